Background: an optimization exercise with open tools, aiming at small area. Do not read the settings as production practice. At most, simulation tests tie the RTL to the original design; equivalence was not proved. Order is by start time. A run may have started before the one above it ended, and the first run may already hold edits. Not every run is shown, and edits may drop behaviour that the tests do not exercise. The RTL of runs 4 to 8 was laid out without a check of its function.

$ cat flow/run.sh
#!/bin/bash
# synth_recipe.tcl (not shown) runs the flow's synth.tcl, then flattens the netlist and writes it again
# the make line also repeats each setting of config.mk as NAME=value (left out here)
make -C /OpenROAD-flow-scripts/flow DESIGN_CONFIG=/design/flow/config.mk WORK_HOME=/design/flow/orfs CLKGATE_MAP_FILE= SYNTH_SCRIPT=/design/flow/synth_recipe.tcl finish
$ cat flow/config.mk
export PLATFORM = sky130hd
export DESIGN_NAME = fs_comp
export DESIGN_NICKNAME = fs_comp
export VERILOG_FILES = /design/flow/design.v
export SDC_FILE = /design/flow/constraint.sdc
export NUM_CORES = 4
export LEC_CHECK = 0
export CAP_MARGIN = 20
export CORE_MARGIN = 2
export CORE_UTILIZATION = 25
export PLACE_DENSITY = 0.5
export SLEW_MARGIN = 20
$ cat flow/constraint.sdc
create_clock -name core_clock -period 15.0 [get_ports {clk}]
set_input_delay 3.0000 -clock core_clock [delete_from_list [all_inputs] [get_ports {clk}]]
set_output_delay 3.0000 -clock core_clock [all_outputs]
set_load 0.01 [all_outputs]
$ cat flow/design.v
module fs_comp (
    input  wire        clk,
    input  wire        rst,
    input  wire        start,
    input  wire        restart,
    input  wire [15:0] d_hold,
    input  wire [15:0] s,
    input  wire [15:0] p,
    input  wire [1:0]  form,
    input  wire [5:0]  eb,
    input  wire [5:0]  ea,
    input  wire [23:0] mb0,
    input  wire [23:0] mb1,
    input  wire [23:0] mb2,
    input  wire [23:0] mb3,
    input  wire [23:0] ma1,
    input  wire [23:0] ma2,
    input  wire [23:0] ma3,
    input  wire [15:0] drv_lo,
    input  wire [15:0] drv_hi,
    input  wire [15:0] fe_lim,
    input  wire [15:0] fe_time,
    output wire        ready,
    output reg         done,
    output reg  [15:0] d,
    output reg  [31:0] v,
    output reg         sat,
    output reg         fe_over,
    output reg         fe_fault,
    output reg  [15:0] fe_timer,
    output reg  [31:0] sat_cnt
);
    localparam [1:0] S_IDLE = 2'd0, S_MUL = 2'd1, S_ACC = 2'd2, S_CLAMP = 2'd3;
    reg [1:0] state;
    assign ready = (state == S_IDLE);
    reg signed [16:0] e1, e2, e3;
    reg signed [31:0] v1, v2, v3;
    reg signed [16:0] ek;
    reg signed [40:0] pb0, pb1, pb2, pb3;
    reg signed [55:0] pa1, pa2, pa3;
    reg signed [31:0] vk;
    wire three = (form == 2'd2);
    wire signed [23:0] smb0 = mb0;
    wire signed [23:0] smb1 = mb1;
    wire signed [23:0] smb2 = mb2;
    wire signed [23:0] smb3 = three ? mb3 : 24'sd0;
    wire signed [23:0] sma1 = ma1;
    wire signed [23:0] sma2 = ma2;
    wire signed [23:0] sma3 = three ? ma3 : 24'sd0;
    wire signed [44:0] acc_b = pb0 + pb1 + pb2 + pb3;
    wire signed [59:0] acc_a = pa1 + pa2 + pa3;
    wire signed [81:0] xb = acc_b;
    wire signed [81:0] xa = acc_a;
    wire signed [81:0] one82 = 82'sd1;
    reg signed [81:0] rb;
    always @* begin
        if (eb >= 6'd38)
            rb = xb <<< (eb - 6'd38);
        else
            rb = (xb + (one82 <<< (6'd37 - eb))) >>> (6'd38 - eb);
    end
    reg signed [81:0] ra;
    always @* begin
        if (ea >= 6'd46)
            ra = xa <<< (ea - 6'd46);
        else
            ra = (xa + (one82 <<< (6'd45 - ea))) >>> (6'd46 - ea);
    end
    wire signed [81:0] vdiff = rb - ra;
    wire signed [81:0] S32_MAX = 82'sd2147483647;
    wire signed [81:0] S32_MIN = -82'sd2147483648;
    wire signed [31:0] vsat = (vdiff > S32_MAX) ? 32'sh7fffffff :
                              (vdiff < S32_MIN) ? 32'sh80000000 :
                              vdiff[31:0];
    wire signed [33:0] vr   = ($signed({{2{vk[31]}}, vk}) + 34'sd128) >>> 8;
    wire signed [33:0] dd   = vr + 34'sd32768;
    wire signed [33:0] lo34 = $signed({18'd0, drv_lo});
    wire signed [33:0] hi34 = $signed({18'd0, drv_hi});
    wire               below = dd < lo34;
    wire               above = dd > hi34;
    wire        [15:0] dcl   = below ? drv_lo : above ? drv_hi : dd[15:0];
    wire signed [31:0] vaw   = $signed({16'd0, dcl} - 32'd32768) <<< 8;
    wire signed [31:0] vout  = (below | above) ? vaw : vk;
    wire        [16:0] eabs  = ek[16] ? -ek : ek;
    wire               over  = eabs > {1'b0, fe_lim};
    wire        [15:0] tnext = !over ? 16'd0 :
                               (fe_timer == 16'hffff) ? 16'hffff : fe_timer + 16'd1;
    always @(posedge clk) begin
        if (rst) begin
            state    <= S_IDLE;
            done     <= 1'b0;
            e1 <= 17'sd0; e2 <= 17'sd0; e3 <= 17'sd0;
            v1 <= 32'sd0; v2 <= 32'sd0; v3 <= 32'sd0;
            ek       <= 17'sd0;
            vk       <= 32'sd0;
            pb0 <= 41'sd0; pb1 <= 41'sd0; pb2 <= 41'sd0; pb3 <= 41'sd0;
            pa1 <= 56'sd0; pa2 <= 56'sd0; pa3 <= 56'sd0;
            d        <= 16'd0;
            v        <= 32'd0;
            sat      <= 1'b0;
            fe_over  <= 1'b0;
            fe_fault <= 1'b0;
            fe_timer <= 16'd0;
            sat_cnt  <= 32'd0;
        end else begin
            done <= 1'b0;
            case (state)
                S_IDLE: begin
                    if (start) begin
                        ek <= $signed({1'b0, s}) - $signed({1'b0, p});
                        if (restart) begin
                            e1 <= 17'sd0; e2 <= 17'sd0; e3 <= 17'sd0;
                            v1 <= $signed({16'd0, d_hold} - 32'd32768) <<< 8;
                            v2 <= $signed({16'd0, d_hold} - 32'd32768) <<< 8;
                            v3 <= $signed({16'd0, d_hold} - 32'd32768) <<< 8;
                            fe_timer <= 16'd0;
                            fe_fault <= 1'b0;
                        end
                        state <= S_MUL;
                    end
                end
                S_MUL: begin
                    pb0 <= smb0 * ek;
                    pb1 <= smb1 * e1;
                    pb2 <= smb2 * e2;
                    pb3 <= smb3 * e3;
                    pa1 <= sma1 * v1;
                    pa2 <= sma2 * v2;
                    pa3 <= sma3 * v3;
                    state <= S_ACC;
                end
                S_ACC: begin
                    vk    <= vsat;
                    state <= S_CLAMP;
                end
                S_CLAMP: begin
                    d        <= dcl;
                    v        <= vout;
                    sat      <= below | above;
                    fe_over  <= over;
                    fe_timer <= tnext;
                    if (tnext >= fe_time)
                        fe_fault <= 1'b1;
                    if ((below | above) && sat_cnt != 32'hffffffff)
                        sat_cnt <= sat_cnt + 32'd1;
                    e3 <= e2; e2 <= e1; e1 <= ek;
                    v3 <= v2; v2 <= v1; v1 <= vout;
                    done  <= 1'b1;
                    state <= S_IDLE;
                end
            endcase
        end
    end
endmodule
==> results of run 1 <==
-- stage by stage --
| stage | setup slack (ns) | cells | area, um^2 | util (%) |
|---|---|---|---|---|
| after floorplan | 1.711 | 25020 | 208300 | - |
| after global placement | 0.3167 | 36390 | 231400 | 27.84 |
| after detailed placement | 0.3828 | 36400 | 231500 | 27.85 |
| after CTS | 0.9110 | 36560 | 234600 | 28.22 |
| after global routing | 0.1959 | 36570 | 234600 | 28.23 |
| final | 0.7675 | 36630 | 234800 | 28.25 |
-- cell type report --
type / count / area share [%]
repair buffers: 1776 / 6.152
clock inverters: 40 / 0.2318
well taps: 11120 / 5.927
diodes: 67 / 0.07141
flip-flops and latches: 630 / 5.377
inverters: 4200 / 6.719
clock buffers: 123 / 1.103
multi-input cells: 18670 / 74.42
-- layer usage --
layer  global-route usage, %  vias to the layer above  wire length, um
li1                        -                    80250                -
met1                   26.09                    92370           360900
met2                   34.18                     5590           410900
met3                   2.688                     1298            47890
met4                   10.56                       24            55220
met5                       0                        -              172
-- flip-flops by register name (all words and copies together), names as in the netlist, 2 cells and up --
register  flops
pb3          41
vk           32
ek           17
state         2
e3           17
pa1          56
v1           32
v            32
pa3          56
v3           32
pb0          41
pa2          56
e2           17
fe_timer     16
pb2          41
pb1          41
e1           17
v2           32
d            16
sat_cnt      32
-- cells in the mapped netlist (all sizes together) (235+ instances only) --
master,instances,share of area (%)
clkbuf,1368,2.5
and3,566,1.7
mux2i,483,2.3
nand2,3502,6.3
nand3,358,0.86
nand2b,258,0.77
dfxtp,630,6.1
a21oi,1249,3.0
inv,4197,7.6
ha,1255,7.5
nor3,235,0.57
fa,4098,39
xnor2,504,2.1
and2,1069,3.2
a21o,432,1.6
o21ai,822,2.0
nor2,1359,2.4
-- cell families (layout without fill, tap and decap cells) --
family,after synthesis,in the layout,share of synthesized area [%]
xor+xnor,711,711,2.997
other cells,0,67,0
fa+ha+maj,5353,5353,46.92
flops,630,630,6.055
buf+inv,5725,6139,10.34
simple gates,7892,7892,17.61
compound gates,4068,4068,12.52
mux,645,645,3.554
-- worst min-delay path by stage --
stage,startpoint,endpoint,depth (start not counted)
2_1_floorplan,pb1[33]$_SDFFE_PP0N_,pb1[33]$_SDFFE_PP0N_,2
4_1_cts,v1[7]$_SDFFE_PP0P_,v1[7]$_SDFFE_PP0P_,2
3_5_place_dp,v[30]$_SDFFE_PP0P_,v[30]$_SDFFE_PP0P_,1
3_3_place_gp,e2[2]$_SDFFE_PP0P_,e2[2]$_SDFFE_PP0P_,2
6_report,v1[5]$_SDFFE_PP0P_,v1[5]$_SDFFE_PP0P_,2
5_1_grt,e1[3]$_SDFFE_PP0P_,e1[3]$_SDFFE_PP0P_,2
-- tightest hold or removal path, delay by kind of cell, from the launching register on --
family,cells,cell delay (ns)
flip-flops,1,0.30
AO/OA/AOI/OAI,1,0.05
AND/OR/NAND/NOR,1,0.05
-- cell usage in the layout, fill, tap and decap left out, drive strengths merged, types with 206 or more instances in the layout --
master	Yosys	routed
buf	157	1390
nand2	3502	3502
and2	1069	1069
nand3	358	358
fa	4098	4098
and3	566	566
a211oi	223	223
nor2	1359	1359
xnor2	504	504
mux2i	483	483
xor2	206	206
dfxtp	630	630
nand2b	258	258
inv	4197	4208
nor3	235	235
ha	1255	1255
a21oi	1249	1249
o21ai	822	822
clkdlybuf4s50	0	386
a21o	432	432
==> results.yml, run 1 <==
status:
  status: "timing/DRC/antenna clean"
setup_path:
  crit_required_ns: 15.73
  r2r_cells: 52
  crit_cells: 52
  crit_end: "vk[20]$_SDFFE_PP0P_"
  cp.arrival_ns: 14.96
  r2r-start: "pb0[2]$_SDFFE_PP0N_"
  rrSetupSlack_ns: 0.77
  critPathMaxFanout: 30
  cp_common_cell: "buf_4"
  crit_path_max_incr_delay_ns: 0.65
  crit_type: "flip-flop to flip-flop"
  start_kind: "flip-flop"
  cp-startpoint: "pb0[2]$_SDFFE_PP0N_"
  crit_buf_inv: 12
  crit_slowest_cell: "xnor2_1"
  cp_top_family: "compound AO/OA/AOI/OAI gates"
  crit_path_end_kind: "flip-flop"
  r2r-end: "vk[20]$_SDFFE_PP0P_"
final_layout:
  ff_latch_area_um2: 12620
  n_fill_cell: 89350
  multi_input_area_um2: 174700
  fin_nets: 31020
  area_growth_pct: 12.71
  layout-drive-gt1-share_pct: 7.544
routing:
  drcViolationCount: 0
  dr.pass1.iters: 6
  ant_nets: 0
  routed_wl_mm: 875.1
  drtIter0Drc: 13240
  via_per_inst: 4.902
  vias: 179500
  wl_per_cell_um: 23.89
sta:
  period_share_pct: 94.88
  setup_violations: 0
  slew_viol_final: 0
  clock.fmax_ghz: 0.07026
  holdWs_ns: 0.4497
  skew_ns: 0.1185
  slew_headroom_pct: 20.85
  hold_violations: 0
  finalSetupTns_ns: 0
  tightest_slew_ns: 1.154
  min_period_ns: 14.23
  rsz0062_at_grt: "false"
grt:
  grt_first_pass_wirelength_mm: 1292
  antenna_found_initial: 99
  grt_max_degree: 138
  grt_usage_pct: 20.53
  grt.overflow.total: 0
  first_global_vias: 187300
floorplanning:
  die_h_um: 916.8
  num_rows: 335
  core_um2: 831200
  initial_core_util_pct: 25.06
  die_area_um2: 840500
  boundaryPins: 399
  die_w_um: 916.8
yosys:
  synth-seq-area-share_pct: 6.055
  ys.flop_type: "dfxtp_1"
  synthesis.instances: 25020
  ys_seq_elements: 630
  synth_cell_types: 105
  async_flop_share_pct: 0
  synth-edff-count: 0
  yosysWarnings: 1
  synth_area_um2: 208300
  syn_nets: 30680
  syn_area_per_cell_um2: 8.324
worst_hold_path:
  hp-class: "flip-flop to flip-flop"
place:
  port_buffers: 398
  hpwl_mm: 723.4
  globalplace.congestion: 0.9803
clocking:
  cts.sinks: 630
  insertion_delay_ns: 0.93
  clkTransAtPathRegs_ns: 0.06
  post-cts-setup-buffers: 0
  ctsHoldBuffers: 0
  cts-root-buf: "clkbuf_16"
  tritoncts: "done"
  cts_made_buffers: 92
  post_cts_resized: 0
  ctsHtreeMaxLevel: 3
  clk_path_buf_depth: 4
flow_run:
  maxCapViolations: 0
Power of run 1 is not shown: the default activity estimate is doubtful for this run.
==> run 2, diff against run 1 <==
==> flow/design.v (replaced) <==
module fs_comp (
    input  wire        clk,
    input  wire        rst,
    input  wire        start,
    input  wire        restart,
    input  wire [15:0] d_hold,
    input  wire [15:0] s,
    input  wire [15:0] p,
    input  wire [1:0]  form,
    input  wire [5:0]  eb,
    input  wire [5:0]  ea,
    input  wire [23:0] mb0,
    input  wire [23:0] mb1,
    input  wire [23:0] mb2,
    input  wire [23:0] mb3,
    input  wire [23:0] ma1,
    input  wire [23:0] ma2,
    input  wire [23:0] ma3,
    input  wire [15:0] drv_lo,
    input  wire [15:0] drv_hi,
    input  wire [15:0] fe_lim,
    input  wire [15:0] fe_time,
    output wire        ready,
    output reg         done,
    output wire [15:0] d,
    output wire [31:0] v,
    output reg         sat,
    output reg         fe_over,
    output reg         fe_fault,
    output reg  [15:0] fe_timer,
    output reg  [31:0] sat_cnt
);
    localparam [2:0] S_CLR = 3'd0, S_IDLE = 3'd1, S_AF = 3'd2, S_PARK = 3'd3,
                     S_BF = 3'd4, S_COMB = 3'd5, S_INT = 3'd6, S_INS = 3'd7;
    reg [2:0] state;
    reg [2:0] slot;
    reg [6:0] cnt;
    reg signed [7:0] ja, jb;
    reg [27:0] A;
    reg [31:0] vk;
    reg [16:0] e1, e2, e3;
    reg [31:0] v1, v2, v3;
    reg bor, rc, lt, gt, ovf, below;
    assign ready = (state == S_IDLE);
    assign v     = v1;
    wire [15:0] dq = v1[23:8] + {15'd0, v1[7]};
    assign d     = {~dq[15], dq[14:0]};
    wire three = (form == 2'd2);
    wire signed [7:0] nb = 8'sd38 - $signed({2'b00, eb});
    wire signed [7:0] na = 8'sd46 - $signed({2'b00, ea});
    wire nb_pos = (nb > 8'sd0);
    wire na_pos = (na > 8'sd0);
    wire inB = (jb >= 8'sd0) && (jb <= 8'sd16);
    wire inA = (ja >= 8'sd0) && (ja <= 8'sd31);
    wire actB = ((state == S_BF) || (state == S_INT)) && inB;
    wire actA = ((state == S_AF) || (state == S_INT)) && inA;
    wire rnd  = ((state == S_AF) && (ja == na - 8'sd1)) ||
                ((state == S_BF) && (jb == nb - 8'sd1));
    reg [2:0] eff;
    always @* begin
        if (actB && slot <= 3'd3)
            eff = slot;
        else if (actA && slot <= 3'd6)
            eff = (slot < 3'd4) ? 3'd4 : slot;
        else
            eff = 3'd7;
    end
    wire more = (actB && eff <= 3'd2) || (actA && eff <= 3'd5) || (rnd && eff <= 3'd6);
    wire colst = (state == S_AF) || (state == S_PARK) || (state == S_BF) || (state == S_INT);
    wire cend = colst && !more;
    wire s_b = s[jb[3:0]];
    wire p_b = p[jb[3:0]];
    wire ekbit = jb[4] ? bor : (s_b ^ p_b ^ bor);
    wire [3:0] ridx = (ja >= 8'sd23) ? 4'd15 : (ja[3:0] ^ 4'd8);
    wire rraw = d_hold[ridx];
    wire rbit = (ja < 8'sd8) ? 1'b0 : (ja >= 8'sd23) ? ~rraw : rraw;
    wire vb1 = restart ? rbit : v1[0];
    wire vb2 = restart ? rbit : v2[0];
    wire vb3 = restart ? rbit : v3[0];
    wire       linv = (cnt >= 7'd23);
    wire [3:0] lidx = linv ? 4'd15 : (cnt[3:0] ^ 4'd8);
    wire lo_b = drv_lo[lidx] ^ linv;
    wire hi_b = drv_hi[lidx] ^ linv;
    reg [23:0] msel;
    reg        tbit;
    always @* begin
        case (eff)
            3'd0: begin msel = mb0; tbit = ekbit; end
            3'd1: begin msel = mb1; tbit = e1[0] & ~restart; end
            3'd2: begin msel = mb2; tbit = e2[0] & ~restart; end
            3'd3: begin msel = mb3; tbit = e3[0] & ~restart & three; end
            3'd4: begin msel = ma1; tbit = vb1; end
            3'd5: begin msel = ma2; tbit = vb2; end
            3'd6: begin msel = ma3; tbit = vb3 & three; end
            default: begin msel = 24'd0; tbit = 1'b0; end
        endcase
    end
    reg        neg;
    reg [27:0] opnd;
    always @* begin
        if (state == S_COMB) begin
            neg  = 1'b1;
            opnd = vk[27:0];
        end else begin
            if (eff <= 3'd3)
                neg = (jb == 8'sd16);
            else if (eff <= 3'd6)
                neg = (state == S_INT) ? (ja != 8'sd31) : (ja == 8'sd31);
            else
                neg = 1'b0;
            opnd = tbit ? {{4{msel[23]}}, msel} : 28'd0;
        end
    end
    wire        cin = neg | (rnd && eff == 3'd7);
    wire [27:0] sum = A + (opnd ^ {28{neg}}) + {27'd0, cin};
    wire        emit = sum[0];
    wire [15:0] ex   = e1[16] ? ~e1[15:0] : e1[15:0];
    wire        over = e1[16] ? (ex >= fe_lim) : (ex > fe_lim);
    wire [15:0] tcur = restart ? 16'd0 : fe_timer;
    wire [15:0] tnext = !over ? 16'd0 : (&tcur) ? 16'hffff : tcur + 16'd1;
    wire vfin = sat ? ((cnt < 7'd8) ? 1'b0 : (below ? lo_b : hi_b)) : vk[0];
    wire ovf_n = ovf | (emit ^ vk[31]);
    wire q     = emit ^ rc;
    always @(posedge clk) begin
        if (state == S_CLR) begin
            e1 <= {1'b0, e1[16:1]}; e2 <= {1'b0, e2[16:1]}; e3 <= {1'b0, e3[16:1]};
            v1 <= {1'b0, v1[31:1]}; v2 <= {1'b0, v2[31:1]}; v3 <= {1'b0, v3[31:1]};
        end else begin
            if (cend && actB) begin
                e1 <= {ekbit, e1[16:1]};
                e2 <= {e1[0] & ~restart, e2[16:1]};
                e3 <= {e2[0] & ~restart, e3[16:1]};
            end
            if (cend && actA) begin
                v1 <= {1'b0, v1[31:1]};
                v2 <= {vb1, v2[31:1]};
                v3 <= {vb2, v3[31:1]};
            end
            if (state == S_INS)
                v1 <= {vfin, v1[31:1]};
        end
        if ((state == S_PARK) || (state == S_INS) ||
            ((state == S_INT) && cend && cnt <= 7'd31))
            vk <= {emit, vk[31:1]};
        if (state == S_IDLE)
            A <= 28'd0;
        else if (state == S_PARK && cnt == 7'd31)
            A <= 28'd0;
        else if (cend)
            A <= {sum[27], sum[27:1]};
        else
            A <= sum;
        slot <= (colst && more) ? eff + 3'd1 : 3'd0;
        if (cend && actB && !jb[4])
            bor <= (~s_b & p_b) | (~(s_b ^ p_b) & bor);
        if (rst) begin
            state    <= S_CLR;
            cnt      <= 7'd0;
            done     <= 1'b0;
            fe_fault <= 1'b0;
            fe_timer <= 16'd0;
            sat_cnt  <= 32'd0;
        end else begin
            done <= 1'b0;
            case (state)
                S_CLR: begin
                    cnt <= cnt + 7'd1;
                    if (cnt == 7'd31)
                        state <= S_IDLE;
                end
                S_IDLE: begin
                    ja  <= 8'sd0;
                    jb  <= 8'sd0;
                    bor <= 1'b0;
                    cnt <= 7'd0;
                    ovf <= 1'b0;
                    lt  <= 1'b0;
                    gt  <= 1'b0;
                    if (start) begin
                        if (na_pos)
                            state <= S_AF;
                        else if (nb_pos)
                            state <= S_BF;
                        else begin
                            state <= S_INT;
                            ja <= na;
                            jb <= nb;
                        end
                    end
                end
                S_AF: if (cend) begin
                    if (ja == na - 8'sd1)
                        state <= S_PARK;
                    else
                        ja <= ja + 8'sd1;
                end
                S_PARK: begin
                    cnt <= cnt + 7'd1;
                    if (cnt == 7'd31) begin
                        cnt <= 7'd0;
                        state <= nb_pos ? S_BF : S_COMB;
                    end
                end
                S_BF: if (cend) begin
                    if (jb == nb - 8'sd1) begin
                        if (na_pos)
                            state <= S_COMB;
                        else begin
                            state <= S_INT;
                            ja <= na;
                            jb <= nb;
                        end
                    end else
                        jb <= jb + 8'sd1;
                end
                S_COMB: begin
                    state <= S_INT;
                    ja <= na;
                    jb <= nb;
                end
                S_INT: if (cend) begin
                    cnt <= cnt + 7'd1;
                    ja  <= ja + 8'sd1;
                    jb  <= jb + 8'sd1;
                    if (cnt == 7'd7)
                        rc <= emit;
                    else if (cnt >= 7'd8 && cnt <= 7'd32) begin
                        rc <= emit & rc;
                        if (cnt == 7'd32) begin
                            if (q ^ lo_b) lt <= q;
                            if (q ^ hi_b) gt <= hi_b;
                        end else begin
                            if (q ^ lo_b) lt <= lo_b;
                            if (q ^ hi_b) gt <= q;
                        end
                    end
                    if (cnt >= 7'd32)
                        ovf <= ovf_n;
                    if (cnt == 7'd79) begin
                        cnt   <= 7'd0;
                        state <= S_INS;
                        below <= ovf_n ? emit : lt;
                        sat   <= ovf_n ? 1'b1 : (lt | gt);
                    end
                end
                S_INS: begin
                    cnt <= cnt + 7'd1;
                    if (cnt == 7'd31) begin
                        state    <= S_IDLE;
                        done     <= 1'b1;
                        fe_over  <= over;
                        fe_timer <= tnext;
                        fe_fault <= (restart ? 1'b0 : fe_fault) | (tnext >= fe_time);
                        if (sat && !(&sat_cnt))
                            sat_cnt <= sat_cnt + 32'd1;
                    end
                end
                default: state <= S_CLR;
            endcase
        end
    end
endmodule
==> run 2 against run 1 <==
Register-to-register slack improved by 6.0 ns. Global-route usage down 6.0 points. Final cell count fell by 92%. Largest cell class unchanged. Critical endpoint is now A[26]$_SDFF_PP0_. Design area is 90% lower. Worst setup slack gained 5.2 ns. Clock skew fell by 0.098 ns. Area after synthesis down 92%.
==> results.yml, run 2 <==
clocking:
  clkTransAtPathRegs_ns: 0.06
  cts-root-buf: "clkbuf_16"
  post-cts-setup-buffers: 0
  insertion_delay_ns: 0.57
  post_cts_resized: 0
  clk_path_buf_depth: 3
  cts_made_buffers: 38
  ctsHoldBuffers: 0
  ctsHtreeMaxLevel: 2
  tritoncts: "done"
  cts.sinks: 294
yosys:
  synth_cell_types: 83
  synth_top_cell_by_area: "edfxtp_1"
  synthesis.instances: 1752
  yosysMostFrequentCell: "edfxtp_1"
  yosysWarnings: 1
  async_flop_share_pct: 0
  syn_area_per_cell_um2: 10.04
  ys.flop_type: "edfxtp_1"
  synth-edff-count: 196
  syn_nets: 2135
  synth_area_leaders: "edfxtp_1 33%, dfxtp_1 11%, ha_1 5.8%"
  ys_seq_elements: 294
  synth_top_area_share_pct: 33.45
  synth-seq-area-share_pct: 44.60
  synth_area_um2: 17590
  synth_top_cells_by_count: "196 x edfxtp_1, 160 x nand2_1, 125 x nor2_1"
sta:
  hold_violations: 0
  min_period_ns: 9.018
  holdWs_ns: 0.4133
  skew_ns: 0.02103
  finalSetupTns_ns: 0
  rsz0062_at_grt: "false"
  period_share_pct: 60.12
  slew_headroom_pct: 31.45
  tightest_slew_ns: 1.027
  clock.fmax_ghz: 0.1109
  slew_viol_final: 0
  setup_violations: 0
setup_path:
  r2r_cells: 29
  critPathMaxFanout: 10
  crit_path_end_kind: "flip-flop"
  start_kind: "input port"
  crit_type: "input port to flip-flop"
  crit_required_ns: 15.45
  r2r-start: "jb[0]$_DFFE_PP_"
  rrSetupSlack_ns: 6.73
  r2r-end: "A[26]$_SDFF_PP0_"
  cp.arrival_ns: 9.47
routing:
  ant_nets: 0
  drcViolationCount: 0
  dr.pass1.iters: 5
  wl_per_cell_um: 17.69
  drtIter0Drc: 756
  routed_wl_mm: 54.69
  via_per_inst: 4.816
  vias: 14890
worst_hold_path:
  hp-class: "flip-flop to flip-flop"
  min_to: "v2[3]$_DFFE_PP_"
  hold_start: "v2[4]$_DFFE_PP_"
  holdPathStages: 0
final_layout:
  layout_common_cells: "397 x clkdlybuf4s50_1, 196 x edfxtp_1, 160 x nand2_1, 124 x nor2_1"
  layout_commonest_cell: "clkdlybuf4s50_1"
  layout-drive-gt1-share_pct: 7.946
  num_antenna_cells: 0
  fin_nets: 2505
  area_growth_pct: 35.64
floorplanning:
  boundaryPins: 399
  num_rows: 97
  die_area_um2: 72510
  core_um2: 69910
  initial_core_util_pct: 25.17
  die_h_um: 269.3
  die_w_um: 269.3
grt:
  grt_first_pass_wirelength_mm: 85.01
  grt.overflow.total: 0
  antenna_found_initial: 4
  grt_usage_pct: 14.54
  grt_max_degree: 64
  first_global_vias: 14790
status:
  status: "timing/DRC/antenna clean"
place:
  globalplace.congestion: 0.8366
  port_buffers: 398
  hpwl_mm: 40.81
flow_run:
  maxCapViolations: 0
## run 2: critical path, stage by stage
cell and delay (ns):
clkdlybuf4s50_1 0.66, inv_1 0.14, ha_1 0.37, nor2_1 0.41
a21boi_0 0.20, xnor2_1 0.17, o2111ai_1 0.13, or4_1 0.60
or2_2 0.37, o21ai_0 0.29, a31oi_1 0.22, fa_1 0.48
inv_1 0.09, fa_1 0.24, a211oi_1 0.09, nor2_1 0.26
o2111ai_1 0.19, a21boi_0 0.62, a31oi_1 0.21, a21oi_1 0.20
xor2_1 0.11, and3_1 0.19, a211o_1 0.22
## run 2: per-layer routing
metal	global-route usage, %	up-vias	wire length [um]	part of all wire [%]
li1	-	7256	-	-
met1	19.19	7141	24650	45
met2	24.13	414	25820	47
met3	3.393	73	3272	6.0
met4	3.187	6	914	1.7
met5	0	-	34	0.062
## run 2: layout make-up
| cell class | instances | area [um^2] |
|---|---|---|
| inverters | 79 | 296.5 |
| multi-input cells | 1293 | 9188 |
| clock buffers | 48 | 1008 |
| well taps | 940 | 1176 |
| clock inverters | 22 | 235.2 |
| flip-flops and latches | 294 | 7848 |
| repair buffers | 416 | 4114 |
| fillers | 7056 | 46040 |
## run 2: kinds of logic (layout without fill, tap and decap cells)
| group | count (synthesis) | count (layout) | share of synthesized area [%] |
|---|---|---|---|
| AND/OR/NAND/NOR | 517 | 517 | 14.10 |
| XOR/XNOR | 153 | 153 | 7.695 |
| flip-flops | 294 | 294 | 44.60 |
| multiplexers | 86 | 86 | 6.422 |
| adder cells (fa/ha/maj) | 85 | 85 | 6.173 |
| AO/OA/AOI/OAI | 452 | 452 | 17.44 |
| buffers and inverters | 165 | 565 | 3.570 |
## run 2: worst max-delay path by stage
stage                      from               end  slack [ns]
final                     eb[0]  A[26]$_SDFF_PP0_        5.98
after global routing      eb[0]  A[20]$_SDFF_PP0_        5.41
after CTS                 eb[0]  A[26]$_SDFF_PP0_        6.05
after detailed placement  eb[0]  A[26]$_SDFF_PP0_        5.47
after global placement     s[2]  A[26]$_SDFF_PP0_        5.65
after floorplan           eb[0]   v1[0]$_DFFE_PP_        5.26
## run 2: through the flow
step / area (um^2) / instances / utilization (%) / setup WS [ns]
floorplan: 17590 / 1752 / - / 5.261
global placement: 22620 / 3022 / 32.36 / 5.653
detailed placement: 22620 / 3022 / 32.36 / 5.471
CTS: 23870 / 3092 / 34.14 / 6.054
global route: 23870 / 3092 / 34.14 / 5.414
finish: 23870 / 3092 / 34.14 / 5.982
Power of run 2 is not shown: the default activity estimate is doubtful for this run.
==> run 3, diff against run 2 <==
==> flow/flow/run.sh (new file) <==
#!/bin/bash
# Standard ORFS layout, but with the port buffers made from the smallest
# buffer cell instead of the default choice.
set -euo pipefail
bash standard.sh "BUFFER_PORTS_ARGS=-buffer_cell sky130_fd_sc_hd__buf_1" finish > orfs_make.log 2>&1
==> flow/standard.sh (new file) <==
#!/bin/bash
# synth_recipe.tcl (not shown) runs the flow's synth.tcl, then flattens the netlist and writes it again
# the make line also repeats each setting of config.mk as NAME=value (left out here)
make -C /OpenROAD-flow-scripts/flow DESIGN_CONFIG=/design/flow/config.mk WORK_HOME=/design/flow/orfs CLKGATE_MAP_FILE= SYNTH_SCRIPT=/design/flow/synth_recipe.tcl "${@:-finish}"
--- a/flow/config.mk
+++ b/flow/config.mk
@@ -6,7 +6,9 @@
 export NUM_CORES = 4
 export LEC_CHECK = 0
+export ABC_AREA = 1
 export CAP_MARGIN = 20
 export CORE_MARGIN = 2
 export CORE_UTILIZATION = 25
+export CTS_BUF_LIST = sky130_fd_sc_hd__clkbuf_4
 export PLACE_DENSITY = 0.5
 export SLEW_MARGIN = 20
removed: flow/run.sh
==> run 3 against run 2 <==
Register-to-register slack improved by 0.72 ns. Sequential share of layout area grew 3.9 points. First-iteration DRC count rose by 12%. Utilization decreased by 3.7 points. Die area increased by 0.62%.
==> results.yml, run 3 <==
routing:
  drcViolationCount: 0
  drtIter0Drc: 843
  wl_per_cell_um: 15.77
  routed_wl_mm: 56.87
  vias: 16250
  ant_nets: 0
  dr.pass1.iters: 5
  via_per_inst: 4.505
yosys:
  synth_top_cell_by_area: "edfxtp_1"
  synth-edff-count: 196
  ys_seq_elements: 294
  synthesis.instances: 2157
  synth_fa_ha_area_share_pct: 6.134
  synth-simple-area-share_pct: 23.68
  syn_nets: 2540
  yosysWarnings: 1
  synth_top_cells_by_count: "493 x nand2_1, 245 x inv_1, 196 x edfxtp_1"
  yosysMostFrequentCell: "nand2_1"
  synth-seq-area-share_pct: 44.32
  synthMuxAreaShare_pct: 0
  synth_xor_area_share_pct: 5.837
  synth_comb_area_leader: "simple AND/OR/NAND/NOR gates"
  syn_area_per_cell_um2: 8.208
  synth_compound_area_share_pct: 12.92
  async_flop_share_pct: 0
  synth_area_um2: 17710
  ys.flop_type: "edfxtp_1"
  synth_top_area_share_pct: 33.24
  synth_cell_types: 61
  synth_area_leaders: "edfxtp_1 33%, dfxtp_1 11%, nand2_1 10%"
setup_path:
  crit_path_end_kind: "flip-flop"
  crit_required_ns: 15.66
  cp.arrival_ns: 8.40
  crit_type: "input port to flip-flop"
  start_kind: "input port"
  critPathMaxFanout: 23
sta:
  setup_violations: 0
  clock.fmax_ghz: 0.1293
  tightest_slew_ns: 1.081
  period_share_pct: 51.55
  hold_violations: 0
  skew_ns: 0.08078
  rsz0062_at_grt: "false"
  min_period_ns: 7.733
  slew_viol_final: 0
  setup_ws_ns: 7.267
  finalSetupTns_ns: 0
  slew_headroom_pct: 27.84
flow_run:
  maxCapViolations: 0
final_layout:
  multi_input_area_um2: 8621
  layout-drive-gt1-share_pct: 7.739
  layout_commonest_cell: "nand2_1"
  final_util_pct: 30.46
  layout_common_cells: "491 x nand2_1, 398 x buf_1, 245 x inv_1, 196 x edfxtp_1, 167 x nor2_1"
  fin_nets: 2981
  n_fill_cell: 7741
  ff_latch_area_um2: 7848
  area_growth_pct: 20.48
place:
  port_buffers: 398
  pre_cts_ws_ns: 6.386
  globalplace.congestion: 0.8829
  hpwl_mm: 43.31
clocking:
  ctsHtreeMaxLevel: 3
  insertion_delay_ns: 0.83
  tritoncts: "done"
  cts.sinks: 294
  clk_path_buf_depth: 3
  post_cts_resized: 0
  clkTransAtPathRegs_ns: 0.07
  cts_made_buffers: 85
  post-cts-setup-buffers: 0
  ctsHoldBuffers: 0
  cts-root-buf: "clkbuf_4"
grt:
  grt_max_degree: 63
  grt_first_pass_wirelength_mm: 88.40
  first_global_vias: 16100
  grt.overflow.total: 0
  grt_usage_pct: 15.32
  antenna_found_initial: 2
floorplanning:
  die_h_um: 270.1
  boundaryPins: 399
  num_rows: 97
  die_area_um2: 72970
  initial_core_util_pct: 25.28
  core_um2: 70030
  die_w_um: 270.1
worst_hold_path:
  hp-class: "flip-flop to flip-flop"
status:
  status: "timing/DRC/antenna clean"
[run 3: changes by cell type after synthesis, sizes merged, moves of 26 or more]
cell,before,now
clkbuf,67,41
mux2,52,0
a21oi,98,144
xnor2,84,28
a31oi,40,6
inv,77,257
nand3,62,164
nor2,125,184
a22oi,73,26
o21ai,71,144
nand2,161,501
[run 3: layout make-up]
type	count	area share (%)
timing repair buffer	414	7.566
sequential	294	36.79
inverter	262	4.610
tap	940	5.514
multi-input combinational	1541	40.41
clock buffer	123	4.329
antenna	5	0.05865
clock inverter	28	0.7215
[run 3: worst max-delay path, stage by stage]
cell      delay [ns]
buf_1           0.06
o21ai_0         0.06
o22ai_1         0.18
o21ai_0         0.10
a31oi_1         0.17
a221oi_1        0.09
fa_1            0.54
nand2_1         0.05
o21ai_0         0.19
inv_1           0.10
a21oi_1         0.23
nand4_2         0.59
nand3_1         0.26
nand2_1         0.09
xor2_1          0.18
fa_1            0.22
inv_1           0.06
fa_1            0.40
nand3_1         0.08
nand2_1         0.09
a21o_1          0.17
a21oi_1         0.27
o21ai_0         0.28
a21o_1          0.28
a21oi_1         0.21
o21ai_0         0.13
xnor2_1         0.20
a21oi_1         0.09
[run 3: layer usage]
layer / GRT usage, % / up-vias / share of wire [%]
li1: - / 8264 / -
met1: 18.55 / 7333 / 43
met2: 25.81 / 532 / 47
met3: 3.965 / 119 / 6.6
met4: 6.213 / 0 / 3.7
met5: 0 / - / 0
[run 3: per-stage QoR]
| stage | area (um^2) | hold WS [ns] | cells |
|---|---|---|---|
| 2_1_floorplan | 17710 | 0.4003 | 2157 |
| 3_3_place_gp | 20240 | 0.4003 | 3451 |
| 3_5_place_dp | 20240 | 0.4045 | 3451 |
| 4_1_cts | 21320 | 0.3616 | 3602 |
| 5_1_grt | 21330 | 0.3713 | 3607 |
| 6_report | 21330 | 0.3839 | 3607 |
[run 3: path summary, 6_finish.rpt]
check,slack (ns),end,start,cells after the start
max,7.27,A[23]$_SDFF_PP0_,s[10],28
min,0.38,e3[9]$_DFFE_PP_,e3[10]$_DFFE_PP_,0
max reg2reg,7.45,A[26]$_SDFF_PP0_,jb[0]$_DFFE_PP_,33
min reg2reg,0.38,e3[9]$_DFFE_PP_,e3[10]$_DFFE_PP_,0
[run 3: logic make-up (layout without fill, tap and decap cells)]
logic type               Yosys count  count (layout)
AO/OA/AOI/OAI                    394             394
XOR/XNOR                         118             118
adder cells (fa/ha/maj)           85              85
buffers and inverters            322             827
flip-flops                       294             294
other                              0               5
AND/OR/NAND/NOR                  944             944
Power of run 3 is not shown: the default activity estimate is doubtful for this run.
==> run 4, diff against run 3 <==
--- a/flow/design.v
+++ b/flow/design.v
@@ -42,8 +42,10 @@
     reg [31:0] v1, v2, v3;
     reg bor, rc, lt, gt, ovf, below;
+    reg gtf, gef;                
+    reg scc, scall, scfull;      
+    reg tc, tall, tfull, tge;    
     assign ready = (state == S_IDLE);
     assign v     = v1;
-    wire [15:0] dq = v1[23:8] + {15'd0, v1[7]};
-    assign d     = {~dq[15], dq[14:0]};
+    assign d     = {~A[27], A[26:12]};
     wire three = (form == 2'd2);
     wire signed [7:0] nb = 8'sd38 - $signed({2'b00, eb});
@@ -115,8 +117,11 @@
     wire [27:0] sum = A + (opnd ^ {28{neg}}) + {27'd0, cin};
     wire        emit = sum[0];
-    wire [15:0] ex   = e1[16] ? ~e1[15:0] : e1[15:0];
-    wire        over = e1[16] ? (ex >= fe_lim) : (ex > fe_lim);
-    wire [15:0] tcur = restart ? 16'd0 : fe_timer;
-    wire [15:0] tnext = !over ? 16'd0 : (&tcur) ? 16'hffff : tcur + 16'd1;
+    wire fl_b  = fe_lim[jb[3:0]];
+    wire ft_b  = fe_time[lidx];
+    wire tcur  = ~restart & fe_timer[0];
+    wire tnb   = fe_over & ((~restart & tfull) | (tcur ^ tc));
+    wire tge_n = (tnb ^ ft_b) ? tnb : tge;
+    wire insd  = (state == S_INS) && (cnt >= 7'd8) && (cnt <= 7'd23);
+    wire scb   = sat_cnt[0] ^ scc;
     wire vfin = sat ? ((cnt < 7'd8) ? 1'b0 : (below ? lo_b : hi_b)) : vk[0];
     wire ovf_n = ovf | (emit ^ vk[31]);
@@ -140,13 +145,45 @@
                 v1 <= {vfin, v1[31:1]};
         end
+        if (state == S_CLR) begin
+            sat_cnt  <= {1'b0, sat_cnt[31:1]};
+            fe_timer <= {1'b0, fe_timer[15:1]};
+        end
+        if (state == S_INS) begin
+            sat_cnt <= {scb, sat_cnt[31:1]};
+            scc     <= sat_cnt[0] & scc;
+            scall   <= scall & scb;
+            if (cnt == 7'd31)
+                scfull <= scall & scb;
+            if (cnt == 7'd7)
+                rc <= vfin;
+            if (insd) begin
+                rc       <= vfin & rc;
+                fe_timer <= {tnb, fe_timer[15:1]};
+                tc       <= tcur & tc;
+                tall     <= tall & tnb;
+                tge      <= tge_n;
+                if (cnt == 7'd23) begin
+                    tfull    <= tall & tnb;
+                    fe_fault <= (~restart & fe_fault) | tge_n;
+                end
+            end
+        end
+        if (cend && actB) begin
+            if (jb[4])
+                fe_over <= ekbit ? gef : gtf;
+            else if (ekbit ^ fl_b)
+                gtf <= ekbit;
+            else
+                gef <= ~ekbit;
+        end
         if ((state == S_PARK) || (state == S_INS) ||
             ((state == S_INT) && cend && cnt <= 7'd31))
             vk <= {emit, vk[31:1]};
-        if (state == S_IDLE)
-            A <= 28'd0;
-        else if (state == S_PARK && cnt == 7'd31)
+        if ((state == S_IDLE && start) || (state == S_PARK && cnt == 7'd31))
             A <= 28'd0;
         else if (cend)
             A <= {sum[27], sum[27:1]};
+        else if (insd)
+            A <= {vfin ^ rc, A[27:1]};
         else
             A <= sum;
@@ -159,6 +196,6 @@
             done     <= 1'b0;
             fe_fault <= 1'b0;
-            fe_timer <= 16'd0;
-            sat_cnt  <= 32'd0;
+            scfull   <= 1'b0;
+            tfull    <= 1'b0;
         end else begin
             done <= 1'b0;
@@ -177,4 +214,6 @@
                     lt  <= 1'b0;
                     gt  <= 1'b0;
+                    gtf <= 1'b0;
+                    gef <= 1'b1;
                     if (start) begin
                         if (na_pos)
@@ -242,4 +281,9 @@
                         below <= ovf_n ? emit : lt;
                         sat   <= ovf_n ? 1'b1 : (lt | gt);
+                        scc   <= (ovf_n | lt | gt) & ~scfull;
+                        scall <= 1'b1;
+                        tc    <= 1'b1;
+                        tall  <= 1'b1;
+                        tge   <= 1'b1;
                     end
                 end
@@ -249,9 +293,4 @@
                         state    <= S_IDLE;
                         done     <= 1'b1;
-                        fe_over  <= over;
-                        fe_timer <= tnext;
-                        fe_fault <= (restart ? 1'b0 : fe_fault) | (tnext >= fe_time);
-                        if (sat && !(&sat_cnt))
-                            sat_cnt <= sat_cnt + 32'd1;
                     end
                 end
==> flow/config.mk (replaced) <==
export PLATFORM = sky130hd
export DESIGN_NAME = fs_comp
export DESIGN_NICKNAME = fs_comp
export VERILOG_FILES = /design/flow/design.v
export SDC_FILE = /design/flow/constraint.sdc
export NUM_CORES = 4
export LEC_CHECK = 0
export CAP_MARGIN = 20
export CORE_MARGIN = 2
export CORE_UTILIZATION = 60
export CTS_BUF_LIST = sky130_fd_sc_hd__clkbuf_16
export CTS_CLUSTER_DIAMETER = 100
export CTS_CLUSTER_SIZE = 30
export PLACE_DENSITY = 0.75
export SLEW_MARGIN = 20
==> run 4 against run 3 <==
Critical path type unchanged. Via count is 15% lower. Critical endpoint is now A[14]$_SDFF_PP0_. First-iteration DRC count is 53% higher. Critical path depth is 5 lower. Sequential cell count is 9 higher. Sequential share of layout area is 8.0 points higher.
==> results.yml, run 4 <==
final_layout:
  layout_common_cells: "398 x buf_1, 227 x edfxtp_1, 114 x nand2_1, 96 x nor2_1, 92 x a21oi_1"
  fin_nets: 2171
  layout_commonest_cell: "buf_1"
  area_growth_pct: 12.39
  layout-drive-gt1-share_pct: 8.311
  num_antenna_cells: 0
  n_fill_cell: 2106
sta:
  tightest_slew_ns: 1.070
  hold_violations: 0
  slew_viol_final: 0
  rsz0062_at_grt: "false"
  slew_headroom_pct: 28.24
  setup_violations: 0
  period_share_pct: 55.80
  finalSetupTns_ns: 0
  clock.fmax_ghz: 0.1195
  min_period_ns: 8.370
  skew_ns: 0.02652
worst_hold_path:
  hp-class: "flip-flop to flip-flop"
yosys:
  synth-edff-count: 227
  synth_comb_area_leader: "compound AO/OA/AOI/OAI gates"
  ys.flop_type: "edfxtp_1"
  synth_top_cells_by_count: "227 x edfxtp_1, 115 x nand2_1, 96 x nor2_1"
  async_flop_share_pct: 0
  synthesis.instances: 1492
  ys_seq_elements: 303
  synth_compound_area_share_pct: 16.56
  syn_area_per_cell_um2: 11.11
  syn_nets: 1842
  yosysMostFrequentCell: "edfxtp_1"
  synth_top_cell_by_area: "edfxtp_1"
  synth_xor_area_share_pct: 5.020
  synth-simple-area-share_pct: 12.18
  synth_area_um2: 16580
  synth-seq-area-share_pct: 50.30
  synth_top_area_share_pct: 41.12
  synthMuxAreaShare_pct: 7.926
  yosysWarnings: 1
  synth_fa_ha_area_share_pct: 4.121
  synth_cell_types: 94
  synth_area_leaders: "edfxtp_1 41%, dfxtp_1 9.2%, mux2_2 3.9%"
floorplanning:
  die_area_um2: 28970
  boundaryPins: 399
  die_h_um: 170.2
  die_w_um: 170.2
  num_rows: 60
  initial_core_util_pct: 61.33
  core_um2: 27030
routing:
  drtIter0Drc: 1290
  dr.pass1.iters: 6
  via_per_inst: 6.345
  vias: 13770
  drcViolationCount: 0
  routed_wl_mm: 46.82
  ant_nets: 0
  wl_per_cell_um: 21.58
clocking:
  post_cts_resized: 0
  insertion_delay_ns: 0.52
  cts.sinks: 303
  cts_made_buffers: 14
  post-cts-setup-buffers: 0
  ctsHoldBuffers: 0
  ctsHtreeMaxLevel: 1
  clkTransAtPathRegs_ns: 0.11
  cts-root-buf: "clkbuf_16"
  clk_path_buf_depth: 3
  tritoncts: "done"
setup_path:
  crit_path_max_incr_delay_ns: 0.58
  cp.arrival_ns: 8.76
  cp_common_cell: "fa_1"
  crit_type: "input port to flip-flop"
  cp_top_family: "compound AO/OA/AOI/OAI gates"
  crit_required_ns: 15.39
  critPathMaxFanout: 25
  crit_path_end_kind: "flip-flop"
  crit_chain: "buf_1 -> mux4_2 -> mux4_2 -> fa_1 -> inv_1 -> mux2_2 -> a32oi_1 -> a31o_2 -> a311oi_1 -> a21oi_1 -> xor2_1 -> fa_1 -> inv_1 -> fa_1 -> a211oi_1 -> o21ai_0 -> and2_1 -> nand3_1 -> a21boi_0 -> o22ai_1 -> xnor2_1 -> nor3_1 -> a2111oi_0"
  crit_buf_inv: 3
  start_kind: "input port"
  crit_slowest_cell: "a31o_2"
place:
  globalplace.congestion: 0.9806
  port_buffers: 398
  hpwl_mm: 35.28
grt:
  antenna_found_initial: 0
  grt_first_pass_wirelength_mm: 70.93
  first_global_vias: 13100
  grt_usage_pct: 31.63
  grt.overflow.total: 0
  grt_max_degree: 57
status:
  status: "timing/DRC/antenna clean"
flow_run:
  maxCapViolations: 0
[run 4: logic make-up after synthesis]
| family | Yosys count |
|---|---|
| fa+ha+maj | 53 |
| flops | 303 |
| xor+xnor | 91 |
| buf+inv | 148 |
| simple gates | 414 |
| mux | 94 |
| compound gates | 389 |
[run 4: layer usage]
metal / wire length [um] / up-vias / global-route usage (%)
met5: 0 / - / 0
met4: 2163 / 0 / 14.64
met3: 3704 / 113 / 4.442
met2: 22830 / 721 / 54.56
met1: 18120 / 6585 / 39.61
li1: - / 6350 / -
[run 4: layout make-up]
cell class              count  area (um^2)  area share, %
clock buffers              15        375.4          2.015
clock inverters             9        52.55         0.2821
inverters                  46        172.7         0.9269
multi-input cells        1041         7642          41.02
flip-flops and latches    303         8338          44.76
well taps                 341        426.7          2.290
repair buffers            415         1622          8.704
[run 4: metrics by stage]
step | instance area (um^2) | util, % | hold slack (ns) | setup slack [ns] | std cells
after floorplan | 16580 | - | 0.4003 | 5.975 | 1492
after global placement | 18200 | 67.35 | 0.4026 | 6.328 | 2146
after detailed placement | 18200 | 67.35 | 0.4045 | 6.190 | 2146
after CTS | 18630 | 68.93 | 0.4236 | 6.690 | 2170
after global routing | 18630 | 68.93 | 0.4307 | 6.156 | 2170
final | 18630 | 68.93 | 0.4249 | 6.630 | 2170
[run 4: worst reg2reg max path: cells and delay by family, from the launching register on]
| kind | cells | cell delay [ns] |
|---|---|---|
| simple gates | 7 | 1.20 |
| buf+inv | 6 | 1.37 |
| flops | 1 | 0.76 |
| compound gates | 10 | 2.66 |
| xor+xnor | 2 | 0.39 |
| fa+ha+maj | 4 | 1.31 |
[run 4: final timing paths]
check | from | endpoint | slack, ns | depth (start not counted)
min reg2reg | e3[4]$_DFFE_PP_ | e3[3]$_DFFE_PP_ | 0.42 | 0
max reg2reg | jb[0]$_DFFE_PP_ | A[14]$_SDFF_PP0_ | 7.21 | 29
max | p[14] | A[14]$_SDFF_PP0_ | 6.63 | 23
min | e3[4]$_DFFE_PP_ | e3[3]$_DFFE_PP_ | 0.42 | 0
Power of run 4 is not shown: the default activity estimate is doubtful for this run.
==> run 5, diff against run 4 <==
--- a/flow/design.v
+++ b/flow/design.v
@@ -36,5 +36,5 @@
     reg [2:0] slot;
     reg [6:0] cnt;
-    reg signed [7:0] ja, jb;
+    reg signed [6:0] ja, jb;
     reg [27:0] A;
     reg [31:0] vk;
@@ -49,14 +49,17 @@
     assign d     = {~A[27], A[26:12]};
     wire three = (form == 2'd2);
-    wire signed [7:0] nb = 8'sd38 - $signed({2'b00, eb});
-    wire signed [7:0] na = 8'sd46 - $signed({2'b00, ea});
-    wire nb_pos = (nb > 8'sd0);
-    wire na_pos = (na > 8'sd0);
-    wire inB = (jb >= 8'sd0) && (jb <= 8'sd16);
-    wire inA = (ja >= 8'sd0) && (ja <= 8'sd31);
+    wire signed [6:0] nb = 7'sd38 - $signed({1'b0, eb});
+    wire signed [6:0] na = 7'sd46 - $signed({1'b0, ea});
+    wire nb_pos = (eb < 6'd38);
+    wire na_pos = (ea < 6'd46);
+    wire signed [6:0] ja_i = ja + 7'sd1;
+    wire signed [6:0] jb_i = jb + 7'sd1;
+    wire ja_end = (ja_i == na);
+    wire jb_end = (jb_i == nb);
+    wire inB = (jb[6:5] == 2'b00) && (!jb[4] || jb[3:0] == 4'd0);
+    wire inA = (ja[6:5] == 2'b00);
     wire actB = ((state == S_BF) || (state == S_INT)) && inB;
     wire actA = ((state == S_AF) || (state == S_INT)) && inA;
-    wire rnd  = ((state == S_AF) && (ja == na - 8'sd1)) ||
-                ((state == S_BF) && (jb == nb - 8'sd1));
+    wire rnd  = ((state == S_AF) && ja_end) || ((state == S_BF) && jb_end);
     reg [2:0] eff;
     always @* begin
@@ -74,7 +77,8 @@
     wire p_b = p[jb[3:0]];
     wire ekbit = jb[4] ? bor : (s_b ^ p_b ^ bor);
-    wire [3:0] ridx = (ja >= 8'sd23) ? 4'd15 : (ja[3:0] ^ 4'd8);
+    wire       rhi  = (ja[4:0] >= 5'd23);
+    wire [3:0] ridx = rhi ? 4'd15 : (ja[3:0] ^ 4'd8);
     wire rraw = d_hold[ridx];
-    wire rbit = (ja < 8'sd8) ? 1'b0 : (ja >= 8'sd23) ? ~rraw : rraw;
+    wire rbit = (ja[4:3] == 2'b00) ? 1'b0 : (rraw ^ rhi);
     wire vb1 = restart ? rbit : v1[0];
     wire vb2 = restart ? rbit : v2[0];
@@ -106,7 +110,7 @@
         end else begin
             if (eff <= 3'd3)
-                neg = (jb == 8'sd16);
+                neg = jb[4];
             else if (eff <= 3'd6)
-                neg = (state == S_INT) ? (ja != 8'sd31) : (ja == 8'sd31);
+                neg = (state == S_INT) ^ (ja[4:0] == 5'd31);
             else
                 neg = 1'b0;
@@ -115,5 +119,15 @@
     end
     wire        cin = neg | (rnd && eff == 3'd7);
-    wire [27:0] sum = A + (opnd ^ {28{neg}}) + {27'd0, cin};
+    wire [27:0] addb = opnd ^ {28{neg}};
+    wire [28:0] cy;
+    wire [27:0] sum;
+    assign cy[0] = cin;
+    genvar gi;
+    generate
+        for (gi = 0; gi < 28; gi = gi + 1) begin : g_add
+            assign sum[gi]    = A[gi] ^ addb[gi] ^ cy[gi];
+            assign cy[gi + 1] = (A[gi] & addb[gi]) | (cy[gi] & (A[gi] ^ addb[gi]));
+        end
+    endgenerate
     wire        emit = sum[0];
     wire fl_b  = fe_lim[jb[3:0]];
@@ -207,6 +221,6 @@
                 end
                 S_IDLE: begin
-                    ja  <= 8'sd0;
-                    jb  <= 8'sd0;
+                    ja  <= 7'sd0;
+                    jb  <= 7'sd0;
                     bor <= 1'b0;
                     cnt <= 7'd0;
@@ -229,8 +243,8 @@
                 end
                 S_AF: if (cend) begin
-                    if (ja == na - 8'sd1)
+                    if (ja_end)
                         state <= S_PARK;
                     else
-                        ja <= ja + 8'sd1;
+                        ja <= ja_i;
                 end
                 S_PARK: begin
@@ -242,5 +256,5 @@
                 end
                 S_BF: if (cend) begin
-                    if (jb == nb - 8'sd1) begin
+                    if (jb_end) begin
                         if (na_pos)
                             state <= S_COMB;
@@ -251,5 +265,5 @@
                         end
                     end else
-                        jb <= jb + 8'sd1;
+                        jb <= jb_i;
                 end
                 S_COMB: begin
@@ -260,6 +274,6 @@
                 S_INT: if (cend) begin
                     cnt <= cnt + 7'd1;
-                    ja  <= ja + 8'sd1;
-                    jb  <= jb + 8'sd1;
+                    ja  <= ja_i;
+                    jb  <= jb_i;
                     if (cnt == 7'd7)
                         rc <= emit;
--- a/flow/config.mk
+++ b/flow/config.mk
@@ -9,7 +9,7 @@
 export CORE_MARGIN = 2
 export CORE_UTILIZATION = 60
-export CTS_BUF_LIST = sky130_fd_sc_hd__clkbuf_16
-export CTS_CLUSTER_DIAMETER = 100
-export CTS_CLUSTER_SIZE = 30
+export CTS_BUF_LIST = sky130_fd_sc_hd__clkbuf_8
+export CTS_CLUSTER_DIAMETER = 50
+export CTS_CLUSTER_SIZE = 12
 export PLACE_DENSITY = 0.75
 export SLEW_MARGIN = 20
==> run 5 against run 4 <==
The layout now fails its checks (negative setup slack). Die area down 6.4%. Synthesized cell count fell by 13%. Via count is 9.8% lower. Register-to-register slack got worse by 6.5 ns. Highest routed layer is now met5. Sequential cell count fell by 2. Global-route usage up 0.72 points. Critical endpoint is now A[27]$_SDFF_PP0_. Largest cell class unchanged. Final cell count is 6.5% lower. Hold slack worse by 0.0067 ns. Utilization is 3.1 points higher.
==> results.yml, run 5 <==
clocking:
  cts_made_buffers: 36
  cts.sinks: 301
  ctsHoldBuffers: 0
  insertion_delay_ns: 0.55
  ctsHtreeMaxLevel: 2
  tritoncts: "done"
  clkTransAtPathRegs_ns: 0.07
  clk_path_buf_depth: 3
  cts-root-buf: "clkbuf_8"
final_layout:
  fin_nets: 2020
  n_fill_cell: 1864
  multi_input_area_um2: 6633
  layout_commonest_cell: "buf_1"
  area_growth_pct: 17.39
  final_util_pct: 72.00
  layout-drive-gt1-share_pct: 13.37
  instances_no_fill: 2030
  layout_common_cells: "398 x buf_1, 225 x edfxtp_1, 113 x nand2_1, 76 x dfxtp_1, 66 x inv_1"
  ff_latch_area_um2: 8278
yosys:
  yosysWarnings: 1
  syn_area_per_cell_um2: 11.94
  ys_seq_elements: 301
  async_flop_share_pct: 0
  synthesis.instances: 1297
  yosysMostFrequentCell: "edfxtp_1"
  synth_cell_types: 92
  ys.flop_type: "edfxtp_1"
  synth_top_area_share_pct: 43.62
  syn_nets: 1643
  synth_top_cell_by_area: "edfxtp_1"
  synth_area_um2: 15490
  synth-seq-area-share_pct: 53.44
  synth_area_leaders: "edfxtp_1 44%, dfxtp_1 9.8%, mux2_2 3.8%"
  synth-edff-count: 225
  synth_top_cells_by_count: "225 x edfxtp_1, 114 x nand2_1, 76 x dfxtp_1"
routing:
  wl_met3_mm: 4.158
  top_layer_used: "met5"
  drcViolationCount: 0
  via_per_inst: 6.118
  vias: 12420
  met1_length_mm: 16.31
  wl_met2_mm: 21.47
  drtIter0Drc: 1459
  wl_per_cell_um: 21.96
  ant_nets: 0
  routed_wl_mm: 44.58
  dr.pass1.iters: 8
worst_hold_path:
  hold_start: "v2[28]$_DFFE_PP_"
  hp-class: "flip-flop to flip-flop"
setup_path:
  cp-startpoint: "p[8]"
  critPathMaxFanout: 3
  crit_slowest_cell: "fa_1"
  cp_common_cell: "fa_2"
  cp.arrival_ns: 15.78
  r2r-start: "jb[1]$_DFFE_PP_"
  crit_type: "input port to flip-flop"
  crit_required_ns: 15.44
  crit_path_end_kind: "flip-flop"
  start_kind: "input port"
  crit_path_max_incr_delay_ns: 0.53
place:
  globalplace.congestion: 0.9370
  port_buffers: 398
  placed_cells: 1964
  hpwl_mm: 32.68
floorplanning:
  initial_core_util_pct: 61.34
  num_rows: 58
  die_area_um2: 27120
  die_w_um: 164.7
  die_h_um: 164.7
  boundaryPins: 399
  core_um2: 25250
status:
  status: "finished with violations"
  so_faults: "negative setup slack"
sta:
  holdWs_ns: 0.4182
  hold_violations: 0
  slew_headroom_pct: 27.96
  slew_viol_final: 0
  period_share_pct: 102.2
  setup_ws_ns: -0.3336
  setup_violations: 2
  skew_ns: 0.03564
  min_period_ns: 15.33
  tightest_slew_ns: 1.081
  rsz0062_at_grt: "true"
  clock.fmax_ghz: 0.06522
  finalSetupTns_ns: -0.6671
grt:
  grt_usage_pct: 32.35
  grt_first_pass_wirelength_mm: 65.61
  antenna_found_initial: 4
  grt_max_degree: 63
  grt.overflow.total: 0
  first_global_vias: 11800
flow_run:
  maxCapViolations: 0
-- run 5: timing repair --
action	4_1_cts	5_1_grt
hold endpoints to repair	0	0
pin swaps	2	3
endpoints found under the setup margin	2	3
resized for setup	4	1
setup buffers	1	1
-- run 5: path summary, 6_finish.rpt --
| path | endpoint | slack (ns) | depth (start not counted) |
|---|---|---|---|
| min | v2[27]$_DFFE_PP_ | 0.42 | 0 |
| min reg2reg | v2[27]$_DFFE_PP_ | 0.42 | 0 |
| max | A[27]$_SDFF_PP0_ | -0.33 | 47 |
| max reg2reg | A[27]$_SDFF_PP0_ | 0.71 | 53 |
-- run 5: logic make-up (layout without fill, tap and decap cells) --
logic type	after synthesis	count (layout)	share of synthesized area, %
compound gates	351	351	16.59
xor+xnor	57	57	3.401
fa+ha+maj	49	49	5.299
buf+inv	166	567	4.645
flops	301	301	53.44
mux	90	90	7.859
other cells	0	2	0
simple gates	283	283	8.764
-- run 5: cell type report --
type,count,area share (%)
flip-flops and latches,301,45.52
multi-input cells,830,36.48
repair buffers,439,10.06
clock buffers,39,2.952
well taps,330,2.271
inverters,66,1.362
clock inverters,23,1.328
diodes,2,0.02752
-- run 5: worst max-delay path, delay by kind of cell --
kind	cells	cell delay, ns
adders and majority gates	28	9.66
muxes	5	1.47
buffers and inverters	7	0.53
xor gates and xnor gates	2	0.35
AOI/OAI and AO/OA	5	0.74
-- run 5: layer usage --
layer  vias to the layer above  GRT usage [%]
met5                         -              0
met4                         4          19.05
met3                       129          7.760
met2                       676          53.73
met1                      5891          38.52
li1                       5720              -
-- run 5: through the flow --
step	instance area, um^2	setup slack [ns]
3_5_place_dp	17360	-1.095
2_1_floorplan	15570	-0.5020
4_1_cts	18160	-0.3066
3_3_place_gp	17310	-0.8361
6_report	18180	-0.3336
5_1_grt	18180	-0.7091
Power of run 5 is not shown: the default activity estimate is doubtful for this run.
==> run 6, diff against run 5 <==
--- a/flow/config.mk
+++ b/flow/config.mk
@@ -9,7 +9,7 @@
 export CORE_MARGIN = 2
 export CORE_UTILIZATION = 60
-export CTS_BUF_LIST = sky130_fd_sc_hd__clkbuf_8
-export CTS_CLUSTER_DIAMETER = 50
-export CTS_CLUSTER_SIZE = 12
+export CTS_BUF_LIST = sky130_fd_sc_hd__clkbuf_16
+export CTS_CLUSTER_DIAMETER = 60
+export CTS_CLUSTER_SIZE = 20
 export PLACE_DENSITY = 0.75
 export SLEW_MARGIN = 20
==> run 6 against run 5 <==
The layout still fails its checks (negative setup slack). Final cell count down 0.64%. First-iteration DRC count down 11%. Worst setup slack worse by 0.052 ns. Global-route usage up 0.14 points. Clock skew down 0.021 ns. Sequential share of layout area down 0.22 points. Register-to-register slack worse by 0.10 ns. Sequential cell count unchanged. Via count up 0.31%. Area after synthesis unchanged. Critical path type unchanged. Critical endpoint is now A[26]$_SDFF_PP0_.
==> results.yml, run 6 <==
status:
  status: "finished with violations"
  so_faults: "negative setup slack"
setup_path:
  crit_buf_inv: 5
  crit_type: "input port to flip-flop"
  cp_top_family: "adder cells"
  crit_slowest_cell: "fa_1"
  cp.arrival_ns: 15.81
  r2r_cells: 52
  r2r-end: "A[26]$_SDFF_PP0_"
  crit_required_ns: 15.43
  critPathMaxFanout: 3
  r2r-start: "jb[1]$_DFFE_PP_"
  rrSetupSlack_ns: 0.61
  crit_path_max_incr_delay_ns: 0.53
  crit_path_end_kind: "flip-flop"
  start_kind: "input port"
  cp_common_cell: "fa_2"
yosys:
  synth-seq-area-share_pct: 53.44
  syn_nets: 1643
  synth_area_um2: 15490
  ys.flop_type: "edfxtp_1"
  synth_top_cell_by_area: "edfxtp_1"
  async_flop_share_pct: 0
  syn_area_per_cell_um2: 11.94
  synth_top_cells_by_count: "225 x edfxtp_1, 114 x nand2_1, 76 x dfxtp_1"
  synth_cell_types: 92
  yosysMostFrequentCell: "edfxtp_1"
  yosysWarnings: 1
  synth_area_leaders: "edfxtp_1 44%, dfxtp_1 9.8%, mux2_2 3.8%"
  ys_seq_elements: 301
  synthesis.instances: 1297
  synth_top_area_share_pct: 43.62
  synth-edff-count: 225
final_layout:
  final_util_pct: 72.34
  fin_nets: 2010
  layout_common_cells: "398 x buf_1, 225 x edfxtp_1, 113 x nand2_1, 76 x dfxtp_1, 63 x inv_1"
  layout_commonest_cell: "buf_1"
  layout-drive-gt1-share_pct: 12.79
  finish.instance_area_um2: 18270
  area_growth_pct: 17.95
sta:
  min_period_ns: 15.39
  clock.fmax_ghz: 0.06499
  setup_violations: 2
  rsz0062_at_grt: "true"
  slew_viol_final: 0
  hold_violations: 0
  slew_headroom_pct: 26.22
  period_share_pct: 102.6
  setup_ws_ns: -0.3860
  skew_ns: 0.01476
  tightest_slew_ns: 1.107
floorplanning:
  boundaryPins: 399
  initial_core_util_pct: 61.34
  die_area_um2: 27120
  die_w_um: 164.7
  core_um2: 25250
  die_h_um: 164.7
  num_rows: 58
grt:
  first_global_vias: 11780
  grt_first_pass_wirelength_mm: 65.96
  antenna_found_initial: 5
  grt_usage_pct: 32.49
  grt_max_degree: 63
  grt.overflow.total: 0
clocking:
  cts.sinks: 301
  tritoncts: "done"
  insertion_delay_ns: 0.53
  ctsHtreeMaxLevel: 1
  clkTransAtPathRegs_ns: 0.08
  cts_made_buffers: 24
  ctsHoldBuffers: 0
  cts-root-buf: "clkbuf_16"
  clk_path_buf_depth: 3
routing:
  drcViolationCount: 0
  ant_nets: 0
  routed_wl_mm: 45.05
  vias: 12460
  wl_per_cell_um: 22.33
  dr.pass1.iters: 6
  via_per_inst: 6.177
  drtIter0Drc: 1305
place:
  pre_cts_ws_ns: -1.095
  port_buffers: 398
  globalplace.congestion: 0.9370
  hpwl_mm: 32.68
  place_area_um2: 17360
worst_hold_path:
  min_to: "e1[4]$_DFFE_PP_"
  hold_start: "e1[5]$_DFFE_PP_"
  hp-class: "flip-flop to flip-flop"
  holdPathStages: 0
flow_run:
  maxCapViolations: 0
==> run 6: worst max-delay path by stage <==
stage / start / endpoint / cells past startpoint
2_1_floorplan: p[15] / A[26]$_SDFF_PP0_ / 46
3_5_place_dp: p[8] / A[26]$_SDFF_PP0_ / 46
5_1_grt: p[8] / A[26]$_SDFF_PP0_ / 46
6_report: p[8] / A[26]$_SDFF_PP0_ / 46
4_1_cts: p[8] / A[26]$_SDFF_PP0_ / 46
3_3_place_gp: p[8] / A[26]$_SDFF_PP0_ / 46
==> run 6: what timing repair did <==
| item | in CTS | in global routing |
|---|---|---|
| setup endpoints to repair | 3 | 3 |
| pin swaps | 2 | 3 |
| gates resized for setup | 4 | 2 |
| cloned | 0 | 0 |
| setup buffers | 2 | 1 |
==> run 6: through the flow <==
stage          hold WS, ns  setup TNS (ns)  std cells
3_3_place_gp        0.4038          -1.932       1962
5_1_grt             0.4210          -1.347       2014
3_5_place_dp        0.4045          -2.717       1964
2_1_floorplan       0.4003         -0.8570       1297
4_1_cts             0.4118         -0.6743       2009
6_report            0.4095         -0.7633       2017
==> run 6: area by class of cell <==
class	instances	area [um^2]
multi-input combinational	830	6644
timing repair buffer	441	1864
clock inverter	17	157.7
tap	330	412.9
sequential	301	8278
clock buffer	26	650.6
fill	1836	6984
inverter	66	247.7
antenna	6	15.01
==> run 6: kinds of logic after synthesis <==
family	Yosys count	synth area share, %
AOI/OAI and AO/OA	351	16.59
xor gates and xnor gates	57	3.401
adders and majority gates	49	5.299
buffers and inverters	166	4.645
DFF	301	53.44
muxes	90	7.859
and+or+nand+nor	283	8.764
==> run 6: worst register-to-register path: cells and delay by family, from the launching register on <==
family,cells,cell delay [ns]
adders and majority gates,29,9.90
AOI/OAI and AO/OA,10,1.67
and+or+nand+nor,3,0.85
buffers and inverters,6,0.69
xor gates and xnor gates,3,0.55
DFF,1,0.39
muxes,1,0.22
==> run 6: routing by layer <==
layer / GRT usage (%) / vias up / part of all wire [%]
li1: - / 5703 / -
met1: 38.29 / 5987 / 36
met2: 54.72 / 656 / 48
met3: 7.710 / 109 / 10
met4: 18.66 / 4 / 6.1
met5: 0 / - / 0.13
Power of run 6 is not shown: the default activity estimate is doubtful for this run.
==> run 7, diff against run 6 <==
--- a/flow/design.v
+++ b/flow/design.v
@@ -42,4 +42,6 @@
     reg [31:0] v1, v2, v3;
     reg bor, rc, lt, gt, ovf, below;
+    reg ld;                      
+    reg ekq;                     
     reg gtf, gef;                
     reg scc, scall, scfull;      
@@ -77,13 +79,7 @@
     wire p_b = p[jb[3:0]];
     wire ekbit = jb[4] ? bor : (s_b ^ p_b ^ bor);
-    wire       rhi  = (ja[4:0] >= 5'd23);
-    wire [3:0] ridx = rhi ? 4'd15 : (ja[3:0] ^ 4'd8);
-    wire rraw = d_hold[ridx];
-    wire rbit = (ja[4:3] == 2'b00) ? 1'b0 : (rraw ^ rhi);
-    wire vb1 = restart ? rbit : v1[0];
-    wire vb2 = restart ? rbit : v2[0];
-    wire vb3 = restart ? rbit : v3[0];
     wire       linv = (cnt >= 7'd23);
     wire [3:0] lidx = linv ? 4'd15 : (cnt[3:0] ^ 4'd8);
+    wire rbit = ld & (cnt >= 7'd8) & (d_hold[lidx] ^ linv);
     wire lo_b = drv_lo[lidx] ^ linv;
     wire hi_b = drv_hi[lidx] ^ linv;
@@ -92,11 +88,11 @@
     always @* begin
         case (eff)
-            3'd0: begin msel = mb0; tbit = ekbit; end
-            3'd1: begin msel = mb1; tbit = e1[0] & ~restart; end
-            3'd2: begin msel = mb2; tbit = e2[0] & ~restart; end
-            3'd3: begin msel = mb3; tbit = e3[0] & ~restart & three; end
-            3'd4: begin msel = ma1; tbit = vb1; end
-            3'd5: begin msel = ma2; tbit = vb2; end
-            3'd6: begin msel = ma3; tbit = vb3 & three; end
+            3'd0: begin msel = mb1; tbit = e1[0]; end
+            3'd1: begin msel = mb2; tbit = e2[0]; end
+            3'd2: begin msel = mb3; tbit = e3[0] & three; end
+            3'd3: begin msel = mb0; tbit = ekq; end
+            3'd4: begin msel = ma1; tbit = v1[0]; end
+            3'd5: begin msel = ma2; tbit = v2[0]; end
+            3'd6: begin msel = ma3; tbit = v3[0] & three; end
             default: begin msel = 24'd0; tbit = 1'b0; end
         endcase
@@ -125,9 +121,10 @@
     genvar gi;
     generate
-        for (gi = 0; gi < 28; gi = gi + 1) begin : g_add
+        for (gi = 0; gi < 16; gi = gi + 1) begin : g_add
             assign sum[gi]    = A[gi] ^ addb[gi] ^ cy[gi];
             assign cy[gi + 1] = (A[gi] & addb[gi]) | (cy[gi] & (A[gi] ^ addb[gi]));
         end
     endgenerate
+    assign sum[27:16] = A[27:16] + addb[27:16] + {11'd0, cy[16]};
     wire        emit = sum[0];
     wire fl_b  = fe_lim[jb[3:0]];
@@ -144,20 +141,21 @@
         if (state == S_CLR) begin
             e1 <= {1'b0, e1[16:1]}; e2 <= {1'b0, e2[16:1]}; e3 <= {1'b0, e3[16:1]};
-            v1 <= {1'b0, v1[31:1]}; v2 <= {1'b0, v2[31:1]}; v3 <= {1'b0, v3[31:1]};
+            v1 <= {rbit, v1[31:1]}; v2 <= {rbit, v2[31:1]}; v3 <= {rbit, v3[31:1]};
         end else begin
             if (cend && actB) begin
                 e1 <= {ekbit, e1[16:1]};
-                e2 <= {e1[0] & ~restart, e2[16:1]};
-                e3 <= {e2[0] & ~restart, e3[16:1]};
+                e2 <= {e1[0], e2[16:1]};
+                e3 <= {e2[0], e3[16:1]};
             end
             if (cend && actA) begin
                 v1 <= {1'b0, v1[31:1]};
-                v2 <= {vb1, v2[31:1]};
-                v3 <= {vb2, v3[31:1]};
+                v2 <= {v1[0], v2[31:1]};
+                v3 <= {v2[0], v3[31:1]};
             end
             if (state == S_INS)
                 v1 <= {vfin, v1[31:1]};
         end
-        if (state == S_CLR) begin
+        ekq <= ekbit;
+        if (state == S_CLR && !ld) begin
             sat_cnt  <= {1'b0, sat_cnt[31:1]};
             fe_timer <= {1'b0, fe_timer[15:1]};
@@ -207,4 +205,5 @@
         if (rst) begin
             state    <= S_CLR;
+            ld       <= 1'b0;
             cnt      <= 7'd0;
             done     <= 1'b0;
@@ -217,6 +216,19 @@
                 S_CLR: begin
                     cnt <= cnt + 7'd1;
-                    if (cnt == 7'd31)
-                        state <= S_IDLE;
+                    if (cnt == 7'd31) begin
+                        cnt <= 7'd0;
+                        ld  <= 1'b0;
+                        if (!ld)
+                            state <= S_IDLE;
+                        else if (na_pos)
+                            state <= S_AF;
+                        else if (nb_pos)
+                            state <= S_BF;
+                        else begin
+                            state <= S_INT;
+                            ja <= na;
+                            jb <= nb;
+                        end
+                    end
                 end
                 S_IDLE: begin
@@ -231,5 +243,8 @@
                     gef <= 1'b1;
                     if (start) begin
-                        if (na_pos)
+                        if (restart) begin
+                            state <= S_CLR;
+                            ld    <= 1'b1;
+                        end else if (na_pos)
                             state <= S_AF;
                         else if (nb_pos)
--- a/flow/config.mk
+++ b/flow/config.mk
@@ -9,7 +9,7 @@
 export CORE_MARGIN = 2
 export CORE_UTILIZATION = 60
-export CTS_BUF_LIST = sky130_fd_sc_hd__clkbuf_16
-export CTS_CLUSTER_DIAMETER = 60
-export CTS_CLUSTER_SIZE = 20
+export CTS_BUF_LIST = sky130_fd_sc_hd__clkbuf_8
+export CTS_CLUSTER_DIAMETER = 70
+export CTS_CLUSTER_SIZE = 16
 export PLACE_DENSITY = 0.75
 export SLEW_MARGIN = 20
==> run 7 against run 6 <==
Now clean on timing, DRC and antenna. Critical path type is now flip-flop to flip-flop. Sequential share of layout area up 1.7 points. Area after synthesis up 0.77%. Design area down 2.9%. Largest cell class unchanged. Hold slack worse by 0.0068 ns. Clock-buffer cell count down 1. First-iteration DRC count down 11%. Wire length down 2.3%.
==> results.yml, run 7 <==
status:
  status: "timing/DRC/antenna clean"
setup_path:
  start_kind: "flip-flop"
  cp_common_cell: "fa_1"
  crit_required_ns: 15.48
  cp_top_family: "adder cells"
  cp.arrival_ns: 13.10
  crit_path_end_kind: "flip-flop"
  critPathMaxFanout: 29
  crit_path_max_incr_delay_ns: 1.04
  crit_slowest_cell: "edfxtp_1"
  crit_buf_inv: 7
  crit_type: "flip-flop to flip-flop"
sta:
  hold_violations: 0
  min_period_ns: 12.62
  period_share_pct: 84.14
  slew_viol_final: 0
  clock.fmax_ghz: 0.07923
  skew_ns: 0.02927
  slew_headroom_pct: 29.50
  finalSetupTns_ns: 0
  holdWs_ns: 0.4027
  rsz0062_at_grt: "false"
  tightest_slew_ns: 1.057
  setup_violations: 0
grt:
  first_global_vias: 11690
  grt_first_pass_wirelength_mm: 64.33
  grt.overflow.total: 0
  antenna_found_initial: 0
  grt_usage_pct: 31.01
  grt_max_degree: 65
final_layout:
  layout-drive-gt1-share_pct: 8.324
  fin_nets: 2047
  layout_commonest_cell: "buf_1"
  num_antenna_cells: 0
  multi_input_area_um2: 6661
  area_growth_pct: 13.68
  layout_common_cells: "398 x buf_1, 228 x edfxtp_1, 153 x nand2_1, 74 x dfxtp_1, 70 x a21oi_1"
  n_fill_cell: 2037
  ff_latch_area_um2: 8349
routing:
  wl_met2_mm: 20.87
  drcViolationCount: 0
  dr.pass1.iters: 9
  wl_met3_mm: 4.131
  drtIter0Drc: 1157
  wl_per_cell_um: 21.43
  ant_nets: 0
  met1_length_mm: 16.87
  top_layer_used: "met4"
  vias: 12680
  routed_wl_mm: 44.00
  via_per_inst: 6.176
place:
  globalplace.congestion: 0.8998
  port_buffers: 398
  hpwl_mm: 32.03
floorplanning:
  die_h_um: 165.3
  die_area_um2: 27320
  die_w_um: 165.3
  boundaryPins: 399
  core_um2: 25760
  num_rows: 59
  initial_core_util_pct: 60.58
yosys:
  synth_area_um2: 15610
  yosysWarnings: 1
  synthesis.instances: 1349
  synth-edff-count: 228
  ys_seq_elements: 303
  synth_top_area_share_pct: 43.86
  synth_area_leaders: "edfxtp_1 44%, dfxtp_1 9.6%, nand2_1 3.7%"
  yosysMostFrequentCell: "edfxtp_1"
  synth_cell_types: 91
  synth-seq-area-share_pct: 53.48
  synth_top_cell_by_area: "edfxtp_1"
  async_flop_share_pct: 0
  syn_nets: 1696
  synth_top_cells_by_count: "228 x edfxtp_1, 154 x nand2_1, 75 x dfxtp_1"
  ys.flop_type: "edfxtp_1"
  syn_area_per_cell_um2: 11.57
worst_hold_path:
  hp-class: "flip-flop to flip-flop"
clocking:
  insertion_delay_ns: 0.57
  tritoncts: "done"
  clkTransAtPathRegs_ns: 0.11
  clk_path_buf_depth: 3
  cts.sinks: 303
  post-cts-setup-buffers: 0
  cts-root-buf: "clkbuf_8"
  ctsHtreeMaxLevel: 1
  ctsHoldBuffers: 0
  cts_made_buffers: 24
  post_cts_resized: 0
flow_run:
  maxCapViolations: 0
run 7: cell types whose count changed in the layout (fill, tap and decap cells not counted), sizes merged, moves of 10 or more:
cell,change
ha,+10
mux2,-33
o21ai,-17
a22oi,-27
buf,-20
o2111ai,-25
nor2,+16
a21oi,+23
xnor2,+21
nor3,+39
o31ai,-23
nand2,+40
run 7: cell families after synthesis:
logic type | share of synthesized area, %
xor+xnor | 4.521
flops | 53.48
buf+inv | 4.297
compound gates | 14.82
mux | 5.307
fa+ha+maj | 4.970
simple gates | 12.60
run 7: path summary, 6_finish.rpt:
path                    startpoint                to  slack, ns  depth (start not counted)
hold / removal    v2[25]$_DFFE_PP_  v2[24]$_DFFE_PP_       0.40                          0
setup reg to reg   jb[0]$_DFFE_PP_  A[26]$_SDFF_PP0_       2.38                         44
hold reg to reg   v2[25]$_DFFE_PP_  v2[24]$_DFFE_PP_       0.40                          0
setup / recovery   jb[0]$_DFFE_PP_  A[26]$_SDFF_PP0_       2.38                         44
run 7: area by class of cell:
cell class                 instances  share of cell area (%)
multi-input combinational        898                   37.54
tap                              335                   2.362
sequential                       303                   47.05
timing repair buffer             421                   9.463
clock inverter                    19                  0.5429
inverter                          52                   1.100
clock buffer                      25                   1.939
run 7: per-stage QoR:
| stage | area [um^2] | cells | setup WS (ns) | util [%] |
|---|---|---|---|---|
| 3_3_place_gp | 17270 | 2008 | 2.612 | 67.04 |
| 4_1_cts | 17710 | 2052 | 2.486 | 68.75 |
| 5_1_grt | 17740 | 2053 | 1.566 | 68.87 |
| 2_1_floorplan | 15610 | 1349 | 3.362 | - |
| 3_5_place_dp | 17270 | 2008 | 2.462 | 67.04 |
| 6_report | 17740 | 2053 | 2.379 | 68.87 |
run 7: metal layers:
metal / GRT usage [%] / up-vias
met5: 0 / -
met2: 51.38 / 665
li1: - / 5797
met3: 6.419 / 95
met1: 39.35 / 6123
met4: 14.54 / 0
run 7: worst reg2reg max path, delay by kind of cell, from the launching register on:
family                   cells  cell delay, ns
XOR/XNOR                     3            0.57
adder cells (fa/ha/maj)     19            6.62
AO/OA/AOI/OAI               11            2.53
buffers and inverters        7            1.09
flip-flops                   1            1.04
AND/OR/NAND/NOR              4            0.68
Power of run 7 is not shown: the default activity estimate is doubtful for this run.
==> run 8, diff against run 7 <==
--- a/flow/config.mk
+++ b/flow/config.mk
@@ -9,7 +9,7 @@
 export CORE_MARGIN = 2
 export CORE_UTILIZATION = 60
-export CTS_BUF_LIST = sky130_fd_sc_hd__clkbuf_8
-export CTS_CLUSTER_DIAMETER = 70
-export CTS_CLUSTER_SIZE = 16
+export CTS_BUF_LIST = sky130_fd_sc_hd__clkbuf_16
+export CTS_CLUSTER_DIAMETER = 80
+export CTS_CLUSTER_SIZE = 25
 export PLACE_DENSITY = 0.75
 export SLEW_MARGIN = 20
==> run 8 against run 7 <==
Final cell count down 0.68%. Worst setup slack worse by 0.065 ns. Critical path type unchanged. Utilization rose by 0.33 points. Global-route usage increased by 0.33 points.
==> results.yml, run 8 <==
final_layout:
  area_growth_pct: 14.24
  finish.instance_area_um2: 17830
  layout-drive-gt1-share_pct: 7.981
  fin_nets: 2040
  layout_commonest_cell: "buf_1"
  num_antenna_cells: 0
  final_util_pct: 69.21
  n_fill_cell: 2013
  layout_common_cells: "398 x buf_1, 228 x edfxtp_1, 153 x nand2_1, 75 x dfxtp_1, 70 x a21oi_1"
setup_path:
  r2r_cells: 45
  crit_path_max_incr_delay_ns: 1.05
  crit_type: "flip-flop to flip-flop"
  cp.arrival_ns: 13.10
  start_kind: "flip-flop"
  cp-startpoint: "jb[0]$_DFFE_PP_"
  crit_end: "A[26]$_SDFF_PP0_"
  cp_common_cell: "fa_1"
  r2r-start: "jb[0]$_DFFE_PP_"
  rrSetupSlack_ns: 2.31
  crit_path_end_kind: "flip-flop"
  r2r-end: "A[26]$_SDFF_PP0_"
  crit_required_ns: 15.42
  critPathMaxFanout: 29
  crit_slowest_cell: "edfxtp_1"
routing:
  routed_wl_mm: 44.09
  drcViolationCount: 0
  dr.pass1.iters: 8
  via_per_inst: 6.182
  wl_per_cell_um: 21.63
  drtIter0Drc: 1072
  vias: 12610
  ant_nets: 0
floorplanning:
  die_area_um2: 27320
  core_um2: 25760
  die_h_um: 165.3
  num_rows: 59
  boundaryPins: 399
  die_w_um: 165.3
  initial_core_util_pct: 60.58
yosys:
  synth_xor_area_share_pct: 4.521
  yosysMostFrequentCell: "edfxtp_1"
  synth_comb_area_leader: "compound AO/OA/AOI/OAI gates"
  yosysWarnings: 1
  ys.flop_type: "edfxtp_1"
  synth_area_leaders: "edfxtp_1 44%, dfxtp_1 9.6%, nand2_1 3.7%"
  synth_area_um2: 15610
  synth_top_area_share_pct: 43.86
  synth_fa_ha_area_share_pct: 4.970
  synthMuxAreaShare_pct: 5.307
  synth-seq-area-share_pct: 53.48
  synth_top_cell_by_area: "edfxtp_1"
  ys_seq_elements: 303
  async_flop_share_pct: 0
  syn_area_per_cell_um2: 11.57
  synth_top_cells_by_count: "228 x edfxtp_1, 154 x nand2_1, 75 x dfxtp_1"
  synth-edff-count: 228
  synthesis.instances: 1349
  synth-simple-area-share_pct: 12.60
  synth_compound_area_share_pct: 14.82
  syn_nets: 1696
  synth_cell_types: 91
sta:
  rsz0062_at_grt: "false"
  hold_violations: 0
  finalSetupTns_ns: 0
  setup_violations: 0
  period_share_pct: 84.58
  slew_viol_final: 0
  min_period_ns: 12.69
  holdWs_ns: 0.4159
  slew_headroom_pct: 27.38
  tightest_slew_ns: 1.085
  skew_ns: 0.01840
  clock.fmax_ghz: 0.07883
clocking:
  clkTransAtPathRegs_ns: 0.10
  post_cts_resized: 0
  cts-root-buf: "clkbuf_16"
  ctsHoldBuffers: 0
  cts.sinks: 303
  insertion_delay_ns: 0.51
  ctsHtreeMaxLevel: 1
  post-cts-setup-buffers: 0
  clk_path_buf_depth: 3
  tritoncts: "done"
  cts_made_buffers: 17
grt:
  grt.overflow.total: 0
  antenna_found_initial: 0
  grt_usage_pct: 31.34
  grt_max_degree: 65
  grt_first_pass_wirelength_mm: 65.18
  first_global_vias: 11800
flow_run:
  maxCapViolations: 0
status:
  status: "timing/DRC/antenna clean"
place:
  place_area_um2: 17270
  port_buffers: 398
  hpwl_mm: 32.03
  globalplace.congestion: 0.8998
worst_hold_path:
  hp-class: "flip-flop to flip-flop"
run 8: cell count changes in the layout (fill, tap and decap cells not counted):
cell        before  now
inv_8            0    1
clkbuf_8        25    0
dfxtp_2          1    0
clkbuf_16        0   18
clkinvlp_4       2    0
inv_1           61   53
clkinv_8         0    1
buf_12           1    0
dfxtp_1         74   75
buf_8            0    1
clkinv_2         0    2
inv_4            1    0
run 8: cell families after synthesis:
family / Yosys count
and+or+nand+nor: 401
AOI/OAI and AO/OA: 318
DFF: 303
buffers and inverters: 148
xor gates and xnor gates: 74
muxes: 54
adders and majority gates: 51
run 8: worst min path at each step:
stage | startpoint | slack (ns) | depth (start not counted) | end
2_1_floorplan | e1[1]$_DFFE_PP_ | 0.40 | 0 | e1[0]$_DFFE_PP_
3_3_place_gp | v2[31]$_DFFE_PP_ | 0.40 | 0 | v2[30]$_DFFE_PP_
3_5_place_dp | e1[11]$_DFFE_PP_ | 0.40 | 0 | e1[10]$_DFFE_PP_
4_1_cts | v2[25]$_DFFE_PP_ | 0.41 | 0 | v2[24]$_DFFE_PP_
5_1_grt | v2[25]$_DFFE_PP_ | 0.41 | 0 | v2[24]$_DFFE_PP_
6_report | v2[25]$_DFFE_PP_ | 0.42 | 0 | v2[24]$_DFFE_PP_
run 8: final cells by class:
| cell class | count | area [um^2] | share of cell area, % |
|---|---|---|---|
| Tap cell | 335 | 419.2 | 2.351 |
| Timing Repair Buffer | 421 | 1674 | 9.389 |
| Sequential cell | 303 | 8348 | 46.82 |
| Multi-Input combinational cell | 898 | 6661 | 37.36 |
| Clock buffer | 18 | 450.4 | 2.526 |
| Clock inverter | 12 | 82.58 | 0.4631 |
| Inverter | 52 | 195.2 | 1.095 |
run 8: metrics by stage:
| step | std cells | worst slack (ns) |
|---|---|---|
| 2_1_floorplan | 1349 | 3.362 |
| 3_3_place_gp | 2008 | 2.612 |
| 3_5_place_dp | 2008 | 2.462 |
| 4_1_cts | 2038 | 2.399 |
| 5_1_grt | 2039 | 1.460 |
| 6_report | 2039 | 2.314 |
run 8: critical path: cells and delay by family, from the launching register on:
| family | cells | cell delay [ns] |
|---|---|---|
| fa+ha+maj | 19 | 6.65 |
| compound gates | 12 | 2.38 |
| simple gates | 3 | 0.50 |
| flops | 1 | 1.05 |
| buf+inv | 8 | 1.42 |
| xor+xnor | 3 | 0.58 |
run 8: layer usage:
metal / routed length, um / track usage [%]
met5: 0 / 0
met3: 4566 / 7.842
met1: 16650 / 39.22
met4: 2522 / 16.26
met2: 20360 / 50.78
Power of run 8 is not shown: the default activity estimate is doubtful for this run.
==> run 9, diff against run 8 <==
--- a/flow/design.v
+++ b/flow/design.v
@@ -44,4 +44,7 @@
     reg ld;                      
     reg ekq;                     
+    reg [4:0] ph;
+    reg iw;                      
+    wire insa = (state == S_INS) && !iw;
     reg gtf, gef;                
     reg scc, scall, scfull;      
@@ -129,9 +132,10 @@
     wire        emit = sum[0];
     wire fl_b  = fe_lim[jb[3:0]];
-    wire ft_b  = fe_time[lidx];
+    wire ft_b  = fe_time[cnt[3:0]];
     wire tcur  = ~restart & fe_timer[0];
     wire tnb   = fe_over & ((~restart & tfull) | (tcur ^ tc));
     wire tge_n = (tnb ^ ft_b) ? tnb : tge;
-    wire insd  = (state == S_INS) && (cnt >= 7'd8) && (cnt <= 7'd23);
+    wire insd  = insa && (cnt >= 7'd8) && (cnt <= 7'd23);
+    wire inst  = insa && cnt[4];     
     wire scb   = sat_cnt[0] ^ scc;
     wire vfin = sat ? ((cnt < 7'd8) ? 1'b0 : (below ? lo_b : hi_b)) : vk[0];
@@ -153,14 +157,17 @@
                 v3 <= {v2[0], v3[31:1]};
             end
-            if (state == S_INS)
+            if (insa)
                 v1 <= {vfin, v1[31:1]};
         end
         ekq <= ekbit;
+        ph <= ph + 5'd1;
         if (state == S_CLR && !ld) begin
             sat_cnt  <= {1'b0, sat_cnt[31:1]};
             fe_timer <= {1'b0, fe_timer[15:1]};
+        end else begin
+            sat_cnt  <= {insa ? scb : sat_cnt[0], sat_cnt[31:1]};
+            fe_timer <= {inst ? tnb : fe_timer[0], fe_timer[15:1]};
         end
-        if (state == S_INS) begin
-            sat_cnt <= {scb, sat_cnt[31:1]};
+        if (insa) begin
             scc     <= sat_cnt[0] & scc;
             scall   <= scall & scb;
@@ -169,11 +176,11 @@
             if (cnt == 7'd7)
                 rc <= vfin;
-            if (insd) begin
+            if (insd)
                 rc       <= vfin & rc;
-                fe_timer <= {tnb, fe_timer[15:1]};
+            if (inst) begin
                 tc       <= tcur & tc;
                 tall     <= tall & tnb;
                 tge      <= tge_n;
-                if (cnt == 7'd23) begin
+                if (cnt == 7'd31) begin
                     tfull    <= tall & tnb;
                     fe_fault <= (~restart & fe_fault) | tge_n;
@@ -189,5 +196,5 @@
                 gef <= ~ekbit;
         end
-        if ((state == S_PARK) || (state == S_INS) ||
+        if ((state == S_PARK) || insa ||
             ((state == S_INT) && cend && cnt <= 7'd31))
             vk <= {emit, vk[31:1]};
@@ -206,4 +213,5 @@
             state    <= S_CLR;
             ld       <= 1'b0;
+            ph       <= 5'd0;
             cnt      <= 7'd0;
             done     <= 1'b0;
@@ -308,4 +316,5 @@
                         cnt   <= 7'd0;
                         state <= S_INS;
+                        iw    <= 1'b1;
                         below <= ovf_n ? emit : lt;
                         sat   <= ovf_n ? 1'b1 : (lt | gt);
@@ -317,5 +326,8 @@
                     end
                 end
-                S_INS: begin
+                S_INS: if (iw) begin
+                    if (ph == 5'd31)
+                        iw <= 1'b0;
+                end else begin
                     cnt <= cnt + 7'd1;
                     if (cnt == 7'd31) begin
--- a/flow/config.mk
+++ b/flow/config.mk
@@ -9,7 +9,7 @@
 export CORE_MARGIN = 2
 export CORE_UTILIZATION = 60
-export CTS_BUF_LIST = sky130_fd_sc_hd__clkbuf_16
-export CTS_CLUSTER_DIAMETER = 80
-export CTS_CLUSTER_SIZE = 25
+export CTS_BUF_LIST = sky130_fd_sc_hd__clkbuf_8
+export CTS_CLUSTER_DIAMETER = 70
+export CTS_CLUSTER_SIZE = 16
 export PLACE_DENSITY = 0.75
 export SLEW_MARGIN = 20
==> run 9 against run 8 <==
Register-to-register slack about the same. Hold slack worse by 0.064 ns. Critical path type unchanged. Still clean on timing, DRC and antenna. Critical path depth down 1. Critical endpoint unchanged. Final cell count down 0.78%. First-iteration DRC count down 9.2%.
==> results.yml, run 9 <==
floorplanning:
  die_w_um: 163.8
  num_rows: 58
  initial_core_util_pct: 61.02
  core_um2: 25110
  boundaryPins: 399
  die_h_um: 163.8
  die_area_um2: 26830
final_layout:
  area_growth_pct: 13.88
  layout-drive-gt1-share_pct: 8.683
  fin_nets: 2026
  layout_commonest_cell: "buf_1"
  num_antenna_cells: 0
  layout_common_cells: "398 x buf_1, 197 x edfxtp_1, 122 x nor2_1, 112 x dfxtp_1, 101 x a21oi_1"
  n_fill_cell: 1940
routing:
  vias: 11900
  drcViolationCount: 0
  via_per_inst: 5.884
  drtIter0Drc: 973
  routed_wl_mm: 38.67
  wl_per_cell_um: 19.12
  ant_nets: 0
  dr.pass1.iters: 7
clocking:
  insertion_delay_ns: 0.57
  clk_path_buf_depth: 3
  ctsHtreeMaxLevel: 1
  ctsHoldBuffers: 0
  cts.sinks: 309
  post_cts_resized: 0
  cts_made_buffers: 23
  cts-root-buf: "clkbuf_8"
  tritoncts: "done"
  clkTransAtPathRegs_ns: 0.10
  post-cts-setup-buffers: 0
yosys:
  synthesis.instances: 1320
  synth_comb_area_leader: "compound AO/OA/AOI/OAI gates"
  synth_top_area_share_pct: 38.61
  synthMuxAreaShare_pct: 8.346
  syn_area_per_cell_um2: 11.61
  synth_area_leaders: "edfxtp_1 39%, dfxtp_1 15%, mux4_2 3.7%"
  synth_area_um2: 15320
  synth_fa_ha_area_share_pct: 5.243
  syn_nets: 1670
  ys_seq_elements: 309
  synth_compound_area_share_pct: 14.71
  yosysMostFrequentCell: "edfxtp_1"
  synth_xor_area_share_pct: 4.606
  synth_top_cell_by_area: "edfxtp_1"
  synth-simple-area-share_pct: 9.677
  synth_top_cells_by_count: "197 x edfxtp_1, 124 x nor2_1, 112 x dfxtp_1"
  synth_cell_types: 82
  yosysWarnings: 1
  synth-edff-count: 197
  synth-seq-area-share_pct: 53.25
  async_flop_share_pct: 0
  ys.flop_type: "edfxtp_1"
flow_run:
  maxCapViolations: 0
worst_hold_path:
  hp-class: "flip-flop to flip-flop"
sta:
  clock.fmax_ghz: 0.07892
  setup_violations: 0
  min_period_ns: 12.67
  tightest_slew_ns: 1.077
  skew_ns: 0.01836
  rsz0062_at_grt: "false"
  period_share_pct: 84.48
  finalSetupTns_ns: 0
  slew_headroom_pct: 28.04
  slew_viol_final: 0
  hold_violations: 0
place:
  port_buffers: 398
  globalplace.congestion: 0.9081
  hpwl_mm: 28.70
setup_path:
  start_kind: "flip-flop"
  crit_path_max_incr_delay_ns: 0.94
  crit_slowest_cell: "edfxtp_1"
  cp_common_cell: "fa_1"
  crit_required_ns: 15.49
  crit_path_end_kind: "flip-flop"
  critPathMaxFanout: 23
  cp.arrival_ns: 13.16
  r2r-end: "A[26]$_SDFF_PP0_"
  cp-startpoint: "jb[0]$_DFFE_PP_"
  crit_type: "flip-flop to flip-flop"
  crit_end: "A[26]$_SDFF_PP0_"
  r2r-start: "jb[0]$_DFFE_PP_"
  rrSetupSlack_ns: 2.33
  r2r_cells: 44
grt:
  use_met1_pct: 36.26
  grt_max_degree: 66
  grt_first_pass_wirelength_mm: 58.93
  met2_usage_pct: 49.50
  grt_usage_pct: 28.19
  first_global_vias: 11210
  antenna_found_initial: 0
  grt.overflow.total: 0
  grt-busiest-layer: "met2"
  use_met3_pct: 4.268
status:
  status: "timing/DRC/antenna clean"
run 9: logic make-up (layout without fill, tap and decap cells):
| logic type | count (synthesis) | after routing |
|---|---|---|
| adder cells (fa/ha/maj) | 53 | 53 |
| multiplexers | 93 | 93 |
| AO/OA/AOI/OAI | 330 | 330 |
| buffers and inverters | 144 | 517 |
| AND/OR/NAND/NOR | 320 | 320 |
| XOR/XNOR | 71 | 71 |
| flip-flops | 309 | 309 |
run 9: critical path, delay by kind of cell (launching register included):
| family | cells | cell delay (ns) |
|---|---|---|
| XOR/XNOR | 2 | 0.37 |
| adder cells (fa/ha/maj) | 20 | 6.92 |
| multiplexers | 1 | 0.11 |
| AND/OR/NAND/NOR | 4 | 0.96 |
| flip-flops | 1 | 0.94 |
| buffers and inverters | 5 | 0.74 |
| AO/OA/AOI/OAI | 12 | 2.56 |
run 9: final cells by class:
type                       count  area, um^2  share of cell area, %
clock inverter                19       107.6                 0.6167
tap                          330       412.9                  2.366
clock buffer                  23       316.6                  1.814
multi-input combinational    867        6568                  37.64
timing repair buffer         417        1667                  9.552
sequential                   309        8158                  46.76
inverter                      58       219.0                  1.255
run 9: stage by stage:
step	hold slack [ns]	cell area, um^2	setup WS (ns)	util (%)	std cells
after floorplan	0.3817	15320	2.969	-	1320
after global placement	0.3301	16970	2.327	67.59	1978
after detailed placement	0.3346	17000	2.019	67.72	1980
after CTS	0.3534	17430	2.432	69.41	2022
after global routing	0.3547	17450	1.497	69.49	2023
final	0.3523	17450	2.328	69.49	2023
run 9: how the worst min path moves through the flow:
stage                         from                   to  cells past startpoint
2_1_floorplan  fe_timer[1]$_DFF_P_  fe_timer[0]$_DFF_P_                      0
4_1_cts        sat_cnt[27]$_DFF_P_  sat_cnt[26]$_DFF_P_                      0
3_5_place_dp   sat_cnt[26]$_DFF_P_  sat_cnt[25]$_DFF_P_                      0
3_3_place_gp   sat_cnt[28]$_DFF_P_  sat_cnt[27]$_DFF_P_                      0
6_report       fe_timer[2]$_DFF_P_  fe_timer[1]$_DFF_P_                      0
5_1_grt        sat_cnt[27]$_DFF_P_  sat_cnt[26]$_DFF_P_                      0
run 9: routing by layer:
metal	vias to the layer above	share of wire [%]
met2	571	49
met4	0	2.9
met3	81	8.2
met5	-	0
li1	5599	-
met1	5653	40
Power of run 9 is not shown: the default activity estimate is doubtful for this run.
==> run 10, diff against run 9 <==
--- a/flow/config.mk
+++ b/flow/config.mk
@@ -9,7 +9,7 @@
 export CORE_MARGIN = 2
 export CORE_UTILIZATION = 60
-export CTS_BUF_LIST = sky130_fd_sc_hd__clkbuf_8
-export CTS_CLUSTER_DIAMETER = 70
-export CTS_CLUSTER_SIZE = 16
+export CTS_BUF_LIST = sky130_fd_sc_hd__clkbuf_16
+export CTS_CLUSTER_DIAMETER = 80
+export CTS_CLUSTER_SIZE = 25
 export PLACE_DENSITY = 0.75
 export SLEW_MARGIN = 20
==> run 10 against run 9 <==
Clock skew is 0.0068 ns higher. Hold slack worse by 0.0051 ns. Highest routed layer unchanged. Utilization is 0.29 points higher. Wire length is 0.29% lower. Still clean on timing, DRC and antenna. Design area is 0.42% higher. Die area stayed put.
==> results.yml, run 10 <==
status:
  status: "timing/DRC/antenna clean"
routing:
  routed_wl_mm: 38.56
  dr.pass1.iters: 6
  drtIter0Drc: 1013
  ant_nets: 0
  drcViolationCount: 0
  wl_per_cell_um: 19.18
  via_per_inst: 5.867
  vias: 11790
yosys:
  synthesis.instances: 1320
  synth-seq-area-share_pct: 53.25
  synth_top_cells_by_count: "197 x edfxtp_1, 124 x nor2_1, 112 x dfxtp_1"
  yosysWarnings: 1
  ys_seq_elements: 309
  synth_area_leaders: "edfxtp_1 39%, dfxtp_1 15%, mux4_2 3.7%"
  synth_top_cell_by_area: "edfxtp_1"
  synth-edff-count: 197
  async_flop_share_pct: 0
  syn_area_per_cell_um2: 11.61
  synth_area_um2: 15320
  syn_nets: 1670
  yosysMostFrequentCell: "edfxtp_1"
  synth_top_area_share_pct: 38.61
  ys.flop_type: "edfxtp_1"
  synth_cell_types: 82
place:
  globalplace.congestion: 0.9081
  port_buffers: 398
  hpwl_mm: 28.70
grt:
  met2_usage_pct: 49.75
  antenna_found_initial: 0
  grt_usage_pct: 28.14
  grt.overflow.total: 0
  first_global_vias: 11140
  grt_first_pass_wirelength_mm: 58.77
  grt_max_degree: 66
  grt-busiest-layer: "met2"
  use_met1_pct: 36.12
  use_met3_pct: 4.242
setup_path:
  cp.arrival_ns: 13.03
  cp_common_cell: "fa_1"
  start_kind: "flip-flop"
  crit_required_ns: 15.43
  rrSetupSlack_ns: 2.40
  crit_path_end_kind: "flip-flop"
  crit_type: "flip-flop to flip-flop"
  critPathMaxFanout: 23
  crit_slowest_cell: "edfxtp_1"
  crit_path_max_incr_delay_ns: 0.92
  crit_buf_inv: 5
  cp_top_family: "adder cells"
final_layout:
  n_fill_cell: 1934
  fin_nets: 2019
  layout_commonest_cell: "buf_1"
  area_growth_pct: 14.36
  num_antenna_cells: 0
  layout_common_cells: "398 x buf_1, 197 x edfxtp_1, 122 x nor2_1, 112 x dfxtp_1, 101 x a21oi_1"
  layout-drive-gt1-share_pct: 8.393
floorplanning:
  num_rows: 58
  core_um2: 25110
  die_w_um: 163.8
  die_area_um2: 26830
  initial_core_util_pct: 61.02
  boundaryPins: 399
  die_h_um: 163.8
sta:
  setup_violations: 0
  skew_ns: 0.02514
  clock.fmax_ghz: 0.07937
  tightest_slew_ns: 1.062
  rsz0062_at_grt: "false"
  slew_viol_final: 0
  slew_headroom_pct: 29.02
  finalSetupTns_ns: 0
  period_share_pct: 84.00
  min_period_ns: 12.60
  hold_violations: 0
clocking:
  cts.sinks: 309
  ctsHoldBuffers: 0
  post-cts-setup-buffers: 0
  tritoncts: "done"
  post_cts_resized: 0
  ctsHtreeMaxLevel: 1
  insertion_delay_ns: 0.52
  cts_made_buffers: 17
  clk_path_buf_depth: 3
  cts-root-buf: "clkbuf_16"
  clkTransAtPathRegs_ns: 0.09
flow_run:
  maxCapViolations: 0
worst_hold_path:
  hp-class: "flip-flop to flip-flop"
-- run 10: cell counts after synthesis --
Identical to the previous run, type by type.
-- run 10: cells by family (layout without fill, tap and decap cells) --
group,Yosys count,after routing,share of synthesized area [%]
compound gates,330,330,14.71
xor+xnor,71,71,4.606
fa+ha+maj,53,53,5.243
buf+inv,144,504,4.173
flops,309,309,53.25
mux,93,93,8.346
simple gates,320,320,9.677
-- run 10: metal layers --
metal / share of wire (%) / vias up
met5: 0 / -
met4: 2.8 / 0
met3: 7.9 / 75
met2: 50 / 555
met1: 40 / 5585
li1: - / 5577
-- run 10: final timing paths --
kind | startpoint | end | depth (start not counted)
max | jb[0]$_DFFE_PP_ | A[26]$_SDFF_PP0_ | 44
max reg2reg | jb[0]$_DFFE_PP_ | A[26]$_SDFF_PP0_ | 44
min | sat_cnt[27]$_DFF_P_ | sat_cnt[26]$_DFF_P_ | 0
min reg2reg | sat_cnt[27]$_DFF_P_ | sat_cnt[26]$_DFF_P_ | 0
-- run 10: final cells by class --
cell class | instances | area [um^2] | share of cell area, %
clock inverter | 13 | 86.33 | 0.4928
tap | 330 | 412.9 | 2.357
clock buffer | 17 | 425.4 | 2.428
sequential | 309 | 8158 | 46.56
multi-input combinational | 867 | 6573 | 37.51
inverter | 58 | 219.0 | 1.250
timing repair buffer | 416 | 1647 | 9.398
-- run 10: through the flow --
stage	cell area, um^2	hold WS, ns	utilization (%)	instances	worst slack (ns)
final	17520	0.3472	69.78	2010	2.400
after global routing	17520	0.3584	69.78	2010	1.493
after CTS	17520	0.3528	69.76	2010	2.425
after detailed placement	17000	0.3346	67.72	1980	2.019
after global placement	16970	0.3301	67.59	1978	2.327
after floorplan	15320	0.3817	-	1320	2.969
Power of run 10 is not shown: the default activity estimate is doubtful for this run.
==> run 11, diff against run 10 <==
==> flow/flow/run.sh (replaced) <==
#!/bin/bash
# Standard ORFS layout, with the port buffers made from the smallest buffer
# cell and ORFS's power recovery (downsizing off-critical cells) enabled.
set -euo pipefail
bash standard.sh "BUFFER_PORTS_ARGS=-buffer_cell sky130_fd_sc_hd__buf_1" RECOVER_POWER=100 finish > orfs_make.log 2>&1
--- a/flow/config.mk
+++ b/flow/config.mk
@@ -9,7 +9,7 @@
 export CORE_MARGIN = 2
 export CORE_UTILIZATION = 60
-export CTS_BUF_LIST = sky130_fd_sc_hd__clkbuf_16
-export CTS_CLUSTER_DIAMETER = 80
-export CTS_CLUSTER_SIZE = 25
+export CTS_BUF_LIST = sky130_fd_sc_hd__clkbuf_4
+export CTS_CLUSTER_DIAMETER = 50
+export CTS_CLUSTER_SIZE = 10
 export PLACE_DENSITY = 0.75
 export SLEW_MARGIN = 20
==> run 11 against run 10 <==
The layout now fails its checks (max-capacitance violations, max-slew violations). Maximum frequency down 0.85%. Sequential cell count unchanged. First-iteration DRC count down 2.0%. Clock-buffer cell count up 44. Final cell count up 2.3%.
==> results.yml, run 11 <==
status:
  status: "finished with violations"
  so_faults: "max-capacitance violations, max-slew violations"
yosys:
  synth_area_leaders: "edfxtp_1 39%, dfxtp_1 15%, mux4_2 3.7%"
  synth_cell_types: 82
  async_flop_share_pct: 0
  yosysWarnings: 1
  synth_area_um2: 15320
  ys.flop_type: "edfxtp_1"
  ys_seq_elements: 309
  synth_top_area_share_pct: 38.61
  syn_area_per_cell_um2: 11.61
  synth_top_cells_by_count: "197 x edfxtp_1, 124 x nor2_1, 112 x dfxtp_1"
  yosysMostFrequentCell: "edfxtp_1"
  syn_nets: 1670
  synthesis.instances: 1320
  synth_top_cell_by_area: "edfxtp_1"
  synth-edff-count: 197
  synth-seq-area-share_pct: 53.25
worst_hold_path:
  hp-class: "flip-flop to flip-flop"
clocking:
  cts-root-buf: "clkbuf_4"
  post_cts_resized: 0
  ctsHoldBuffers: 0
  insertion_delay_ns: 0.68
  tritoncts: "done"
  cts.sinks: 309
  cts_made_buffers: 41
  clkTransAtPathRegs_ns: 0.11
  clk_path_buf_depth: 3
  ctsHtreeMaxLevel: 2
  post-cts-setup-buffers: 0
sta:
  hold_violations: 0
  skew_ns: 0.02485
  rsz0062_at_grt: "false"
  period_share_pct: 84.72
  slew_headroom_pct: -110.8
  holdWs_ns: 0.3482
  setup_violations: 0
  tightest_slew_ns: 3.162
  min_period_ns: 12.71
  finalSetupTns_ns: 0
  slew_viol_final: 170
  clock.fmax_ghz: 0.07869
setup_path:
  crit_slowest_cell: "edfxtp_1"
  critPathMaxFanout: 23
  cp_common_cell: "fa_1"
  start_kind: "flip-flop"
  crit_type: "flip-flop to flip-flop"
  crit_required_ns: 15.59
  crit_path_max_incr_delay_ns: 0.93
  cp.arrival_ns: 13.30
  crit_path_end_kind: "flip-flop"
place:
  hpwl_mm: 28.70
  port_buffers: 398
  globalplace.congestion: 0.9081
final_layout:
  n_fill_cell: 1958
  num_antenna_cells: 0
  layout_commonest_cell: "buf_1"
  area_growth_pct: 14.65
  final_util_pct: 69.96
  layout-drive-gt1-share_pct: 10.36
  layout_common_cells: "396 x buf_1, 197 x edfxtp_1, 122 x nor2_1, 112 x dfxtp_1, 102 x a21oi_1"
  fin_nets: 2044
routing:
  drcViolationCount: 0
  dr.pass1.iters: 8
  drtIter0Drc: 993
  ant_nets: 0
  routed_wl_mm: 39.11
  via_per_inst: 5.848
  wl_per_cell_um: 19.01
  vias: 12030
grt:
  grt.overflow.total: 0
  first_global_vias: 11350
  grt_usage_pct: 28.58
  grt_max_degree: 66
  antenna_found_initial: 0
  grt_first_pass_wirelength_mm: 59.42
floorplanning:
  die_w_um: 163.8
  die_area_um2: 26830
  core_um2: 25110
  initial_core_util_pct: 61.02
  num_rows: 58
  boundaryPins: 399
  die_h_um: 163.8
flow_run:
  maxCapViolations: 4
run 11: cell counts after synthesis:
No cell type changed its count.
run 11: worst paths after layout:
check | startpoint | end | slack (ns) | depth (start not counted)
worst min-delay path | sat_cnt[28]$_DFF_P_ | sat_cnt[27]$_DFF_P_ | 0.35 | 0
worst max register to register | jb[0]$_DFFE_PP_ | A[26]$_SDFF_PP0_ | 2.29 | 44
worst max-delay path | jb[0]$_DFFE_PP_ | A[26]$_SDFF_PP0_ | 2.29 | 44
worst min register to register | sat_cnt[28]$_DFF_P_ | sat_cnt[27]$_DFF_P_ | 0.35 | 0
run 11: cell families (layout without fill, tap and decap cells):
group / count (synthesis) / after routing / share of synthesized area [%]
fa+ha+maj: 53 / 53 / 5.243
xor+xnor: 71 / 71 / 4.606
buf+inv: 144 / 551 / 4.173
compound gates: 330 / 330 / 14.71
flops: 309 / 309 / 53.25
mux: 93 / 93 / 8.346
simple gates: 320 / 320 / 9.677
run 11: per-stage QoR:
stage	setup slack (ns)	instance area (um^2)	instances
floorplan	2.969	15320	1320
global placement	2.327	16970	1978
detailed placement	2.019	17000	1980
CTS	2.427	17630	2056
global route	1.438	17570	2057
finish	2.292	17570	2057
run 11: final cells by class:
| class | instances | area, um^2 | share of cell area, % |
|---|---|---|---|
| tap | 330 | 412.9 | 2.351 |
| clock buffer | 61 | 457.9 | 2.607 |
| sequential | 309 | 8158 | 46.44 |
| timing repair buffer | 417 | 1610 | 9.167 |
| inverter | 58 | 219.0 | 1.247 |
| clock inverter | 15 | 166.4 | 0.9474 |
| multi-input combinational | 867 | 6541 | 37.24 |
run 11: per-layer routing:
layer	part of all wire, %	vias to the layer above	track usage (%)
met5	0	-	0
met4	3.3	0	10.05
met3	8.3	100	5.126
met2	49	599	49.39
met1	39	5664	36.32
li1	-	5666	-
run 11: critical path: cells and delay by family (launching register included):
| family | cells | cell delay (ns) |
|---|---|---|
| fa+ha+maj | 20 | 6.89 |
| compound gates | 12 | 2.60 |
| simple gates | 4 | 0.95 |
| flops | 1 | 0.93 |
| buf+inv | 5 | 0.74 |
| xor+xnor | 2 | 0.38 |
| mux | 1 | 0.11 |
Power of run 11 is not shown: the default activity estimate is doubtful for this run.
==> run 12, diff against run 11 <==
--- a/flow/config.mk
+++ b/flow/config.mk
@@ -9,7 +9,7 @@
 export CORE_MARGIN = 2
 export CORE_UTILIZATION = 60
-export CTS_BUF_LIST = sky130_fd_sc_hd__clkbuf_4
-export CTS_CLUSTER_DIAMETER = 50
-export CTS_CLUSTER_SIZE = 10
+export CTS_BUF_LIST = sky130_fd_sc_hd__clkbuf_8
+export CTS_CLUSTER_DIAMETER = 70
+export CTS_CLUSTER_SIZE = 16
 export PLACE_DENSITY = 0.75
 export SLEW_MARGIN = 20
==> run 12 against run 11 <==
The layout still fails its checks (max-capacitance violations, max-slew violations). Die area unchanged. Via count down 1.4%. Register-to-register slack about the same. Largest cell class unchanged.
==> results.yml, run 12 <==
final_layout:
  layout_common_cells: "396 x buf_1, 197 x edfxtp_1, 122 x nor2_1, 112 x dfxtp_1, 102 x a21oi_1"
  finish.instance_area_um2: 17370
  fin_nets: 2026
  area_growth_pct: 13.34
  multi_input_area_um2: 6541
  n_fill_cell: 1954
  layout-drive-gt1-share_pct: 7.915
  layout_commonest_cell: "buf_1"
  ff_latch_area_um2: 8158
  num_antenna_cells: 0
sta:
  tightest_slew_ns: 3.167
  slew_viol_final: 170
  rsz0062_at_grt: "false"
  finalSetupTns_ns: 0
  clock.fmax_ghz: 0.07876
  setup_violations: 0
  period_share_pct: 84.65
  hold_violations: 0
  min_period_ns: 12.70
  skew_ns: 0.02428
  slew_headroom_pct: -111.1
place:
  globalplace.congestion: 0.9081
  place_area_um2: 17000
  hpwl_mm: 28.70
  port_buffers: 398
yosys:
  synth_area_leaders: "edfxtp_1 39%, dfxtp_1 15%, mux4_2 3.7%"
  async_flop_share_pct: 0
  synth-seq-area-share_pct: 53.25
  synth_top_cell_by_area: "edfxtp_1"
  ys.flop_type: "edfxtp_1"
  synthesis.instances: 1320
  synth_top_area_share_pct: 38.61
  yosysMostFrequentCell: "edfxtp_1"
  ys_seq_elements: 309
  syn_area_per_cell_um2: 11.61
  synth_area_um2: 15320
  synth_cell_types: 82
  synth_top_cells_by_count: "197 x edfxtp_1, 124 x nor2_1, 112 x dfxtp_1"
  yosysWarnings: 1
  synth-edff-count: 197
  syn_nets: 1670
routing:
  ant_nets: 0
  via_per_inst: 5.861
  drtIter0Drc: 987
  wl_per_cell_um: 19.14
  dr.pass1.iters: 7
  routed_wl_mm: 38.72
  vias: 11860
  drcViolationCount: 0
grt:
  grt_first_pass_wirelength_mm: 58.93
  antenna_found_initial: 0
  grt.overflow.total: 0
  first_global_vias: 11210
  grt_usage_pct: 28.19
  grt_max_degree: 66
floorplanning:
  die_area_um2: 26830
  num_rows: 58
  boundaryPins: 399
  core_um2: 25110
  die_w_um: 163.8
  die_h_um: 163.8
  initial_core_util_pct: 61.02
setup_path:
  crit_slowest_cell: "edfxtp_1"
  crit_required_ns: 15.49
  crit_path_end_kind: "flip-flop"
  start_kind: "flip-flop"
  crit_path_max_incr_delay_ns: 0.93
  critPathMaxFanout: 23
  crit_type: "flip-flop to flip-flop"
  cp_common_cell: "fa_1"
  cp.arrival_ns: 13.19
clocking:
  post-cts-setup-buffers: 0
  ctsHtreeMaxLevel: 1
  clk_path_buf_depth: 3
  insertion_delay_ns: 0.57
  clkTransAtPathRegs_ns: 0.10
  cts_made_buffers: 23
  cts.sinks: 309
  cts-root-buf: "clkbuf_8"
  post_cts_resized: 0
  tritoncts: "done"
  ctsHoldBuffers: 0
status:
  so_faults: "max-capacitance violations, max-slew violations"
  status: "finished with violations"
worst_hold_path:
  hp-class: "flip-flop to flip-flop"
flow_run:
  maxCapViolations: 4
## run 12: cell counts after synthesis
Identical to the previous run, type by type.
## run 12: area by class of cell
class / count / share of cell area [%]
inverter: 58 / 1.261
multi-input combinational: 867 / 37.67
clock buffer: 23 / 1.823
timing repair buffer: 417 / 9.273
tap: 330 / 2.378
sequential: 309 / 46.98
clock inverter: 19 / 0.6196
## run 12: cells by family (layout without fill, tap and decap cells)
logic type	Yosys count	in the layout	share of synthesized area [%]
buffers and inverters	144	517	4.173
flip-flops	309	309	53.25
AND/OR/NAND/NOR	320	320	9.677
XOR/XNOR	71	71	4.606
adder cells (fa/ha/maj)	53	53	5.243
AO/OA/AOI/OAI	330	330	14.71
multiplexers	93	93	8.346
## run 12: path summary, 6_finish.rpt
| path | to | slack, ns | from | cells after the start |
|---|---|---|---|---|
| max reg2reg | A[26]$_SDFF_PP0_ | 2.30 | jb[0]$_DFFE_PP_ | 44 |
| min reg2reg | sat_cnt[26]$_DFF_P_ | 0.35 | sat_cnt[27]$_DFF_P_ | 0 |
| max | A[26]$_SDFF_PP0_ | 2.30 | jb[0]$_DFFE_PP_ | 44 |
| min | sat_cnt[26]$_DFF_P_ | 0.35 | sat_cnt[27]$_DFF_P_ | 0 |
## run 12: metrics by stage
step	util (%)	hold slack [ns]	worst slack, ns	std cells
2_1_floorplan	-	0.3817	2.969	1320
3_3_place_gp	67.59	0.3301	2.327	1978
3_5_place_dp	67.72	0.3346	2.019	1980
4_1_cts	69.41	0.3534	2.432	2022
5_1_grt	69.16	0.3547	1.460	2023
6_report	69.16	0.3529	2.303	2023
## run 12: worst max-delay path: cells and delay by family, from the launching register on
family,cells,cell delay [ns]
fa+ha+maj,20,6.92
compound gates,12,2.58
simple gates,4,0.96
flops,1,0.93
buf+inv,5,0.75
xor+xnor,2,0.38
mux,1,0.11
## run 12: layer usage
layer  share of wire, %  global-route usage, %
met5                  0                      0
met4                3.0                  8.453
met3                7.8                  4.268
met2                 49                  49.50
met1                 40                  36.26
Power of run 12 is not shown: the default activity estimate is doubtful for this run.
==> run 13, diff against run 12 <==
==> flow/flow/run.sh (replaced) <==
#!/bin/bash
# Standard ORFS layout, but with the port buffers made from the smallest
# buffer cell instead of the default choice.
set -euo pipefail
bash standard.sh "BUFFER_PORTS_ARGS=-buffer_cell sky130_fd_sc_hd__buf_1" finish > orfs_make.log 2>&1
--- a/flow/config.mk
+++ b/flow/config.mk
@@ -10,6 +10,6 @@
 export CORE_UTILIZATION = 60
 export CTS_BUF_LIST = sky130_fd_sc_hd__clkbuf_8
-export CTS_CLUSTER_DIAMETER = 70
-export CTS_CLUSTER_SIZE = 16
+export CTS_CLUSTER_DIAMETER = 60
+export CTS_CLUSTER_SIZE = 20
 export PLACE_DENSITY = 0.75
 export SLEW_MARGIN = 20
==> run 13 against run 12 <==
Now clean on timing, DRC and antenna. Clock-buffer cell count rose by 4. Worst setup slack got worse by 0.026 ns. Area after synthesis did not move. Non-clock buffer count down 1.
==> results.yml, run 13 <==
clocking:
  insertion_delay_ns: 0.58
  ctsHtreeMaxLevel: 1
  cts.sinks: 309
  post-cts-setup-buffers: 0
  ctsHoldBuffers: 0
  clkTransAtPathRegs_ns: 0.11
  tritoncts: "done"
  cts-root-buf: "clkbuf_8"
  clk_path_buf_depth: 3
  post_cts_resized: 0
  cts_made_buffers: 26
routing:
  via_per_inst: 5.887
  drtIter0Drc: 1054
  ant_nets: 0
  vias: 11930
  dr.pass1.iters: 9
  drcViolationCount: 0
  routed_wl_mm: 38.81
  wl_per_cell_um: 19.15
setup_path:
  critPathMaxFanout: 23
  crit_type: "flip-flop to flip-flop"
  crit_path_max_incr_delay_ns: 0.93
  crit_required_ns: 15.50
  cp_common_cell: "fa_1"
  crit_buf_inv: 5
  crit_path_end_kind: "flip-flop"
  cp_top_family: "adder cells"
  cp.arrival_ns: 13.22
  start_kind: "flip-flop"
  crit_slowest_cell: "edfxtp_1"
sta:
  skew_ns: 0.01934
  clock.fmax_ghz: 0.07860
  slew_headroom_pct: 28.74
  hold_violations: 0
  holdWs_ns: 0.3527
  setup_violations: 0
  tightest_slew_ns: 1.066
  rsz0062_at_grt: "false"
  slew_viol_final: 0
  period_share_pct: 84.82
  min_period_ns: 12.72
  finalSetupTns_ns: 0
final_layout:
  final_util_pct: 70.15
  layout_commonest_cell: "buf_1"
  num_antenna_cells: 0
  instances_no_fill: 2027
  layout-drive-gt1-share_pct: 9.487
  layout_common_cells: "398 x buf_1, 197 x edfxtp_1, 122 x nor2_1, 112 x dfxtp_1, 101 x a21oi_1"
  fin_nets: 2028
  area_growth_pct: 14.97
  n_fill_cell: 1910
floorplanning:
  die_area_um2: 26830
  die_h_um: 163.8
  boundaryPins: 399
  initial_core_util_pct: 61.02
  num_rows: 58
  core_um2: 25110
  die_w_um: 163.8
grt:
  first_global_vias: 11230
  grt_usage_pct: 28.15
  grt.overflow.total: 0
  grt_max_degree: 66
  antenna_found_initial: 0
  grt_first_pass_wirelength_mm: 59.00
place:
  placed_cells: 1980
  port_buffers: 398
  globalplace.congestion: 0.9081
  hpwl_mm: 28.70
yosys:
  synthesis.instances: 1320
  ys_seq_elements: 309
  synth-seq-area-share_pct: 53.25
  ys.flop_type: "edfxtp_1"
  yosysWarnings: 1
  synth_area_um2: 15320
  syn_nets: 1670
  synth_cell_types: 82
  synth_area_leaders: "edfxtp_1 39%, dfxtp_1 15%, mux4_2 3.7%"
  yosysMostFrequentCell: "edfxtp_1"
  synth_top_cells_by_count: "197 x edfxtp_1, 124 x nor2_1, 112 x dfxtp_1"
  synth-edff-count: 197
  synth_top_area_share_pct: 38.61
  synth_top_cell_by_area: "edfxtp_1"
  async_flop_share_pct: 0
  syn_area_per_cell_um2: 11.61
status:
  status: "timing/DRC/antenna clean"
worst_hold_path:
  hp-class: "flip-flop to flip-flop"
flow_run:
  maxCapViolations: 0
## run 13: changes by cell type in the layout (fill, tap and decap cells not counted), sizes merged
cell,change
buf,+8
clkbuf,-5
clkinvlp,+1
bufinv,+2
inv,-4
clkinv,+2
## run 13: logic make-up after synthesis
family	synth area share (%)
AOI/OAI and AO/OA	14.71
xor gates and xnor gates	4.606
adders and majority gates	5.243
buffers and inverters	4.173
DFF	53.25
muxes	8.346
and+or+nand+nor	9.677
## run 13: cell type report
class / instances / area (um^2) / area share [%]
clock buffer: 27 / 371.6 / 2.110
clock inverter: 20 / 234.0 / 1.328
inverter: 58 / 219.0 / 1.243
multi-input combinational: 867 / 6573 / 37.31
sequential: 309 / 8158 / 46.31
tap: 330 / 412.9 / 2.344
timing repair buffer: 416 / 1647 / 9.348
## run 13: final timing paths
kind,startpoint,cells past startpoint,slack [ns],end
max reg2reg,jb[0]$_DFFE_PP_,44,2.28,A[26]$_SDFF_PP0_
min reg2reg,sat_cnt[10]$_DFF_P_,0,0.35,sat_cnt[9]$_DFF_P_
min,sat_cnt[10]$_DFF_P_,0,0.35,sat_cnt[9]$_DFF_P_
max,jb[0]$_DFFE_PP_,44,2.28,A[26]$_SDFF_PP0_
## run 13: per-layer routing
layer	up-vias	global-route usage [%]	wire length [um]	part of all wire, %
li1	5608	-	-	-
met1	5673	36.37	15550	40
met2	571	49.60	19020	49
met3	80	4.015	3108	8.0
met4	0	8.174	1134	2.9
met5	-	0	0	0
## run 13: through the flow
stage          instance area (um^2)  worst slack (ns)
4_1_cts                       17610             2.378
2_1_floorplan                 15320             2.969
5_1_grt                       17610             1.456
3_3_place_gp                  16970             2.327
6_report                      17610             2.277
3_5_place_dp                  17000             2.019
## run 13: worst reg2reg max path: cells and delay by family, from the launching register on
family / cells / cell delay, ns
compound gates: 12 / 2.65
xor+xnor: 2 / 0.37
fa+ha+maj: 20 / 6.89
buf+inv: 5 / 0.74
flops: 1 / 0.93
mux: 1 / 0.11
simple gates: 4 / 0.95
Power of run 13 is not shown: the default activity estimate is doubtful for this run.
==> run 14, diff against run 13 <==
--- a/flow/config.mk
+++ b/flow/config.mk
@@ -8,8 +8,8 @@
 export CAP_MARGIN = 20
 export CORE_MARGIN = 2
-export CORE_UTILIZATION = 60
+export CORE_UTILIZATION = 72
 export CTS_BUF_LIST = sky130_fd_sc_hd__clkbuf_8
-export CTS_CLUSTER_DIAMETER = 60
-export CTS_CLUSTER_SIZE = 20
-export PLACE_DENSITY = 0.75
+export CTS_CLUSTER_DIAMETER = 70
+export CTS_CLUSTER_SIZE = 16
+export PLACE_DENSITY = 0.85
 export SLEW_MARGIN = 20
==> run 14 against run 13 <==
Clock skew is 0.012 ns higher. Sequential cell count stayed put. Clock-buffer cell count fell by 4. Wire length increased by 3.1%. Via count increased by 2.4%. Global-route usage is 6.2 points higher. Critical path depth unchanged. Maximum frequency is 1.3% lower. Critical path type unchanged. Largest cell class unchanged.
==> results.yml, run 14 <==
sta:
  finalSetupTns_ns: 0
  clock.fmax_ghz: 0.07761
  slew_headroom_pct: 22.16
  tightest_slew_ns: 1.168
  setup_violations: 0
  min_period_ns: 12.88
  period_share_pct: 85.90
  slew_viol_final: 0
  skew_ns: 0.03143
  hold_violations: 0
  rsz0062_at_grt: "false"
final_layout:
  area_growth_pct: 13.20
  multi_input_area_um2: 6575
  ff_latch_area_um2: 8158
  n_fill_cell: 1233
  num_antenna_cells: 0
  layout_commonest_cell: "buf_1"
  layout_common_cells: "398 x buf_1, 197 x edfxtp_1, 122 x nor2_1, 112 x dfxtp_1, 101 x a21oi_1"
  layout-drive-gt1-share_pct: 8.526
  fin_nets: 2023
yosys:
  ys.flop_type: "edfxtp_1"
  synthesis.instances: 1320
  ys_seq_elements: 309
  syn_area_per_cell_um2: 11.61
  synth_comb_area_leader: "compound AO/OA/AOI/OAI gates"
  yosysWarnings: 1
  synth_top_cells_by_count: "197 x edfxtp_1, 124 x nor2_1, 112 x dfxtp_1"
  synth_area_um2: 15320
  synth-simple-area-share_pct: 9.677
  synth_fa_ha_area_share_pct: 5.243
  synth_top_cell_by_area: "edfxtp_1"
  async_flop_share_pct: 0
  syn_nets: 1670
  synth_cell_types: 82
  synth-seq-area-share_pct: 53.25
  synth_top_area_share_pct: 38.61
  synth_compound_area_share_pct: 14.71
  synth-edff-count: 197
  yosysMostFrequentCell: "edfxtp_1"
  synthMuxAreaShare_pct: 8.346
  synth_area_leaders: "edfxtp_1 39%, dfxtp_1 15%, mux4_2 3.7%"
  synth_xor_area_share_pct: 4.606
floorplanning:
  core_um2: 20960
  initial_core_util_pct: 73.11
  die_w_um: 149.9
  boundaryPins: 399
  die_h_um: 149.9
  die_area_um2: 22460
  num_rows: 53
routing:
  drtIter0Drc: 1139
  vias: 12220
  wl_per_cell_um: 20.38
  routed_wl_mm: 40.03
  dr.pass1.iters: 9
  ant_nets: 0
  drcViolationCount: 0
  via_per_inst: 6.220
clocking:
  cts_made_buffers: 23
  tritoncts: "done"
  post_cts_resized: 0
  cts-root-buf: "clkbuf_8"
  clk_path_buf_depth: 3
  post-cts-setup-buffers: 0
  insertion_delay_ns: 0.58
  ctsHtreeMaxLevel: 1
  clkTransAtPathRegs_ns: 0.11
  ctsHoldBuffers: 0
  cts.sinks: 309
place:
  port_buffers: 398
  hpwl_mm: 29.42
  globalplace.congestion: 0.9513
setup_path:
  crit_required_ns: 15.50
  cp_top_family: "adder cells"
  cp_common_cell: "fa_1"
  start_kind: "flip-flop"
  crit_buf_inv: 5
  critPathMaxFanout: 23
  cp.arrival_ns: 13.39
  crit_path_end_kind: "flip-flop"
  crit_path_max_incr_delay_ns: 0.93
  crit_slowest_cell: "edfxtp_1"
  crit_type: "flip-flop to flip-flop"
grt:
  grt.overflow.total: 0
  first_global_vias: 11570
  grt_max_degree: 66
  grt_first_pass_wirelength_mm: 59.76
  antenna_found_initial: 0
  grt_usage_pct: 34.38
flow_run:
  maxCapViolations: 0
status:
  status: "timing/DRC/antenna clean"
worst_hold_path:
  hp-class: "flip-flop to flip-flop"
==> run 14: kinds of logic (layout without fill, tap and decap cells) <==
group | count (synthesis) | after routing
compound gates | 330 | 330
simple gates | 320 | 320
flops | 309 | 309
buf+inv | 144 | 513
mux | 93 | 93
xor+xnor | 71 | 71
fa+ha+maj | 53 | 53
==> run 14: metrics by stage <==
| step | std cells | hold WS [ns] | setup slack, ns | utilization (%) | cell area (um^2) |
|---|---|---|---|---|---|
| 2_1_floorplan | 1320 | 0.3817 | 2.969 | - | 15320 |
| 3_3_place_gp | 1922 | 0.3297 | 2.383 | 80.62 | 16900 |
| 3_5_place_dp | 1922 | 0.3370 | 2.037 | 80.62 | 16900 |
| 4_1_cts | 1963 | 0.3563 | 2.266 | 82.63 | 17320 |
| 5_1_grt | 1964 | 0.3600 | 1.440 | 82.76 | 17340 |
| 6_report | 1964 | 0.3555 | 2.115 | 82.76 | 17340 |
==> run 14: final cells by class <==
cell class	instances	area share [%]
inverters	58	1.263
clock inverters	18	0.5988
multi-input cells	867	37.91
clock buffers	23	1.825
well taps	275	1.984
repair buffers	414	9.379
flip-flops and latches	309	47.04
==> run 14: final timing paths <==
check                                    startpoint                  end  slack (ns)  cells after the start
worst min-delay path            sat_cnt[22]$_DFF_P_  sat_cnt[21]$_DFF_P_        0.36                      0
worst max-delay path                jb[0]$_DFFE_PP_     A[26]$_SDFF_PP0_        2.12                     44
worst min register to register  sat_cnt[22]$_DFF_P_  sat_cnt[21]$_DFF_P_        0.36                      0
worst max register to register      jb[0]$_DFFE_PP_     A[26]$_SDFF_PP0_        2.12                     44
==> run 14: layer usage <==
metal  GRT usage (%)  vias up  part of all wire (%)
li1                -     5585                     -
met1           43.42     5766                    37
met2           59.57      744                    49
met3           5.122      122                   9.3
met4           14.43        0                   4.6
met5               0        -                     0
Power of run 14 is not shown: the default activity estimate is doubtful for this run.

-- re-timing with driven ports --
In the flow no input, the clock included, has a driving cell. The finished layouts below were timed again as built, in two steps. Step 1, drivers: a clkbuf_16 drives clk and a buf_2 each remaining input, both assumed. Step 2 moves the port delays by t, midway between the first and last clock arrival at a register: inputs arrive t later, outputs are due t later. That takes back most of the time a late clock gives input paths. Slacks: ideal ports / drivers / drivers and shift; pairs: ideal ports / drivers.
run | t, ns | setup slack, ns | clock arrival spread, ns | cell pins on the clock port's net
run 1 | 0.992 | 0.767 / 0.725 / -0.268 | 0.122 / 0.121 | 1
run 2 | 0.621 | 5.982 / 6.020 / 5.399 | 0.021 / 0.021 | 1
run 3 | 0.847 | 7.267 / 7.297 / 6.450 | 0.087 / 0.087 | 1
run 4 | 0.551 | 6.630 / 6.655 / 6.103 | 0.033 / 0.033 | 1
run 5 | 0.572 | -0.334 / -0.311 / -0.883 | 0.036 / 0.035 | 1
run 6 | 0.572 | -0.386 / -0.359 / -0.931 | 0.016 / 0.016 | 1
run 7 | 0.600 | 2.379 / 2.379 / 2.366 | 0.031 / 0.030 | 1
run 8 | 0.552 | 2.314 / 2.314 / 2.314 | 0.019 / 0.019 | 1
run 9 | 0.592 | 2.328 / 2.328 / 1.947 | 0.020 / 0.020 | 1
run 10 | 0.544 | 2.400 / 2.400 / 1.890 | 0.025 / 0.025 | 1
run 11 | 0.700 | 2.292 / 2.292 / 1.938 | 0.025 / 0.025 | 1
run 12 | 0.595 | 2.303 / 2.303 / 1.883 | 0.026 / 0.027 | 1
run 13 | 0.605 | 2.277 / 2.277 / 1.904 | 0.021 / 0.021 | 1
run 14 | 0.598 | 2.115 / 2.115 / 1.806 | 0.031 / 0.032 | 1
Met with ideal ports but missed after step 2: setup timing in run 1. The setup slack of run 1, which loses most, moves by -0.042 ns with the drivers and by -1.035 ns with both steps.
